This design comes from an exercise in tuning for small area, a short achievable clock period and few clock cycles per item on the open sky130 flow, not from production work. Where RTL was checked, it was by simulation tests only, not by an equivalence proof against the original. The runs stand in the order in which they began. Some may have run side by side, so a run need not build on the results above it, and the first need not be the original design. The series may have gaps, and a smaller design here may also do less where the tests do not look. For runs 3 and 4, only the layout was checked, not whether the RTL still works. Power and IR drop assume default switching activity.

[design/flow/config.mk]
export PLATFORM = sky130hd
export DESIGN_NAME = rts_benes_solver
export DESIGN_NICKNAME = rts_benes_solver
export VERILOG_FILES = /design/flow/design.v
export SDC_FILE = /design/flow/constraint.sdc
export NUM_CORES = 4
export LEC_CHECK = 0
export CAP_MARGIN = 20
export CORE_MARGIN = 2
export CORE_UTILIZATION = 40
export PLACE_DENSITY = 0.6
export SLEW_MARGIN = 20
[design/flow/run.sh]
#!/bin/bash
# synth_recipe.tcl (not shown) runs the flow's synth.tcl, then flattens the netlist and writes it again
# the make line also repeats each setting of config.mk as NAME=value (left out here)
make -C /OpenROAD-flow-scripts/flow DESIGN_CONFIG=/design/flow/config.mk WORK_HOME=/design/flow/orfs CLKGATE_MAP_FILE= SYNTH_SCRIPT=/design/flow/synth_recipe.tcl finish
[design/flow/constraint.sdc]
create_clock -name core_clock -period 10.0 [get_ports {clk}]
set_input_delay 2.0000 -clock core_clock [delete_from_list [all_inputs] [get_ports {clk}]]
set_output_delay 2.0000 -clock core_clock [all_outputs]
set_load 0.01 [all_outputs]
[design/flow/design.v]
module rts_benes_solver #(
    parameter LOGN = 5,
    parameter N    = 1 << LOGN
) (
    input  wire                         clk,
    input  wire                         rst,
    input  wire                         start,
    input  wire [N-1:0]                 chart_valid,
    input  wire [N*LOGN-1:0]            chart_east,
    output wire                         ready,
    output reg                          done,
    output reg  [2*(2*LOGN-1)*(N/2)-1:0] states
);
    localparam STAGES = 2*LOGN - 1;
    localparam HALF   = N / 2;
    localparam CELLS  = STAGES * HALF;
    localparam [2:0] S_IDLE   = 3'd0,
                     S_MARK   = 3'd1,
                     S_FILL   = 3'd2,
                     S_SCAN   = 3'd3,
                     S_WALK   = 3'd4,
                     S_REMAP  = 3'd5,
                     S_COPY   = 3'd6,
                     S_FINISH = 3'd7;
    reg [2:0]          state;
    reg [N*LOGN-1:0]   p, q, np, nq;
    reg [N-1:0]        used;         
    reg [N-1:0]        sub;          
    reg [N-1:0]        asg;          
    reg [CELLS-1:0]    bc;           
    reg [LOGN:0]       wp, ep;       
    reg [LOGN-1:0]     cur;          
    reg [LOGN-1:0]     d;            
    assign ready = (state == S_IDLE);
    function [LOGN-1:0] row_of;      
        input [LOGN-1:0] x;
        input [LOGN-1:0] dd;
        reg   [LOGN-1:0] lowmask;
        begin
            lowmask = ({{(LOGN-1){1'b0}}, 1'b1} << dd) - 1'b1;
            row_of  = (x & lowmask) | ((x >> (dd + 1'b1)) << dd);
        end
    endfunction
    wire [LOGN-1:0] dbit   = {{(LOGN-1){1'b0}}, 1'b1} << d;
    wire [LOGN-1:0] s_in   = LOGN - 1 - d;
    wire [LOGN-1:0] s_out  = LOGN - 1 + d;
    wire [LOGN-1:0] partner   = cur ^ dbit;
    wire [LOGN-1:0] p_partner = p[partner*LOGN +: LOGN];
    wire [LOGN-1:0] walk_next = q[(p_partner ^ dbit)*LOGN +: LOGN];
    wire [LOGN-1:0] rx   = wp[LOGN-1:0];
    wire [LOGN-1:0] ry   = p[rx*LOGN +: LOGN];
    wire            ru   = sub[rx];
    wire [LOGN-1:0] rxs  = (rx & ~dbit) | (ru ? dbit : {LOGN{1'b0}});
    wire [LOGN-1:0] rys  = (ry & ~dbit) | (ru ? dbit : {LOGN{1'b0}});
    wire            wv   = chart_valid[wp[LOGN-1:0]];
    wire [LOGN-1:0] we   = chart_east[wp[LOGN-1:0]*LOGN +: LOGN];
    reg [CELLS-1:0] bc_final;
    integer m;
    always @* begin
        bc_final = bc;
        for (m = 0; m < HALF; m = m + 1)
            bc_final[(LOGN-1)*HALF + m] = (p[(2*m)*LOGN +: LOGN] != 2*m);
    end
    reg [N-1:0]     lit;
    reg [CELLS-1:0] carries;
    integer s, r, dim, l0, l1;
    reg c0, c1;
    always @* begin
        lit     = chart_valid;
        carries = {CELLS{1'b0}};
        for (s = 0; s < STAGES; s = s + 1) begin
            dim = (s <= LOGN - 1) ? (LOGN - 1 - s) : (s - LOGN + 1);
            for (r = 0; r < HALF; r = r + 1) begin
                l0 = (r % (1 << dim)) + ((r >> dim) << (dim + 1));
                l1 = l0 + (1 << dim);
                c0 = lit[l0];
                c1 = lit[l1];
                carries[s*HALF + r] = c0 | c1;
                if (bc_final[s*HALF + r]) begin
                    lit[l0] = c1;
                    lit[l1] = c0;
                end
            end
        end
    end
    always @(posedge clk) begin
        if (rst) begin
            state <= S_IDLE;
            done  <= 1'b0;
        end else begin
            done <= 1'b0;
            case (state)
            S_IDLE: begin
                if (start) begin
                    used  <= {N{1'b0}};
                    wp    <= 0;
                    state <= S_MARK;
                end
            end
            S_MARK: begin
                if (wv) begin
                    p[wp[LOGN-1:0]*LOGN +: LOGN] <= we;
                    q[we*LOGN +: LOGN]           <= wp[LOGN-1:0];
                    used[we]                     <= 1'b1;
                end
                if (wp == N - 1) begin
                    wp    <= 0;
                    ep    <= 0;
                    state <= S_FILL;
                end else begin
                    wp <= wp + 1'b1;
                end
            end
            S_FILL: begin
                if (wp == N) begin
                    d     <= LOGN - 1;
                    wp    <= 0;
                    asg   <= {N{1'b0}};
                    state <= S_SCAN;
                end else if (wv) begin
                    wp <= wp + 1'b1;
                end else if (used[ep[LOGN-1:0]]) begin
                    ep <= ep + 1'b1;
                end else begin
                    p[wp[LOGN-1:0]*LOGN +: LOGN] <= ep[LOGN-1:0];
                    q[ep[LOGN-1:0]*LOGN +: LOGN] <= wp[LOGN-1:0];
                    wp <= wp + 1'b1;
                    ep <= ep + 1'b1;
                end
            end
            S_SCAN: begin
                if (wp == N) begin
                    wp    <= 0;
                    state <= S_REMAP;
                end else if ((wp[LOGN-1:0] & dbit) != 0 || asg[wp[LOGN-1:0]]) begin
                    wp <= wp + 1'b1;
                end else begin
                    cur   <= wp[LOGN-1:0];
                    state <= S_WALK;
                end
            end
            S_WALK: begin
                sub[cur]     <= 1'b0;
                sub[partner] <= 1'b1;
                asg[cur]     <= 1'b1;
                asg[partner] <= 1'b1;
                if (asg[walk_next] || walk_next == cur) begin
                    wp    <= wp + 1'b1;
                    state <= S_SCAN;
                end else begin
                    cur <= walk_next;
                end
            end
            S_REMAP: begin
                np[rxs*LOGN +: LOGN] <= rys;
                nq[rys*LOGN +: LOGN] <= rxs;
                if ((rx & dbit) == 0)
                    bc[s_in*HALF + row_of(rx, d)] <= ru;
                if ((ry & dbit) == 0)
                    bc[s_out*HALF + row_of(ry, d)] <= ru;
                if (wp == N - 1)
                    state <= S_COPY;
                else
                    wp <= wp + 1'b1;
            end
            S_COPY: begin
                p   <= np;
                q   <= nq;
                wp  <= 0;
                asg <= {N{1'b0}};
                if (d == 1) begin
                    d     <= 0;
                    state <= S_FINISH;
                end else begin
                    d     <= d - 1'b1;
                    state <= S_SCAN;
                end
            end
            S_FINISH: begin
                bc    <= bc_final;
                state <= S_IDLE;
                done  <= 1'b1;
            end
            default: state <= S_IDLE;
            endcase
        end
    end
    integer k;
    always @(posedge clk) begin
        if (!rst && state == S_FINISH) begin
            for (k = 0; k < CELLS; k = k + 1)
                states[2*k +: 2] <= {~carries[k], bc_final[k]};
        end
    end
endmodule
==> results.toml, run 1 <==
[outcome]
status = "no timing/DRC/antenna violations"

[clocking]
path_clk_slew_ns = 0.06
cts_buffers = 140
worstSkewPairLatency_ns = 0.83
cts_root_buf = "clkbuf_16"
htree_num_levels = 4
post_cts_buffers = 0
clk_path_buf_depth = 3
clock-sinks = 1177
holdBufCountCts = 0
cts_tree = "built"
cts_resized = 0

[drt]
routed_wl_mm = 286
drcViolationCount = 0
via_per_inst = 6.42
wire_per_inst_um = 31.2
wl_met1_mm = 113
drt_iter0_markers = 8356
ant_nets = 0
vias = 58800
met3_length_mm = 27.0
route.met2.wl_mm = 128
drt_pass1_iterations = 7
highest_layer = "met5"

[critical_path]
r2r_start = "d[1]"
start_kind = "register"
critPathCaptureType = "register"
crit_fanout = 24
r2r-end = "cur[3]"
crit_type = "register to register"
arrival_ns = 9.16
cp-startpoint = "d[1]"
required_ns = 10.45
r2r_cells = 18
ff2ff_setup_slack_ns = 1.28

[placed_design]
place_congestion = 1.02
placed_area_mm2 = 0.0756
port_buffers = 484
numPlacedInstances = 8890
place_ws_ns = 1.43
post-dp-hpwl_mm = 209

[die]
chipHeight_um = 417
core_area_mm2 = 0.170
io_pins = 485
dieWidth_um = 417
rows = 151
initial_core_util_pct = 40.3
dieArea_mm2 = 0.174

[finish]
multi_input_area_mm2 = 0.0313
design_area_mm2 = 0.0801
final_common_cell = "edfxtp_1"
final_cell_mix = "edfxtp_1 (1173), nor2_1 (1031), nand2_1 (686)"
nFillCells = 15800
area.sequential_mm2 = 0.0353
fin_nets = 7069
final_cell_count_no_fill = 9158
area_growth_pct = 17.1
final_util_pct = 47.2
drive_gt1_share_pct = 12.0

[timing]
fmax_mhz = 115
rsz0062_at_grt = "false"
final-max-slew-violation-count = 0
setup_ws_ns = 1.28
period_share_pct = 87.2
period_minus_slack_ns = 8.72
finalSetupViolations = 0
worst_pin_slew_ns = 1.22
hold_violations = 0
relSlewSlack_pct = 18.7
setup_tns_ns = 0
skew_ns = 0.0449

[min_path]
whs_path_depth = 0
hold_class = "register to register"
min_from = "bc[130]"
min_to = "states[260]"

[pwr]
p_switching_mw = 11.5
clkPwrFrac_pct = 20.9
power_frac_comb_pct = 49.4
seq_power_share_pct = 29.8
switching_share_pct = 47.6
leakagePower_nw = 27.1
p_per_area_mw_per_mm2 = 301
intPower_mw = 12.6
ir_worst_vdd_uv = 335

[yosys]
synthesis.area_mm2 = 0.0684
synth_cell_types = 100
ys_ff_latch = 1177
syn_inst = 6485
synth_ff_type = "edfxtp_1"
syn_area_per_cell_um2 = 10.5
ys_warn_count = 1
ys_seq_area_share_pct = 51.6
synth-edff-count = 1173
ys_async_sr_fraction_pct = 0

[global_routing]
antenna_found_initial = 19
grt_pass1_vias = 54400
overflow = 0
grt.total_usage_pct = 31.7
grt_max_degree = 200
grt_pass1_wl_mm = 401

[flow_run]
drv_cap = 0
## logic make-up after synthesis
| family | after synthesis | share of synthesized area (%) |
|---|---|---|
| AOI/OAI and AO/OA | 1726 | 16.8 |
| muxes | 622 | 12.1 |
| and+or+nand+nor | 2296 | 14.4 |
| DFF | 1177 | 51.6 |
| xor gates and xnor gates | 67 | 0.869 |
| buffers and inverters | 538 | 3.12 |
| adders and majority gates | 59 | 1.08 |
## metrics by stage
| step | total power [mW] | hold WS, ns |
|---|---|---|
| 2_1_floorplan | 14.1 | 0.426 |
| 3_3_place_gp | 18.7 | 0.442 |
| 3_5_place_dp | 18.8 | 0.444 |
| 4_1_cts | 23.8 | 0.454 |
| 5_1_grt | 24.9 | 0.468 |
| 6_report | 24.1 | 0.455 |
## per-layer routing
layer	global-route usage, %	vias up
li1	-	25500
met1	42.2	29000
met2	48.6	3571
met3	6.46	696
met4	17.0	10
met5	0.0834	-
## worst max path at each step
stage             end  slack, ns  depth (start not counted)
6_report       cur[3]       1.28                         18
5_1_grt        cur[0]       0.77                         18
4_1_cts        cur[2]       1.45                         18
3_5_place_dp   cur[0]       1.43                         18
3_3_place_gp   cur[1]       1.37                         20
2_1_floorplan    p[0]      -3.56                          7
## power by group through the flow
stage                     clock, mW  sequential (mW)  combinational [mW]
after floorplan                   0             6.95                7.16
after global routing           5.26             7.18                12.5
final                          5.03             7.17                11.9
after global placement            0             7.22                11.5
after CTS                      5.07             7.13                11.6
after detailed placement          0             7.22                11.6
## registers in the layout, indices dropped and copies added (netlist names)
name	count
bc	128
ep	5
sub	32
done	1
nq	160
asg	32
d	5
q	160
state	3
p	160
used	32
cur	5
states	288
wp	6
np	160
## synth_stat cells (45+ instances only)
library cell | number | area (µm²)
a32oi_1 | 110 | 963
inv_1 | 104 | 390
a211oi_1 | 159 | 1190
buf_1 | 45 | 169
mux2_2 | 267 | 3010
xnor2_1 | 51 | 447
a22o_1 | 106 | 928
a21oi_1 | 461 | 2310
a221oi_1 | 121 | 1060
nor3_1 | 66 | 330
mux4_2 | 135 | 3040
nand2_1 | 689 | 2590
o21ai_0 | 353 | 1770
ha_1 | 59 | 738
o221ai_1 | 54 | 473
mux2i_1 | 219 | 2190
o22ai_1 | 81 | 507
and3_1 | 58 | 363
nand3_1 | 188 | 941
nor2_1 | 1044 | 3920
clkbuf_1 | 333 | 1250
edfxtp_1 | 1173 | 35200
## critical path: stages (launching register included)
cell	delay, ns
edfxtp_1	0.65
or3_1	0.62
o21ai_1	0.65
nand2_1	0.10
buf_4	0.27
inv_2	0.41
a2111oi_0	0.13
o41ai_1	0.67
o211a_2	0.53
nand3_1	0.60
a21oi_1	0.89
a311oi_1	0.20
nand4_1	0.31
and4_1	0.90
mux2i_1	0.29
a221oi_1	0.12
a22oi_1	0.27
nand4_2	0.22
a21oi_1	0.46
## layout make-up
type                       instances  share of cell area, %
multi-input combinational       4770                   39.0
timing repair buffer             609                   7.31
inverter                         117                  0.549
clock inverter                    78                  0.863
sequential                      1177                   44.1
tap                             2218                   3.47
antenna                           16                 0.0500
clock buffer                     173                   4.62
Testbench counts, summed over its fixed seeds: cycles 154,475, solves 384.
==> inputs of run 2 (changes only) <==
==> design/flow/design.v (replaced) <==
module rts_benes_solver #(
    parameter LOGN = 5,
    parameter N    = 1 << LOGN
) (
    input  wire                         clk,
    input  wire                         rst,
    input  wire                         start,
    input  wire [N-1:0]                 chart_valid,
    input  wire [N*LOGN-1:0]            chart_east,
    output wire                         ready,
    output reg                          done,
    output wire [2*(2*LOGN-1)*(N/2)-1:0] states
);
    localparam STAGES = 9;
    localparam HALF   = 16;
    localparam CELLS  = 144;
    localparam STEPS  = 4;           
    localparam CYCL   = 16 / STEPS;  
    localparam [1:0] P_IDLE = 2'd0, P_FILL = 2'd1, P_WALK = 2'd2;
    reg  [1:0]   phase;
    reg  [1:0]   lvl;                
    reg  [1:0]   cyc;                
    reg  [159:0] p;                  
    reg  [31:0]  X;                  
    reg  [4:0]   pst;                
    reg  [15:0]  asg;                
    reg  [15:0]  cin;                
    reg  [CELLS-1:0] cr;             
    reg  [31:0]  vst;                
    reg  [31:0]  wrem, erem;         
    assign ready = (phase == P_IDLE);
    function integer rotl5;
        input integer x;
        input integer n;
        begin
            rotl5 = ((x << n) | (x >> (5 - n))) & 31;
        end
    endfunction
    function integer lowline;        
        input integer r;
        input integer d;
        begin
            lowline = (r % (1 << d)) + ((r >> d) << (d + 1));
        end
    endfunction
    function [31:0] lowest32;
        input [31:0] v;
        begin
            lowest32 = v & (~v + 32'd1);
        end
    endfunction
    function [4:0] enc32;
        input [31:0] v;
        integer t;
        begin
            enc32 = 5'd0;
            for (t = 0; t < 32; t = t + 1)
                if (v[t]) enc32 = enc32 | t[4:0];
        end
    endfunction
    reg [31:0] used;
    integer wi;
    always @* begin
        used = 32'd0;
        for (wi = 0; wi < 32; wi = wi + 1)
            if (chart_valid[wi]) used = used | (32'd1 << chart_east[5*wi +: 5]);
    end
    wire        idle  = (phase == P_IDLE);
    wire [31:0] srcw  = idle ? ~chart_valid : wrem;
    wire [31:0] srce  = idle ? ~used        : erem;
    wire [31:0] W1    = lowest32(srcw);
    wire [31:0] E1    = lowest32(srce);
    wire [31:0] W2    = lowest32(srcw & ~W1);
    wire [31:0] E2    = lowest32(srce & ~E1);
    wire [4:0]  e1    = enc32(E1);
    wire [4:0]  e2    = enc32(E2);
    wire [31:0] wrem_n = srcw & ~W1 & ~W2;
    wire [31:0] erem_n = srce & ~E1 & ~E2;
    reg [31:0] xs, xp, m;
    reg [4:0]  y, key, ps, pns;
    reg [15:0] a, c, so, ns;
    reg        closed;
    integer i, j;
    always @* begin
        xs = X; ps = pst; a = asg; c = cin; so = 16'd0;
        for (i = 0; i < STEPS; i = i + 1) begin
            xp = {xs[15:0], xs[31:16]};
            y  = 5'd0;
            for (j = 0; j < 32; j = j + 1)
                y = y | ({5{xp[j]}} & p[5*j +: 5]);
            key = {~y[4], y[3:0]};
            for (j = 0; j < 32; j = j + 1)
                m[j] = (p[5*j +: 5] == key);
            closed = (key == ps);
            a  = a | xs[15:0] | xs[31:16];
            c  = c | xs[31:16];
            so = so | ({16{~y[4]}} & (16'd1 << y[3:0]));
            ns = ~a & (a + 16'd1);
            pns = 5'd0;
            for (j = 0; j < 16; j = j + 1)
                pns = pns | ({5{ns[j]}} & p[5*j +: 5]);
            xs = closed ? {16'd0, ns} : m;
            ps = closed ? pns : ps;
        end
    end
    reg [159:0] np;
    reg [4:0]   pe;
    integer k;
    always @* begin
        for (k = 0; k < 32; k = k + 1) begin
            pe = c[k & 15] ? p[5*(k ^ 16) +: 5] : p[5*k +: 5];
            np[5*rotl5(k, 1) +: 5] = {pe[3:0], k[4]};
        end
    end
    reg [7:0] cin1, cout0, cout1, mid0, mid1;
    reg [1:0] P0, P1, P2, P3, yy, y2;
    reg       c1;
    integer s;
    always @* begin
        for (s = 0; s < 8; s = s + 1) begin
            P0 = np[5*(0 + s) + 3 +: 2];
            P1 = np[5*(8 + s) + 3 +: 2];
            P2 = np[5*(16 + s) + 3 +: 2];
            P3 = np[5*(24 + s) + 3 +: 2];
            yy = P2;
            c1 = (P3 == (yy ^ 2'd2));
            y2 = c1 ? P1 : P3;
            cin1[s]  = c1;
            cout0[s] = yy[0] ? ~y2[1] : ~yy[1];
            cout1[s] = yy[0] ? ~yy[1] : ~y2[1];
            mid0[s]  = P0[0];
            mid1[s]  = P2[0];
        end
    end
    wire walk  = (phase == P_WALK);
    wire last  = walk && (cyc == CYCL - 1);
    wire fin   = last && (lvl == 2'd2);
    reg [CELLS-1:0] crset;
    integer r, d, st, ll, sn;
    always @* begin
        crset = {CELLS{1'b0}};
        for (d = 2; d <= 4; d = d + 1) begin
            for (r = 0; r < 16; r = r + 1) begin
                ll = rotl5(lowline(r, d), 4 - d);
                if (walk && lvl == 4 - d) begin
                    crset[(4 - d)*HALF + r] = c[ll];
                    crset[(4 + d)*HALF + r] = so[ll];
                end
            end
        end
        for (r = 0; r < 16; r = r + 1) begin
            ll = lowline(r, 1);
            sn = ll >> 2;
            if (fin) begin
                crset[3*HALF + r] = (ll & 1) ? cin1[sn] : 1'b0;
                crset[5*HALF + r] = (ll & 1) ? cout1[sn] : cout0[sn];
                crset[4*HALF + r] = (r & 1) ? mid1[r >> 1] : mid0[r >> 1];
            end
        end
    end
    reg [31:0]      lit;
    reg [CELLS-1:0] carries;
    integer l0, l1, dim;
    reg t0, t1;
    always @* begin
        lit     = vst;
        carries = {CELLS{1'b0}};
        for (st = 0; st < STAGES; st = st + 1) begin
            dim = (st <= 4) ? (4 - st) : (st - 4);
            for (r = 0; r < HALF; r = r + 1) begin
                l0 = lowline(r, dim);
                l1 = l0 + (1 << dim);
                t0 = lit[l0];
                t1 = lit[l1];
                carries[st*HALF + r] = t0 | t1;
                if (cr[st*HALF + r]) begin
                    lit[l0] = t1;
                    lit[l1] = t0;
                end
            end
        end
    end
    genvar g;
    generate
        for (g = 0; g < CELLS; g = g + 1) begin : g_st
            assign states[2*g]     = cr[g];
            assign states[2*g + 1] = ~carries[g];
        end
    endgenerate
    reg [159:0] pload;
    integer w;
    always @* begin
        for (w = 0; w < 32; w = w + 1) begin
            if (idle && chart_valid[w])
                pload[5*w +: 5] = chart_east[5*w +: 5];
            else if (W1[w])
                pload[5*w +: 5] = e1;
            else if (W2[w] || idle)
                pload[5*w +: 5] = e2;
            else
                pload[5*w +: 5] = p[5*w +: 5];
        end
    end
    wire accept = idle && start;
    always @(posedge clk) begin
        if (idle || phase == P_FILL) begin
            p    <= pload;
            wrem <= wrem_n;
            erem <= erem_n;
            X    <= 32'd1;
            pst  <= pload[4:0];
            asg  <= 16'd0;
            cin  <= 16'd0;
        end else if (last) begin
            p    <= np;
            X    <= 32'd1;
            pst  <= np[4:0];
            asg  <= 16'd0;
            cin  <= 16'd0;
        end else begin
            X    <= xs;
            pst  <= ps;
            asg  <= a;
            cin  <= c;
        end
        if (accept) begin
            vst <= chart_valid;
            cr  <= {CELLS{1'b0}};
        end else begin
            cr  <= cr | crset;
        end
        if (rst) begin
            phase <= P_IDLE;
            done  <= 1'b0;
        end else begin
            done <= fin;
            case (phase)
            P_IDLE: if (start) begin
                phase <= (wrem_n != 0) ? P_FILL : P_WALK;
                lvl   <= 2'd0;
                cyc   <= 2'd0;
            end
            P_FILL: if (wrem_n == 0) phase <= P_WALK;
            P_WALK: begin
                cyc <= cyc + 1'b1;
                if (last) begin
                    lvl <= lvl + 1'b1;
                    if (fin) phase <= P_IDLE;
                end
            end
            default: phase <= P_IDLE;
            endcase
        end
    end
endmodule
==> run 2 against run 1 <==
  * The run now fails in global routing
  * Synthesized area fell by 17%
  * Synthesized cell count rose by 20%
==> results.toml, run 2 <==
[outcome]
status = "did not finish"
haltStage = "global routing"
first-error = "[ERROR GRT-0116] Global routing finished with congestion. Check the congestion regions in the DRC Viewer."

[die]
rows = 138
chipHeight_um = 381
dieWidth_um = 381
initial_core_util_pct = 40.3
io_pins = 485

[yosys]
ys_seq_area_share_pct = 20.8
synthTopCellsByArea = "edfxtp_1 (14%), dfxtp_1 (7.3%), nor2_1 (6.5%)"
synth_cell_types = 127
synth-edff-count = 256
yosys.cell_count.top_type = "nor2_1"
syn_inst = 7778
syn_area_per_cell_um2 = 7.31
synth_ff_type = "edfxtp_1"
ys_ff_latch = 464
synthTopCellsByCount = "nor2_1 (989), a21oi_1 (671), clkbuf_1 (504)"
ys_async_sr_fraction_pct = 0
ys_warn_count = 1
synthesis.area_mm2 = 0.0569
yosysTopAreaCell = "edfxtp_1"
synth_top_area_share_pct = 13.5

[global_routing]
grt_pass1_wl_mm = 941
grt.total_usage_pct = 89.5
overflow = 4221
grt_pass1_vias = 97500
grt_max_degree = 143

[clocking]
holdBufCountCts = 0
clk_path_buf_depth = 3
cts_buffers = 52
htree_num_levels = 2
cts_root_buf = "clkbuf_16"
clock-sinks = 464

[placed_design]
place_congestion = 1.44
placed_area_mm2 = 0.0746
port_buffers = 476
place_ws_ns = -1.22
post-dp-hpwl_mm = 436
-- run 2: what timing repair did --
action                                  in CTS
gates resized for setup                     42
setup buffers                                1
pin swaps                                    3
endpoints found under the setup margin      92
-- run 2: kinds of logic after synthesis --
logic type               Yosys count  synth area share [%]
multiplexers                     491                  9.15
AO/OA/AOI/OAI                   2271                  26.9
adder cells (fa/ha/maj)            9                 0.176
AND/OR/NAND/NOR                 3223                  29.7
XOR/XNOR                         419                  6.53
buffers and inverters            900                  6.72
other                              1               0.00660
flip-flops                       464                  20.8
-- run 2: how the worst max path moves through the flow --
| stage | slack, ns | startpoint | endpoint |
|---|---|---|---|
| after CTS | 0.003 | X[16] | X[3] |
| after detailed placement | -1.22 | X[26] | pst[0] |
| after global placement | -2.34 | X[26] | pst[0] |
| after floorplan | 1.31 | chart_valid[18] | p[5] |
-- run 2: routing by layer --
layer  track usage, %  GRT overflow
met1             88.0           165
met2              103          2617
met3             78.8           142
met4             88.9          1266
met5             56.8            31
-- run 2: metrics by stage --
stage                     setup TNS (ns)  util [%]  instances
after detailed placement          -63.51      52.8      11100
after CTS                              0      54.2      11100
after global placement           -205.60      52.8      11000
after floorplan                        0         -       7785
-- run 2: power by group through the flow --
stage                     Clock [mW]  Sequential, mW  Combinational, mW
after global placement             0            2.52               53.1
after floorplan                    0            2.40               27.4
after detailed placement           0            2.53               53.4
after CTS                       2.03            2.49               53.9
Testbench counts for the RTL of run 2, summed over its fixed seeds: cycles 5,337, solves 384.
==> inputs of run 3 (changes only) <==
--- a/design/flow/design.v
+++ b/design/flow/design.v
@@ -16,4 +16,3 @@
     localparam CELLS  = 144;
-    localparam STEPS  = 4;           
-    localparam CYCL   = 16 / STEPS;  
+    localparam STEPS  = 2;           
     localparam [1:0] P_IDLE = 2'd0, P_FILL = 2'd1, P_WALK = 2'd2;
@@ -21,11 +20,11 @@
     reg  [1:0]   lvl;                
-    reg  [1:0]   cyc;                
+    reg  [3:0]   cyc;                
+    reg  [1:0]   grp;                
     reg  [159:0] p;                  
     reg  [31:0]  X;                  
-    reg  [4:0]   pst;                
     reg  [15:0]  asg;                
     reg  [15:0]  cin;                
+    reg  [19:0]  pst;                
     reg  [CELLS-1:0] cr;             
     reg  [31:0]  vst;                
-    reg  [31:0]  wrem, erem;         
     assign ready = (phase == P_IDLE);
@@ -60,25 +59,49 @@
     endfunction
-    reg [31:0] used;
+    wire idle = (phase == P_IDLE);
+    wire fill = (phase == P_FILL);
+    wire walk = (phase == P_WALK);
+    wire l4   = (lvl == 2'd0);
+    wire l3   = (lvl == 2'd1);
+    reg  [39:0] gch;                 
+    reg  [7:0]  gv;
+    always @* begin
+        case (idle ? 2'd0 : grp)
+        2'd0: begin gch = chart_east[39:0];    gv = chart_valid[7:0];   end
+        2'd1: begin gch = chart_east[79:40];   gv = chart_valid[15:8];  end
+        2'd2: begin gch = chart_east[119:80];  gv = chart_valid[23:16]; end
+        default: begin gch = chart_east[159:120]; gv = chart_valid[31:24]; end
+        endcase
+    end
+    reg  [31:0] gused, dd;
     integer wi;
     always @* begin
-        used = 32'd0;
-        for (wi = 0; wi < 32; wi = wi + 1)
-            if (chart_valid[wi]) used = used | (32'd1 << chart_east[5*wi +: 5]);
-    end
-    wire        idle  = (phase == P_IDLE);
-    wire [31:0] srcw  = idle ? ~chart_valid : wrem;
-    wire [31:0] srce  = idle ? ~used        : erem;
-    wire [31:0] W1    = lowest32(srcw);
-    wire [31:0] E1    = lowest32(srce);
-    wire [31:0] W2    = lowest32(srcw & ~W1);
-    wire [31:0] E2    = lowest32(srce & ~E1);
-    wire [4:0]  e1    = enc32(E1);
-    wire [4:0]  e2    = enc32(E2);
-    wire [31:0] wrem_n = srcw & ~W1 & ~W2;
-    wire [31:0] erem_n = srce & ~E1 & ~E2;
+        gused = 32'd0;
+        for (wi = 0; wi < 8; wi = wi + 1) begin
+            dd = 32'd1 << gch[5*wi +: 5];
+            dd[0] = dd[0] & gv[wi];
+            gused = gused | dd;
+        end
+    end
+    wire [31:0] wrem    = X;
+    wire [31:0] erem    = {cin, asg};
+    wire        dofill  = fill && (grp == 2'd0);       
+    wire [31:0] W1      = lowest32(wrem);
+    wire [31:0] E1      = lowest32(erem);
+    wire [4:0]  e1      = enc32(E1);
+    wire [31:0] wrem_n  = wrem & ~W1;
+    wire [31:0] erem_n  = dofill ? (erem & ~E1) : (erem & ~gused);
     reg [31:0] xs, xp, m;
-    reg [4:0]  y, key, ps, pns;
+    reg [4:0]  t [0:31];
+    reg [4:0]  g2 [0:3];
+    reg [4:0]  g3 [0:1];
+    reg [4:0]  g4;
+    reg [4:0]  yv [0:3];
+    reg [4:0]  h2 [0:3];
+    reg [4:0]  h3 [0:1];
+    reg [4:0]  h4;
+    reg [3:0]  clr, cl;
+    reg [19:0] ps;
     reg [15:0] a, c, so, ns;
-    reg        closed;
-    integer i, j;
+    reg        busy;
+    integer i, j, s, q;
     always @* begin
@@ -87,18 +110,40 @@
             xp = {xs[15:0], xs[31:16]};
-            y  = 5'd0;
             for (j = 0; j < 32; j = j + 1)
-                y = y | ({5{xp[j]}} & p[5*j +: 5]);
-            key = {~y[4], y[3:0]};
+                t[j] = {5{xp[j]}} & p[5*j +: 5];
+            for (s = 0; s < 4; s = s + 1)
+                g2[s] = t[s] | t[s+4] | t[s+8] | t[s+12] |
+                        t[s+16] | t[s+20] | t[s+24] | t[s+28];
+            g3[0] = g2[0] | g2[2];
+            g3[1] = g2[1] | g2[3];
+            g4    = g3[0] | g3[1];
+            for (s = 0; s < 4; s = s + 1)
+                yv[s] = l4 ? g4 : l3 ? g3[s & 1] : g2[s];
             for (j = 0; j < 32; j = j + 1)
-                m[j] = (p[5*j +: 5] == key);
-            closed = (key == ps);
+                m[j] = (p[5*j +: 4] == yv[j & 3][3:0]) & ~xp[j];
             a  = a | xs[15:0] | xs[31:16];
             c  = c | xs[31:16];
-            so = so | ({16{~y[4]}} & (16'd1 << y[3:0]));
-            ns = ~a & (a + 16'd1);
-            pns = 5'd0;
             for (j = 0; j < 16; j = j + 1)
-                pns = pns | ({5{ns[j]}} & p[5*j +: 5]);
-            xs = closed ? {16'd0, ns} : m;
-            ps = closed ? pns : ps;
+                so[j] = so[j] | ((yv[j & 3][3:0] == j) & ~yv[j & 3][4]);
+            for (s = 0; s < 4; s = s + 1)
+                clr[s] = (yv[s] == (ps[5*s +: 5] ^ 5'd16));
+            for (s = 0; s < 4; s = s + 1)
+                cl[s] = l4 ? clr[0] : l3 ? clr[s & 1] : clr[s];
+            for (j = 0; j < 16; j = j + 1) begin
+                busy = 1'b0;
+                for (q = 0; q < j; q = q + 1)
+                    if (l4 || (l3 && ((q & 1) == (j & 1))) || ((q & 3) == (j & 3)))
+                        busy = busy | ~a[q];
+                ns[j] = ~a[j] & ~busy;
+            end
+            for (j = 0; j < 16; j = j + 1)
+                t[j] = {5{ns[j]}} & p[5*j +: 5];
+            for (s = 0; s < 4; s = s + 1)
+                h2[s] = t[s] | t[s+4] | t[s+8] | t[s+12];
+            h3[0] = h2[0] | h2[2];
+            h3[1] = h2[1] | h2[3];
+            h4    = h3[0] | h3[1];
+            for (s = 0; s < 4; s = s + 1)
+                if (cl[s]) ps[5*s +: 5] = l4 ? h4 : l3 ? h3[s & 1] : h2[s];
+            for (j = 0; j < 32; j = j + 1)
+                xs[j] = cl[j & 3] ? ((j < 16) ? ns[j] : 1'b0) : m[j];
         end
@@ -115,5 +160,4 @@
     reg [7:0] cin1, cout0, cout1, mid0, mid1;
-    reg [1:0] P0, P1, P2, P3, yy, y2;
+    reg [1:0] P0, P1, P2, P3, y2;
     reg       c1;
-    integer s;
     always @* begin
@@ -124,8 +168,7 @@
             P3 = np[5*(24 + s) + 3 +: 2];
-            yy = P2;
-            c1 = (P3 == (yy ^ 2'd2));
+            c1 = (P3 == (P2 ^ 2'd2));
             y2 = c1 ? P1 : P3;
             cin1[s]  = c1;
-            cout0[s] = yy[0] ? ~y2[1] : ~yy[1];
-            cout1[s] = yy[0] ? ~yy[1] : ~y2[1];
+            cout0[s] = P2[0] ? ~y2[1] : ~P2[1];
+            cout1[s] = P2[0] ? ~P2[1] : ~y2[1];
             mid0[s]  = P0[0];
@@ -134,5 +177,5 @@
     end
-    wire walk  = (phase == P_WALK);
-    wire last  = walk && (cyc == CYCL - 1);
-    wire fin   = last && (lvl == 2'd2);
+    wire [3:0] lastcyc = l4 ? (16 / STEPS - 1) : l3 ? (8 / STEPS - 1) : (4 / STEPS - 1);
+    wire last = walk && (cyc == lastcyc);
+    wire fin  = last && (lvl == 2'd2);
     reg [CELLS-1:0] crset;
@@ -189,3 +232,3 @@
     endgenerate
-    reg [159:0] pload;
+    reg [159:0] pnext;
     integer w;
@@ -193,33 +236,33 @@
         for (w = 0; w < 32; w = w + 1) begin
-            if (idle && chart_valid[w])
-                pload[5*w +: 5] = chart_east[5*w +: 5];
-            else if (W1[w])
-                pload[5*w +: 5] = e1;
-            else if (W2[w] || idle)
-                pload[5*w +: 5] = e2;
+            if (idle)
+                pnext[5*w +: 5] = chart_east[5*w +: 5];
+            else if (fill)
+                pnext[5*w +: 5] = (dofill && W1[w]) ? e1 : p[5*w +: 5];
             else
-                pload[5*w +: 5] = p[5*w +: 5];
-        end
-    end
-    wire accept = idle && start;
+                pnext[5*w +: 5] = np[5*w +: 5];
+        end
+    end
+    wire accept  = idle && start;
+    wire full    = &chart_valid;
+    wire fillend = dofill && (wrem_n == 32'd0);
     always @(posedge clk) begin
-        if (idle || phase == P_FILL) begin
-            p    <= pload;
-            wrem <= wrem_n;
-            erem <= erem_n;
-            X    <= 32'd1;
-            pst  <= pload[4:0];
-            asg  <= 16'd0;
-            cin  <= 16'd0;
-        end else if (last) begin
-            p    <= np;
-            X    <= 32'd1;
-            pst  <= np[4:0];
-            asg  <= 16'd0;
-            cin  <= 16'd0;
+        if (idle || fill || last) begin
+            if (!walk || lvl != 2'd2)
+                p <= pnext;
+        end
+        pst <= (idle || fill || last) ? pnext[19:0] : ps;
+        if ((idle && full) || fillend || last) begin
+            X   <= (walk && l4) ? 32'h3 : (walk && l3) ? 32'hf : 32'h1;
+            asg <= 16'd0;
+            cin <= 16'd0;
+        end else if (idle) begin
+            X          <= ~chart_valid;
+            {cin, asg} <= ~gused;
+        end else if (fill) begin
+            if (dofill) X <= wrem_n;
+            {cin, asg} <= erem_n;
         end else begin
-            X    <= xs;
-            pst  <= ps;
-            asg  <= a;
-            cin  <= c;
+            X   <= xs;
+            asg <= a;
+            cin <= c;
         end
@@ -237,8 +280,12 @@
             case (phase)
-            P_IDLE: if (start) begin
-                phase <= (wrem_n != 0) ? P_FILL : P_WALK;
-                lvl   <= 2'd0;
-                cyc   <= 2'd0;
-            end
-            P_FILL: if (wrem_n == 0) phase <= P_WALK;
+            P_IDLE: begin
+                grp <= 2'd1;
+                lvl <= 2'd0;
+                cyc <= 4'd0;
+                if (start) phase <= full ? P_WALK : P_FILL;
+            end
+            P_FILL: begin
+                if (grp != 2'd0) grp <= grp + 1'b1;
+                if (fillend) phase <= P_WALK;
+            end
             P_WALK: begin
@@ -246,2 +293,3 @@
                 if (last) begin
+                    cyc <= 4'd0;
                     lvl <= lvl + 1'b1;
--- a/design/flow/config.mk
+++ b/design/flow/config.mk
@@ -9,4 +9,5 @@
 export CORE_MARGIN = 2
-export CORE_UTILIZATION = 40
-export PLACE_DENSITY = 0.6
+export CORE_UTILIZATION = 35
+export PLACE_DENSITY = 0.55
+export SETUP_SLACK_MARGIN = 2.5
 export SLEW_MARGIN = 20
==> run 3 against run 2 <==
  * The run now finishes clean
  * Synthesized cell count fell by 35%
  * Synthesized area fell by 31%
==> results.toml, run 3 <==
[drt]
via_per_inst = 7.12
wire_per_inst_um = 42.8
routed_wl_mm = 298
drcViolationCount = 0
ant_nets = 0
vias = 49600
drt_pass1_iterations = 8
drt_iter0_markers = 9018

[yosys]
ys_warn_count = 7
ys_ff_latch = 423
ys_async_sr_fraction_pct = 0
yosysTopAreaCell = "edfxtp_1"
synth_ff_type = "edfxtp_1"
synth_cell_types = 114
ys_seq_area_share_pct = 27.5
syn_inst = 5063
synthesis.area_mm2 = 0.0392
synthTopCellsByArea = "edfxtp_1 (18%), dfxtp_1 (9.8%), nor2_1 (6.2%)"
synthTopCellsByCount = "nor2_1 (646), a21oi_1 (411), o21ai_0 (383)"
syn_area_per_cell_um2 = 7.74
synth_top_area_share_pct = 17.8
synth-edff-count = 232
yosys.cell_count.top_type = "nor2_1"

[global_routing]
grt_max_degree = 119
grt_pass1_wl_mm = 395
overflow = 0
grt.total_usage_pct = 49.5
antenna_found_initial = 30
grt_pass1_vias = 44200

[die]
rows = 122
dieArea_mm2 = 0.115
core_area_mm2 = 0.111
initial_core_util_pct = 35.4
dieWidth_um = 339
chipHeight_um = 339
io_pins = 485

[timing]
skew_ns = 0.0680
rsz0062_at_grt = "true"
fmax_mhz = 131
hold_ws_ns = 0.467
final-max-slew-violation-count = 0
period_minus_slack_ns = 7.61
finalSetupViolations = 0
period_share_pct = 76.1
worst_pin_slew_ns = 1.29
relSlewSlack_pct = 13.1
hold_violations = 0
setup_tns_ns = 0

[clocking]
clk_path_buf_depth = 3
path_clk_slew_ns = 0.06
htree_num_levels = 2
clock-sinks = 423
worstSkewPairLatency_ns = 0.71
cts_tree = "built"
cts_root_buf = "clkbuf_16"
holdBufCountCts = 0
cts_buffers = 54

[finish]
nFillCells = 11400
fin_nets = 5606
largest_reg_flops = 160
final_common_cell = "nor2_1"
area_growth_pct = 22.4
drive_gt1_share_pct = 11.6
design_area_mm2 = 0.0480
final_cell_mix = "nor2_1 (641), clkdlybuf4s50_1 (476), a21oi_1 (406)"
reg.largest.list = "p x160, cr x136"
final_cell_count_no_fill = 6959
top_register = "p"

[pwr]
ir_worst_vdd_uv = 157
p_total_mw = 11.6
leakagePower_nw = 17.0
p_per_area_mw_per_mm2 = 243

[critical_path]
crit_type = "register to register"
start_kind = "register"
arrival_ns = 8.08
critPathCaptureType = "register"
crit_fanout = 19
required_ns = 10.47

[placed_design]
numPlacedInstances = 6820
post-dp-hpwl_mm = 236
port_buffers = 476
placed_area_mm2 = 0.0458
place_congestion = 1.13

[flow_run]
drv_cap = 0

[outcome]
status = "no timing/DRC/antenna violations"

[min_path]
hold_class = "register to register"
run 3: worst paths after layout:
| check | startpoint | depth (start not counted) | slack [ns] | endpoint |
|---|---|---|---|---|
| worst min-delay path | cr[136] | 1 | 0.47 | cr[136] |
| worst max-delay path | asg[7] | 16 | 2.39 | p[119] |
| worst max register to register | asg[7] | 16 | 2.39 | p[119] |
| worst min register to register | cr[136] | 1 | 0.47 | cr[136] |
run 3: cell families (layout without fill, tap and decap cells):
group | after synthesis | count (layout) | share of synthesized area (%)
AND/OR/NAND/NOR | 1772 | 1772 | 22.1
AO/OA/AOI/OAI | 1695 | 1695 | 28.5
buffers and inverters | 536 | 918 | 5.57
flip-flops | 423 | 423 | 27.5
multiplexers | 395 | 395 | 10.7
XOR/XNOR | 227 | 227 | 5.12
adder cells (fa/ha/maj) | 14 | 14 | 0.390
other | 1 | 27 | 0.00957
run 3: timing repair:
action | 4_1_cts | 5_1_grt
resized for setup | 4 | 17
pin swaps | 2 | 2
cloned | 0 | 0
endpoints found under the setup margin | 39 | 111
setup buffers | 7 | 8
run 3: per-layer routing:
layer	track usage (%)	up-vias	routed length (µm)
li1	-	19800	-
met2	67.9	4476	116000
met5	0	-	184
met1	64.1	24300	115000
met4	31.6	28	24000
met3	19.3	970	43100
run 3: area by class of cell:
cell class | instances | area (µm²) | area share [%]
Clock inverter | 23 | 269 | 0.561
Timing Repair Buffer | 700 | 6490 | 13.5
Antenna cell | 19 | 47.5 | 0.0991
Inverter | 116 | 440 | 0.918
Multi-Input combinational cell | 4111 | 26500 | 55.2
Clock buffer | 79 | 1560 | 3.25
Tap cell | 1488 | 1860 | 3.88
Sequential cell | 423 | 10800 | 22.5
run 3: critical path: stages (launching register included):
cell	delay [ns]
dfxtp_1	0.29
buf_4	0.19
nor4_1	0.81
nor4b_1	0.40
nand2_1	0.26
nor3_1	0.68
nand3b_1	0.31
or4_1	0.64
nor4_2	0.53
nand3b_1	0.20
nand2_1	0.13
a221o_1	0.17
or4_1	0.33
inv_1	0.31
nand2_1	0.88
o21ai_0	0.77
o21ai_0	0.46
run 3: through the flow:
stage | util, % | setup WS [ns]
6_report | 43.3 | 2.39
5_1_grt | 43.2 | 2.33
4_1_cts | 43.1 | 2.60
3_5_place_dp | 41.4 | 2.24
3_3_place_gp | 41.3 | 2.15
2_1_floorplan | - | 4.52
run 3: power by group:
part	total [mW]	switching (mW)	internal, mW
Sequential	3.02	0.852	2.17
Clock	2.05	0.902	1.15
Combinational	6.58	4.48	2.09
==> inputs of run 4 (changes only) <==
==> design/flow/design.v (replaced) <==
module rts_benes_solver #(
    parameter LOGN = 5,
    parameter N    = 1 << LOGN
) (
    input  wire                         clk,
    input  wire                         rst,
    input  wire                         start,
    input  wire [N-1:0]                 chart_valid,
    input  wire [N*LOGN-1:0]            chart_east,
    output wire                         ready,
    output reg                          done,
    output wire [2*(2*LOGN-1)*(N/2)-1:0] states
);
    localparam STAGES = 9;
    localparam HALF   = 16;
    localparam CELLS  = 144;
    localparam [1:0] P_IDLE = 2'd0, P_FILL = 2'd1, P_WALK = 2'd2, P_FIN = 2'd3;
    reg  [1:0]   phase;
    reg  [1:0]   lvl;                
    reg  [1:0]   grp;                
    reg  [159:0] p;                  
    reg  [31:0]  XF;                 
    reg  [31:0]  XB;                 
    reg  [3:0]   pend;               
    reg  [3:0]   flag;               
    reg  [15:0]  asg;                
    reg  [15:0]  cin;                
    reg  [4:0]   eq1, eq2;           
    reg          q1v, q2v;
    reg  [CELLS-1:0] cr;             
    reg  [31:0]  vst;                
    reg  [31:0]  litA, litB;         
    assign ready = (phase == P_IDLE);
    function integer rotl5;
        input integer x;
        input integer n;
        begin
            rotl5 = ((x << n) | (x >> (5 - n))) & 31;
        end
    endfunction
    function integer lowline;        
        input integer r;
        input integer d;
        begin
            lowline = (r % (1 << d)) + ((r >> d) << (d + 1));
        end
    endfunction
    function [63:0] low2;
        input [31:0] v;
        reg [31:0] o, t, o2, t2;
        integer sh, b;
        begin
            o = v; t = 32'd0;
            for (sh = 1; sh < 32; sh = sh * 2) begin
                o2 = o; t2 = t;
                for (b = sh; b < 32; b = b + 1) begin
                    o2[b] = o[b] | o[b - sh];
                    t2[b] = t[b] | t[b - sh] | (o[b] & o[b - sh]);
                end
                o = o2; t = t2;
            end
            low2[31:0]  = v & ~{o[30:0], 1'b0};
            low2[63:32] = v & {o[30:0], 1'b0} & ~{t[30:0], 1'b0};
        end
    endfunction
    function [4:0] enc32;
        input [31:0] v;
        integer b;
        begin
            enc32 = 5'd0;
            for (b = 0; b < 32; b = b + 1)
                if (v[b]) enc32 = enc32 | b[4:0];
        end
    endfunction
    wire idle = (phase == P_IDLE);
    wire fill = (phase == P_FILL);
    wire walk = (phase == P_WALK);
    wire fin  = (phase == P_FIN);
    wire l4   = (lvl == 2'd0);
    wire l3   = (lvl == 2'd1);
    wire [1:0]  gsel = idle ? 2'd0 : grp;
    reg  [7:0]  gfree;
    integer wi, ei;
    always @* begin
        gfree = 8'hff;
        for (wi = 0; wi < 32; wi = wi + 1)
            for (ei = 0; ei < 8; ei = ei + 1)
                if (chart_east[5*wi +: 5] == {gsel, ei[2:0]} &&
                    (chart_valid[wi] || gsel != 2'd0 || ei != 0))
                    gfree[ei] = 1'b0;
    end
    reg  [31:0] gnew;
    always @* begin
        case (gsel)
        2'd0:    gnew = {24'd0, gfree};
        2'd1:    gnew = {16'd0, gfree, 8'd0};
        2'd2:    gnew = {8'd0, gfree, 16'd0};
        default: gnew = {gfree, 24'd0};
        endcase
    end
    wire [63:0] wl = low2(XF);
    wire [63:0] el = low2(XB);
    wire [31:0] W1 = wl[31:0] & {32{q1v}};
    wire [31:0] W2 = wl[63:32] & {32{q2v}};
    wire [31:0] wrem_n = XF & ~W1 & ~W2;
    wire [31:0] erem_n = (XB & ~el[31:0] & ~el[63:32]) | ((fill && grp != 2'd0) ? gnew : 32'd0);
    function [19:0] rd;
        input [31:0]  v;
        input [159:0] pp;
        input         f4, f3;
        reg [4:0] t [0:31];
        reg [4:0] g2 [0:3];
        reg [4:0] g3a, g3b, g4;
        integer jj, ss;
        begin
            for (jj = 0; jj < 32; jj = jj + 1)
                t[jj] = {5{v[jj]}} & pp[5*jj +: 5];
            for (ss = 0; ss < 4; ss = ss + 1)
                g2[ss] = t[ss] | t[ss+4] | t[ss+8] | t[ss+12] |
                         t[ss+16] | t[ss+20] | t[ss+24] | t[ss+28];
            g3a = g2[0] | g2[2];
            g3b = g2[1] | g2[3];
            g4  = g3a | g3b;
            rd[4:0]   = f4 ? g4 : f3 ? g3a : g2[0];
            rd[9:5]   = f4 ? g4 : f3 ? g3b : g2[1];
            rd[14:10] = f4 ? g4 : f3 ? g3a : g2[2];
            rd[19:15] = f4 ? g4 : f3 ? g3b : g2[3];
        end
    endfunction
    function [3:0] grpor;
        input [31:0] v;
        input        f4, f3;
        reg [3:0] g2;
        integer ss;
        begin
            for (ss = 0; ss < 4; ss = ss + 1)
                g2[ss] = v[ss] | v[ss+4] | v[ss+8] | v[ss+12] |
                         v[ss+16] | v[ss+20] | v[ss+24] | v[ss+28];
            grpor = f4 ? {4{|g2}} :
                    f3 ? {g2[1] | g2[3], g2[0] | g2[2], g2[1] | g2[3], g2[0] | g2[2]} : g2;
        end
    endfunction
    wire [3:0] pendc = l4 ? {4{pend[0]}} : l3 ? {pend[1:0], pend[1:0]} : pend;
    wire [3:0] flagc = l4 ? {4{flag[0]}} : l3 ? {flag[1:0], flag[1:0]} : flag;
    reg [31:0] xfp, bin, mf, mb, xbn, xfn;
    reg [19:0] yf, yb;
    reg [3:0]  act, cl, fl;
    reg [15:0] a, c, so, ns;
    reg        busy;
    integer j, s, q;
    always @* begin
        xfp = {XF[15:0], XF[31:16]};
        for (j = 0; j < 32; j = j + 1)
            bin[j] = pendc[j & 3] ? XF[j] : XB[j];
        yf = rd(xfp, p, l4, l3);
        yb = rd(bin, p, l4, l3);
        for (j = 0; j < 32; j = j + 1) begin
            mf[j] = (p[5*j +: 4] == yf[5*(j & 3) +: 4]) & ~xfp[j];
            mb[j] = (p[5*j +: 4] == yb[5*(j & 3) +: 4]) & ~bin[j];
        end
        xbn = {mb[15:0], mb[31:16]};
        act = grpor({16'd0, ~asg}, l4, l3);
        for (s = 0; s < 4; s = s + 1)
            cl[s] = flagc[s] | ~act[s] |
                    ((yf[5*s +: 4] == yb[5*s +: 4]) & (yf[5*s + 4] ^ yb[5*s + 4]));
        fl = grpor(mf & xbn, l4, l3);
        a = asg | XF[15:0] | XF[31:16] | XB[15:0] | XB[31:16];
        c = cin | XF[31:16] | XB[31:16];
        for (j = 0; j < 16; j = j + 1)
            so[j] = act[j & 3] &
                    (((yf[5*(j & 3) +: 4] == j) & ~yf[5*(j & 3) + 4]) |
                     ((yb[5*(j & 3) +: 4] == j) &  yb[5*(j & 3) + 4]));
        for (j = 0; j < 16; j = j + 1) begin
            busy = 1'b0;
            for (q = 0; q < j; q = q + 1)
                if (l4 || (l3 && ((q & 1) == (j & 1))) || ((q & 3) == (j & 3)))
                    busy = busy | ~a[q];
            ns[j] = ~a[j] & ~busy;
        end
        for (j = 0; j < 32; j = j + 1) begin
            xfn[j] = cl[j & 3] ? ((j < 16) ? ns[j] : 1'b0) : mf[j];
            if (cl[j & 3]) xbn[j] = 1'b0;
        end
    end
    wire lvdone = &a;
    reg [159:0] np;
    reg [4:0]   pe;
    integer k;
    always @* begin
        for (k = 0; k < 32; k = k + 1) begin
            pe = c[k & 15] ? p[5*(k ^ 16) +: 5] : p[5*k +: 5];
            np[5*rotl5(k, 1) +: 5] = {pe[3:0], k[4]};
        end
    end
    reg [7:0] cin1, cout0, cout1, mid0, mid1;
    reg [1:0] P0, P1, P2, P3, y2;
    reg       c1;
    always @* begin
        for (s = 0; s < 8; s = s + 1) begin
            P0 = p[5*(0 + s) + 3 +: 2];
            P1 = p[5*(8 + s) + 3 +: 2];
            P2 = p[5*(16 + s) + 3 +: 2];
            P3 = p[5*(24 + s) + 3 +: 2];
            c1 = (P3 == (P2 ^ 2'd2));
            y2 = c1 ? P1 : P3;
            cin1[s]  = c1;
            cout0[s] = P2[0] ? ~y2[1] : ~P2[1];
            cout1[s] = P2[0] ? ~P2[1] : ~y2[1];
            mid0[s]  = P0[0];
            mid1[s]  = P2[0];
        end
    end
    reg [CELLS-1:0] crset;
    integer r, d, st, ll, sn;
    always @* begin
        crset = {CELLS{1'b0}};
        for (d = 2; d <= 4; d = d + 1) begin
            for (r = 0; r < 16; r = r + 1) begin
                ll = rotl5(lowline(r, d), 4 - d);
                if (walk && lvl == 4 - d) begin
                    crset[(4 - d)*HALF + r] = c[ll];
                    crset[(4 + d)*HALF + r] = so[ll];
                end
            end
        end
        for (r = 0; r < 16; r = r + 1) begin
            ll = lowline(r, 1);
            sn = ll >> 2;
            if (fin) begin
                crset[3*HALF + r] = (ll & 1) ? cin1[sn] : 1'b0;
                crset[5*HALF + r] = (ll & 1) ? cout1[sn] : cout0[sn];
                crset[4*HALF + r] = (r & 1) ? mid1[r >> 1] : mid0[r >> 1];
            end
        end
    end
    function [31:0] stage_move;
        input [31:0] lit;
        input [15:0] x;
        input integer dim;
        integer rr, m0, m1;
        begin
            stage_move = lit;
            for (rr = 0; rr < 16; rr = rr + 1) begin
                m0 = lowline(rr, dim);
                m1 = m0 + (1 << dim);
                if (x[rr]) begin
                    stage_move[m0] = lit[m1];
                    stage_move[m1] = lit[m0];
                end
            end
        end
    endfunction
    function [15:0] stage_carry;
        input [31:0] lit;
        input integer dim;
        integer rr, m0;
        begin
            for (rr = 0; rr < 16; rr = rr + 1) begin
                m0 = lowline(rr, dim);
                stage_carry[rr] = lit[m0] | lit[m0 + (1 << dim)];
            end
        end
    endfunction
    wire [CELLS-1:0] crn = cr | crset;    
    wire [31:0] lit1  = stage_move(vst, cr[0*HALF +: 16], 4);
    wire [31:0] lit2  = stage_move(lit1, cr[1*HALF +: 16], 3);
    wire [31:0] litAn = stage_move(lit2, cr[2*HALF +: 16], 2);
    wire [31:0] lit4n = stage_move(litAn, crn[3*HALF +: 16], 1);
    wire [31:0] lit5n = stage_move(lit4n, crn[4*HALF +: 16], 0);
    wire [31:0] litBn = stage_move(lit5n, crn[5*HALF +: 16], 1);
    wire [31:0] o1 = stage_move(vst,  cr[0*HALF +: 16], 4);
    wire [31:0] o2 = stage_move(o1,   cr[1*HALF +: 16], 3);
    wire [31:0] o4 = stage_move(litA, cr[3*HALF +: 16], 1);
    wire [31:0] o5 = stage_move(o4,   cr[4*HALF +: 16], 0);
    wire [31:0] o7 = stage_move(litB, cr[6*HALF +: 16], 2);
    wire [31:0] o8 = stage_move(o7,   cr[7*HALF +: 16], 3);
    wire [CELLS-1:0] carries = {
        stage_carry(o8, 4), stage_carry(o7, 3), stage_carry(litB, 2),
        stage_carry(o5, 1), stage_carry(o4, 0), stage_carry(litA, 1),
        stage_carry(o2, 2), stage_carry(o1, 3), stage_carry(vst, 4)};
    genvar g;
    generate
        for (g = 0; g < CELLS; g = g + 1) begin : g_st
            assign states[2*g]     = cr[g];
            assign states[2*g + 1] = ~carries[g];
        end
    endgenerate
    reg [159:0] pnext;
    integer w;
    always @* begin
        for (w = 0; w < 32; w = w + 1) begin
            if (idle)
                pnext[5*w +: 5] = chart_east[5*w +: 5];
            else if (fill)
                pnext[5*w +: 5] = W1[w] ? eq1 : W2[w] ? eq2 : p[5*w +: 5];
            else
                pnext[5*w +: 5] = np[5*w +: 5];
        end
    end
    wire accept  = idle && start;
    wire full    = &chart_valid;
    wire fillend = fill && (wrem_n == 32'd0);
    wire lvend   = walk && lvdone;
    wire [31:0] xinit = (lvend && l4) ? 32'h3 : (lvend && l3) ? 32'hf : 32'h1;
    always @(posedge clk) begin
        if (idle || fill || lvend)
            p <= pnext;
        if ((idle && full) || fillend || lvend) begin
            XF   <= xinit;
            XB   <= 32'd0;
            pend <= 4'hf;
            flag <= 4'h0;
            asg  <= 16'd0;
            cin  <= 16'd0;
        end else if (idle) begin
            XF  <= ~chart_valid;
            XB  <= gnew;
            q1v <= 1'b0;
            q2v <= 1'b0;
        end else if (fill) begin
            XF  <= wrem_n;
            XB  <= erem_n;
            eq1 <= enc32(el[31:0]);
            eq2 <= enc32(el[63:32]);
            q1v <= |el[31:0];
            q2v <= |el[63:32];
        end else begin
            XF   <= xfn;
            XB   <= xbn;
            for (s = 0; s < 4; s = s + 1) begin
                pend[s] <= cl[s];
                flag[s] <= fl[s] & ~cl[s];
            end
            asg  <= a;
            cin  <= c;
        end
        if (accept) begin
            vst <= chart_valid;
            cr  <= {CELLS{1'b0}};
        end else begin
            cr  <= crn;
        end
        if (fin) begin
            litA <= litAn;
            litB <= litBn;
        end
        if (rst) begin
            phase <= P_IDLE;
            done  <= 1'b0;
        end else begin
            done <= fin;
            case (phase)
            P_IDLE: begin
                grp <= 2'd1;
                lvl <= 2'd0;
                if (start) phase <= full ? P_WALK : P_FILL;
            end
            P_FILL: begin
                if (grp != 2'd0) grp <= grp + 1'b1;
                if (fillend) phase <= P_WALK;
            end
            P_WALK: if (lvdone) begin
                lvl <= lvl + 1'b1;
                if (lvl == 2'd2) phase <= P_FIN;
            end
            default: phase <= P_IDLE;
            endcase
        end
    end
endmodule
--- a/design/flow/config.mk
+++ b/design/flow/config.mk
@@ -7,2 +7,3 @@
 export LEC_CHECK = 0
+export ABC_AREA = 1
 export CAP_MARGIN = 20
@@ -11,3 +12,3 @@
 export PLACE_DENSITY = 0.55
-export SETUP_SLACK_MARGIN = 2.5
+export SETUP_SLACK_MARGIN = 5
 export SLEW_MARGIN = 20
==> run 4 against run 3 <==
  * Via count grew 24%
  * Critical path depth shrank 3
  * Synthesized cell count grew 46%
  * Power grew 120%
  * Largest power group unchanged
  * Worst hold slack lost 0.015 ns
  * Still clean on timing, DRC and antenna
  * Sequential share of layout area grew 1.1 points
  * Register-to-register slack gained 2.5 ns
  * Worst setup slack gained 2.5 ns
==> results.toml, run 4 <==
[outcome]
status = "no timing/DRC/antenna violations"

[drt]
vias = 61500
via_per_inst = 6.40
met3_length_mm = 50.9
routed_wl_mm = 359
wire_per_inst_um = 37.3
drcViolationCount = 0
highest_layer = "met5"
ant_nets = 0
route.met2.wl_mm = 140
wl_met1_mm = 125
drt_iter0_markers = 10500
drt_pass1_iterations = 8

[critical_path]
critPathCaptureType = "register"
required_ns = 10.34
crit_fanout = 26
r2r_cells = 13
arrival_ns = 5.46
ff2ff_setup_slack_ns = 4.87
crit_type = "register to register"
start_kind = "register"

[timing]
setup_ws_ns = 4.87
skew_ns = 0.0404
fmax_mhz = 195
worst_pin_slew_ns = 1.30
final-max-slew-violation-count = 0
period_minus_slack_ns = 5.13
rsz0062_at_grt = "false"
period_share_pct = 51.3
setup_tns_ns = 0
hold_violations = 0
finalSetupViolations = 0
relSlewSlack_pct = 12.3

[die]
dieWidth_um = 364
core_area_mm2 = 0.129
chipHeight_um = 364
io_pins = 485
dieArea_mm2 = 0.133
rows = 132
initial_core_util_pct = 35.2

[yosys]
ys_seq_area_share_pct = 28.7
synth_cell_types = 67
syn_area_per_cell_um2 = 6.14
synth-edff-count = 272
synthTopCellsByArea = "edfxtp_1 (18%), nand2_1 (16%), dfxtp_1 (11%)"
ys_ff_latch = 515
ys_warn_count = 5
ys_async_sr_fraction_pct = 0
synth_top_area_share_pct = 18.0
yosys.cell_count.top_type = "nand2_1"
syn_inst = 7395
yosysTopAreaCell = "edfxtp_1"
synthesis.area_mm2 = 0.0454
synth_ff_type = "edfxtp_1"
synthTopCellsByCount = "nand2_1 (1947), inv_1 (930), nor2_1 (815)"

[global_routing]
grt_max_degree = 122
grt_pass1_wl_mm = 470
grt.total_usage_pct = 52.1
grt_pass1_vias = 55100
antenna_found_initial = 42
overflow = 0

[pwr]
ir_worst_vdd_uv = 318
p_per_area_mw_per_mm2 = 454
leakagePower_nw = 23.9

[min_path]
hold_class = "register to register"
whs_path_depth = 2

[finish]
final_cell_mix = "nand2_1 (1929), inv_1 (923), nor2_1 (802)"
reg.largest.list = "p x160, cr x136"
final_common_cell = "nand2_1"
top_register = "p"
design_area_mm2 = 0.0552
fin_nets = 7999
area_growth_pct = 21.5
final_cell_count_no_fill = 9615
drive_gt1_share_pct = 6.17
largest_reg_flops = 160

[clocking]
clock-sinks = 515
cts_root_buf = "clkbuf_16"
htree_num_levels = 3
cts_buffers = 67
worstSkewPairLatency_ns = 0.73
clk_path_buf_depth = 3
path_clk_slew_ns = 0.06
cts_tree = "built"

[placed_design]
post-dp-hpwl_mm = 291
place_congestion = 1.16
placed_area_mm2 = 0.0521
numPlacedInstances = 9437
place_ws_ns = 4.15
port_buffers = 476

[flow_run]
drv_cap = 0
run 4: final cells by class:
| type | count | area [µm²] |
|---|---|---|
| Sequential cell | 515 | 13000 |
| Clock inverter | 32 | 355 |
| Antenna cell | 23 | 57.6 |
| Clock buffer | 91 | 1820 |
| Tap cell | 1742 | 2180 |
| Multi-Input combinational cell | 5625 | 28100 |
| Inverter | 965 | 3680 |
| Timing Repair Buffer | 622 | 5990 |
| Fill cell | 14000 | 74000 |
run 4: path summary, 6_finish.rpt:
kind / endpoint / start
max: p[10] / XF[17]
min: cr[142] / cr[142]
max reg2reg: p[10] / XF[17]
min reg2reg: cr[142] / cr[142]
run 4: timing repair:
| action | in CTS | in global routing |
|---|---|---|
| resized for setup | 48 | 73 |
| setup buffers | 13 | 18 |
| hold buffers | 0 | 0 |
| setup endpoints to repair | 191 | 159 |
| pin swaps | 3 | 10 |
run 4: power breakdown:
group	leakage [nW]	switching, mW	internal (mW)
Clock	1.06	1.10	1.40
Combinational	18.2	13.3	4.23
Sequential	4.58	1.69	3.36
run 4: metrics by stage:
stage / hold slack (ns) / total power [mW] / utilization [%]
after floorplan: 0.426 / 12.6 / -
after global placement: 0.438 / 20.9 / 40.4
after detailed placement: 0.442 / 20.8 / 40.4
after CTS: 0.451 / 23.5 / 42.3
after global routing: 0.463 / 25.3 / 42.7
final: 0.452 / 25.1 / 42.7
run 4: critical path, cell delays in order, from the launching register on:
cell and delay (ns):
dfxtp_1 1.08, inv_1 0.39, nand4_1 0.27, inv_1 0.11, nor4_1 0.27, nand4_1 0.13
nor4_1 0.25, buf_4 0.21, nand2_1 0.28, nand2_2 0.15, buf_4 0.57, clkinvlp_4 0.17
buf_4 0.24, a31oi_1 0.56
run 4: routing by layer:
metal,vias up,GRT usage [%]
met5,-,0.0363
met4,24,48.5
met3,1572,21.1
met2,5274,73.7
met1,28700,59.6
li1,25900,-
run 4: cell families after synthesis:
kind of cell	count (synthesis)	synth area share, %
flip-flops	515	28.7
adder cells (fa/ha/maj)	8	0.220
AND/OR/NAND/NOR	4019	38.5
multiplexers	54	1.19
AO/OA/AOI/OAI	1413	18.2
buffers and inverters	1262	10.8
other	1	0.00826
XOR/XNOR	123	2.37
==> inputs of run 5 (changes only) <==
--- a/design/flow/design.v
+++ b/design/flow/design.v
@@ -16,3 +16,3 @@
     localparam CELLS  = 144;
-    localparam [1:0] P_IDLE = 2'd0, P_FILL = 2'd1, P_WALK = 2'd2, P_FIN = 2'd3;
+    localparam [1:0] P_IDLE = 2'd0, P_FILL = 2'd1, P_WALK = 2'd2;
     reg  [1:0]   phase;
@@ -23,3 +23,2 @@
     reg  [31:0]  XB;                 
-    reg  [3:0]   pend;               
     reg  [3:0]   flag;               
@@ -77,3 +76,2 @@
     wire walk = (phase == P_WALK);
-    wire fin  = (phase == P_FIN);
     wire l4   = (lvl == 2'd0);
@@ -142,5 +140,4 @@
     endfunction
-    wire [3:0] pendc = l4 ? {4{pend[0]}} : l3 ? {pend[1:0], pend[1:0]} : pend;
     wire [3:0] flagc = l4 ? {4{flag[0]}} : l3 ? {flag[1:0], flag[1:0]} : flag;
-    reg [31:0] xfp, bin, mf, mb, xbn, xfn;
+    reg [31:0] xfp, xbp, mf, mb, xbn, xfn;
     reg [19:0] yf, yb;
@@ -152,11 +149,10 @@
         xfp = {XF[15:0], XF[31:16]};
-        for (j = 0; j < 32; j = j + 1)
-            bin[j] = pendc[j & 3] ? XF[j] : XB[j];
+        xbp = {XB[15:0], XB[31:16]};
         yf = rd(xfp, p, l4, l3);
-        yb = rd(bin, p, l4, l3);
+        yb = rd(xbp, p, l4, l3);
         for (j = 0; j < 32; j = j + 1) begin
             mf[j] = (p[5*j +: 4] == yf[5*(j & 3) +: 4]) & ~xfp[j];
-            mb[j] = (p[5*j +: 4] == yb[5*(j & 3) +: 4]) & ~bin[j];
+            mb[j] = (p[5*j +: 4] == yb[5*(j & 3) +: 4]) & ~xbp[j];
         end
-        xbn = {mb[15:0], mb[31:16]};
+        xbn = mb;
         act = grpor({16'd0, ~asg}, l4, l3);
@@ -165,5 +161,5 @@
                     ((yf[5*s +: 4] == yb[5*s +: 4]) & (yf[5*s + 4] ^ yb[5*s + 4]));
-        fl = grpor(mf & xbn, l4, l3);
+        fl = grpor(mf & {mb[15:0], mb[31:16]}, l4, l3);
         a = asg | XF[15:0] | XF[31:16] | XB[15:0] | XB[31:16];
-        c = cin | XF[31:16] | XB[31:16];
+        c = cin | XF[31:16] | XB[15:0];
         for (j = 0; j < 16; j = j + 1)
@@ -181,3 +177,3 @@
             xfn[j] = cl[j & 3] ? ((j < 16) ? ns[j] : 1'b0) : mf[j];
-            if (cl[j & 3]) xbn[j] = 1'b0;
+            if (cl[j & 3]) xbn[j] = (j >= 16) ? ns[j - 16] : 1'b0;
         end
@@ -199,6 +195,6 @@
         for (s = 0; s < 8; s = s + 1) begin
-            P0 = p[5*(0 + s) + 3 +: 2];
-            P1 = p[5*(8 + s) + 3 +: 2];
-            P2 = p[5*(16 + s) + 3 +: 2];
-            P3 = p[5*(24 + s) + 3 +: 2];
+            P0 = np[5*(0 + s) + 3 +: 2];
+            P1 = np[5*(8 + s) + 3 +: 2];
+            P2 = np[5*(16 + s) + 3 +: 2];
+            P3 = np[5*(24 + s) + 3 +: 2];
             c1 = (P3 == (P2 ^ 2'd2));
@@ -212,2 +208,3 @@
     end
+    wire fin = walk && lvdone && (lvl == 2'd2);
     reg [CELLS-1:0] crset;
@@ -266,3 +263,3 @@
     wire [31:0] lit2  = stage_move(lit1, cr[1*HALF +: 16], 3);
-    wire [31:0] litAn = stage_move(lit2, cr[2*HALF +: 16], 2);
+    wire [31:0] litAn = stage_move(lit2, crn[2*HALF +: 16], 2);
     wire [31:0] lit4n = stage_move(litAn, crn[3*HALF +: 16], 1);
@@ -309,4 +306,3 @@
             XF   <= xinit;
-            XB   <= 32'd0;
-            pend <= 4'hf;
+            XB   <= {xinit[15:0], 16'd0};
             flag <= 4'h0;
@@ -329,6 +325,4 @@
             XB   <= xbn;
-            for (s = 0; s < 4; s = s + 1) begin
-                pend[s] <= cl[s];
+            for (s = 0; s < 4; s = s + 1)
                 flag[s] <= fl[s] & ~cl[s];
-            end
             asg  <= a;
@@ -363,3 +357,3 @@
                 lvl <= lvl + 1'b1;
-                if (lvl == 2'd2) phase <= P_FIN;
+                if (lvl == 2'd2) phase <= P_IDLE;
             end
--- a/design/flow/config.mk
+++ b/design/flow/config.mk
@@ -10,4 +10,4 @@
 export CORE_MARGIN = 2
-export CORE_UTILIZATION = 35
-export PLACE_DENSITY = 0.55
+export CORE_UTILIZATION = 30
+export PLACE_DENSITY = 0.5
 export SETUP_SLACK_MARGIN = 5
==> run 5 against run 4 <==
  * Power down 43%
  * Wire length up 8.0%
  * Design area up 1.1%
  * Sequential power is 33% lower
  * Flip-flop and latch count shrank 4
  * Register-to-register slack hardly changed
  * Worst hold slack worse by 0.0065 ns
  * Combinational power down 54%
  * Critical endpoint is now flag[2]
  * Final cell count is 6.7% higher
  * Global-route usage down 4.4 points
  * Utilization decreased by 5.6 points
==> results.toml, run 5 <==
[outcome]
status = "no timing/DRC/antenna violations"

[placed_design]
place_ws_ns = 4.20
port_buffers = 476
numPlacedInstances = 10100
post-dp-hpwl_mm = 316
place_congestion = 1.12
placed_area_mm2 = 0.0529

[die]
dieArea_mm2 = 0.155
io_pins = 485
rows = 142
chipHeight_um = 393
core_area_mm2 = 0.150
dieWidth_um = 393
initial_core_util_pct = 30.3

[timing]
relSlewSlack_pct = 15.4
setup_ws_ns = 4.86
period_minus_slack_ns = 5.14
fmax_mhz = 195
finalSetupViolations = 0
period_share_pct = 51.4
setup_tns_ns = 0
rsz0062_at_grt = "false"
worst_pin_slew_ns = 1.26
skew_ns = 0.0451
final-max-slew-violation-count = 0
hold_violations = 0

[critical_path]
start_kind = "register"
critPathCaptureType = "register"
worst_path_max_delay_cell = "nand3_1"
required_ns = 10.63
cpMostUsedCell = "nand2_1"
crit_chain = "buf_4 -> nand2_1 -> nand2_1 -> nor2_1 -> and2_1 -> nand3_1 -> nand2_2 -> nand2_1 -> nand2_1 -> nand3_1 -> nor2_1 -> nand2_1 -> nand2_1 -> nor2_1 -> nand2_1 -> nor2_1 -> nand3_1 -> nand3_1 -> nand2_1"
crit_type = "register to register"
slowest_delay_ns = 0.74
cp-startpoint = "XF[28]"
arrival_ns = 5.77
crit_family = "simple AND/OR/NAND/NOR gates"
r2r_start = "XF[28]"
crit_fanout = 14
crit_buf_inv = 1

[yosys]
yosys.cell_count.top_type = "nand2_1"
ys_seq_area_share_pct = 28.5
ys_async_sr_fraction_pct = 0
synthTopCellsByCount = "nand2_1 (2454), inv_1 (992), nor2_1 (878)"
synth-edff-count = 272
syn_inst = 7720
ys_ff_latch = 511
synthTopCellsByArea = "nand2_1 (20%), edfxtp_1 (18%), dfxtp_1 (11%)"
yosysTopAreaCell = "nand2_1"
ys_warn_count = 5
synthesis.area_mm2 = 0.0455
syn_area_per_cell_um2 = 5.89
synth_top_area_share_pct = 20.2
synth_cell_types = 61
synth_ff_type = "edfxtp_1"

[finish]
final_util_pct = 37.1
area_growth_pct = 22.6
largest_reg_flops = 160
design_area_mm2 = 0.0558
final_cell_mix = "nand2_1 (2451), inv_1 (979), nor2_1 (870)"
fin_nets = 8360
drive_gt1_share_pct = 5.84
final_common_cell = "nand2_1"
final_cell_count_no_fill = 10300
reg.largest.list = "p x160, cr x136"
top_register = "p"

[global_routing]
antenna_found_initial = 54
grt.total_usage_pct = 47.7
grt_max_degree = 140
grt_pass1_wl_mm = 504
grt_pass1_vias = 55300
overflow = 0

[clocking]
worstSkewPairLatency_ns = 0.71
cts_buffers = 72
cts_root_buf = "clkbuf_16"
holdBufCountCts = 0
clock-sinks = 511
cts_tree = "built"
htree_num_levels = 3
path_clk_slew_ns = 0.06
clk_path_buf_depth = 3

[drt]
via_per_inst = 6.08
drcViolationCount = 0
ant_nets = 0
drt_iter0_markers = 11000
routed_wl_mm = 387
wire_per_inst_um = 37.8
drt_pass1_iterations = 9
vias = 62400

[flow_run]
drv_cap = 0

[pwr]
switching_share_pct = 56.9
intPower_mw = 6.14
p_per_area_mw_per_mm2 = 255
seq_power_share_pct = 23.6
clkPwrFrac_pct = 20.3
ir_worst_vdd_uv = 134
power_frac_comb_pct = 56.1
leakagePower_nw = 25.7
p_switching_mw = 8.10

[min_path]
min_from = "cr[141]"
hold_class = "register to register"
==> run 5: per-layer routing <==
layer	routed length (µm)	GRT usage [%]	part of all wire, %
met2	153000	66.3	39
met5	157	0	0.041
met4	30100	30.7	7.8
met1	151000	62.0	39
met3	53100	16.9	14
==> run 5: area by class of cell <==
class / instances / area [µm²]
multi-input cells: 5879 / 27500
repair buffers: 674 / 6300
flip-flops and latches: 511 / 13000
clock buffers: 94 / 2040
diodes: 22 / 55.1
fillers: 16700 / 94500
clock inverters: 39 / 536
well taps: 2016 / 2520
inverters: 1023 / 3870
==> run 5: power by group through the flow <==
stage	Clock (mW)	Sequential, mW	Combinational, mW
2_1_floorplan	0	2.90	3.86
3_3_place_gp	0	3.33	7.43
3_5_place_dp	0	3.32	7.41
4_1_cts	2.88	3.28	7.44
5_1_grt	2.95	3.32	8.15
6_report	2.89	3.36	7.99
==> run 5: final timing paths <==
kind	depth (start not counted)	slack, ns	to
max	19	4.86	flag[2]
min	2	0.45	cr[141]
max reg2reg	19	4.86	flag[2]
min reg2reg	2	0.45	cr[141]
==> run 5: tightest hold or removal path, stage by stage, from the launching register on <==
cell and delay, ns:
dfxtp_1 0.30, inv_1 0.04, a21oi_1 0.05
==> run 5: through the flow <==
| stage | hold slack, ns | power, mW |
|---|---|---|
| 5_1_grt | 0.474 | 14.4 |
| 6_report | 0.446 | 14.2 |
| 3_3_place_gp | 0.437 | 10.8 |
| 3_5_place_dp | 0.439 | 10.7 |
| 2_1_floorplan | 0.426 | 6.76 |
| 4_1_cts | 0.447 | 13.6 |
==> run 5: what timing repair did <==
action | 4_1_cts | 5_1_grt
setup endpoints to repair | 112 | 52
cloned | 1 | 0
setup buffers | 4 | 11
gates resized for setup | 6 | 25
pin swaps | 1 | 1
==> run 5: kinds of logic (layout without fill, tap and decap cells) <==
family          Yosys count  count (layout)  synth area share (%)
fa+ha+maj                 4               4                 0.110
flops                   511             511                  28.5
mux                      24              24                 0.528
other cells               1              30               0.00824
simple gates           4458            4459                  41.2
xor+xnor                105             105                  2.02
buf+inv                1338            1830                  11.6
compound gates         1279            1279                  16.1
Testbench counts for the RTL of run 5, summed over its fixed seeds: cycles 8,515, solves 384.
==> inputs of run 6 (changes only) <==
--- a/design/flow/design.v
+++ b/design/flow/design.v
@@ -30,3 +30,3 @@
     reg  [31:0]  vst;                
-    reg  [31:0]  litA, litB;         
+    reg  [31:0]  used;               
     assign ready = (phase == P_IDLE);
@@ -46,18 +46,23 @@
     endfunction
-    function [63:0] low2;
+    function [31:0] below;
         input [31:0] v;
-        reg [31:0] o, t, o2, t2;
+        reg [31:0] o;
         integer sh, b;
         begin
-            o = v; t = 32'd0;
-            for (sh = 1; sh < 32; sh = sh * 2) begin
-                o2 = o; t2 = t;
-                for (b = sh; b < 32; b = b + 1) begin
-                    o2[b] = o[b] | o[b - sh];
-                    t2[b] = t[b] | t[b - sh] | (o[b] & o[b - sh]);
-                end
-                o = o2; t = t2;
-            end
-            low2[31:0]  = v & ~{o[30:0], 1'b0};
-            low2[63:32] = v & {o[30:0], 1'b0} & ~{t[30:0], 1'b0};
+            o = v;
+            for (sh = 1; sh < 32; sh = sh * 2)
+                for (b = 0; b < 32; b = b + 1)
+                    if ((b & sh) != 0)
+                        o[b] = o[b] | o[(b & ~(sh - 1)) - 1];
+            below = {o[30:0], 1'b0};
+        end
+    endfunction
+    function [63:0] low2;
+        input [31:0] v;
+        reg [31:0] b1, v2;
+        begin
+            b1 = below(v);
+            v2 = v & b1;
+            low2[31:0]  = v & ~b1;
+            low2[63:32] = v2 & ~below(v2);
         end
@@ -79,11 +84,12 @@
     wire [1:0]  gsel = idle ? 2'd0 : grp;
-    reg  [7:0]  gfree;
-    integer wi, ei;
+    reg  [7:0]  gfree, gd;
+    integer wi;
     always @* begin
         gfree = 8'hff;
-        for (wi = 0; wi < 32; wi = wi + 1)
-            for (ei = 0; ei < 8; ei = ei + 1)
-                if (chart_east[5*wi +: 5] == {gsel, ei[2:0]} &&
-                    (chart_valid[wi] || gsel != 2'd0 || ei != 0))
-                    gfree[ei] = 1'b0;
+        for (wi = 0; wi < 32; wi = wi + 1) begin
+            gd = 8'd1 << chart_east[5*wi +: 3];
+            gd[0] = gd[0] & (chart_valid[wi] | chart_east[5*wi + 3] | chart_east[5*wi + 4]);
+            if (chart_east[5*wi + 3 +: 2] == gsel)
+                gfree = gfree & ~gd;
+        end
     end
@@ -100,4 +106,4 @@
     wire [63:0] el = low2(XB);
-    wire [31:0] W1 = wl[31:0] & {32{q1v}};
-    wire [31:0] W2 = wl[63:32] & {32{q2v}};
+    wire [31:0] W1 = wl[31:0] & {32{q1v & fill}};
+    wire [31:0] W2 = wl[63:32] & {32{q2v & fill}};
     wire [31:0] wrem_n = XF & ~W1 & ~W2;
@@ -145,3 +151,3 @@
     reg [15:0] a, c, so, ns;
-    reg        busy;
+    reg [15:0] z2, z3, z4;
     integer j, s, q;
@@ -169,7 +175,6 @@
         for (j = 0; j < 16; j = j + 1) begin
-            busy = 1'b0;
-            for (q = 0; q < j; q = q + 1)
-                if (l4 || (l3 && ((q & 1) == (j & 1))) || ((q & 3) == (j & 3)))
-                    busy = busy | ~a[q];
-            ns[j] = ~a[j] & ~busy;
+            z2[j] = (j >= 4) ? (z2[j - 4] | ~a[j - 4]) : 1'b0;
+            z3[j] = (j >= 2) ? (z2[j] | z2[j - 2] | ((j >= 2) ? ~a[j - 2] : 1'b0)) : 1'b0;
+            z4[j] = (j >= 1) ? (z3[j] | z3[j - 1] | ~a[j - 1]) : 1'b0;
+            ns[j] = ~a[j] & ~(l4 ? z4[j] : l3 ? z3[j] : z2[j]);
         end
@@ -261,18 +266,13 @@
     wire [CELLS-1:0] crn = cr | crset;    
-    wire [31:0] lit1  = stage_move(vst, cr[0*HALF +: 16], 4);
-    wire [31:0] lit2  = stage_move(lit1, cr[1*HALF +: 16], 3);
-    wire [31:0] litAn = stage_move(lit2, crn[2*HALF +: 16], 2);
-    wire [31:0] lit4n = stage_move(litAn, crn[3*HALF +: 16], 1);
-    wire [31:0] lit5n = stage_move(lit4n, crn[4*HALF +: 16], 0);
-    wire [31:0] litBn = stage_move(lit5n, crn[5*HALF +: 16], 1);
-    wire [31:0] o1 = stage_move(vst,  cr[0*HALF +: 16], 4);
-    wire [31:0] o2 = stage_move(o1,   cr[1*HALF +: 16], 3);
-    wire [31:0] o4 = stage_move(litA, cr[3*HALF +: 16], 1);
-    wire [31:0] o5 = stage_move(o4,   cr[4*HALF +: 16], 0);
-    wire [31:0] o7 = stage_move(litB, cr[6*HALF +: 16], 2);
-    wire [31:0] o8 = stage_move(o7,   cr[7*HALF +: 16], 3);
+    wire [31:0] f1 = stage_move(vst, cr[0*HALF +: 16], 4);
+    wire [31:0] f2 = stage_move(f1,  cr[1*HALF +: 16], 3);
+    wire [31:0] f3 = stage_move(f2,  cr[2*HALF +: 16], 2);
+    wire [31:0] f4 = stage_move(f3,  cr[3*HALF +: 16], 1);
+    wire [31:0] b8 = stage_move(used, cr[8*HALF +: 16], 4);
+    wire [31:0] b7 = stage_move(b8,  cr[7*HALF +: 16], 3);
+    wire [31:0] b6 = stage_move(b7,  cr[6*HALF +: 16], 2);
     wire [CELLS-1:0] carries = {
-        stage_carry(o8, 4), stage_carry(o7, 3), stage_carry(litB, 2),
-        stage_carry(o5, 1), stage_carry(o4, 0), stage_carry(litA, 1),
-        stage_carry(o2, 2), stage_carry(o1, 3), stage_carry(vst, 4)};
+        stage_carry(used, 4), stage_carry(b8, 3), stage_carry(b7, 2),
+        stage_carry(b6, 1), stage_carry(f4, 0), stage_carry(f3, 1),
+        stage_carry(f2, 2), stage_carry(f1, 3), stage_carry(vst, 4)};
     genvar g;
@@ -288,8 +288,7 @@
         for (w = 0; w < 32; w = w + 1) begin
-            if (idle)
-                pnext[5*w +: 5] = chart_east[5*w +: 5];
-            else if (fill)
-                pnext[5*w +: 5] = W1[w] ? eq1 : W2[w] ? eq2 : p[5*w +: 5];
-            else
+            if (walk)
                 pnext[5*w +: 5] = np[5*w +: 5];
+            else
+                pnext[5*w +: 5] = chart_east[5*w +: 5] | ({5{W1[w]}} & eq1) |
+                                  ({5{W2[w]}} & eq2);
         end
@@ -302,4 +301,5 @@
     always @(posedge clk) begin
-        if (idle || fill || lvend)
-            p <= pnext;
+        for (w = 0; w < 32; w = w + 1)
+            if (idle || lvend || W1[w] || W2[w])
+                p[5*w +: 5] <= pnext[5*w +: 5];
         if ((idle && full) || fillend || lvend) begin
@@ -336,6 +336,6 @@
         end
-        if (fin) begin
-            litA <= litAn;
-            litB <= litBn;
-        end
+        if (accept)
+            used <= full ? 32'hffffffff : ~gnew;
+        else if (fill && grp != 2'd0)
+            used <= used & ~gnew;
         if (rst) begin
--- a/design/flow/config.mk
+++ b/design/flow/config.mk
@@ -8,7 +8,7 @@
 export ABC_AREA = 1
-export CAP_MARGIN = 20
+export CAP_MARGIN = 40
 export CORE_MARGIN = 2
-export CORE_UTILIZATION = 30
+export CORE_UTILIZATION = 32
 export PLACE_DENSITY = 0.5
 export SETUP_SLACK_MARGIN = 5
-export SLEW_MARGIN = 20
+export SLEW_MARGIN = 40
==> run 6 against run 5 <==
  * Final cell count down 10%
  * Worst hold slack better by 0.0049 ns
  * Critical endpoint is now XF[17]
  * Power up 38%
  * Non-clock buffer count down 40
  * Largest power group unchanged
  * Synthesized area down 9.0%
  * Combinational power up 63%
  * Wire length down 13%
  * Via count down 10%
  * Clock power down 15%
==> results.toml, run 6 <==
[outcome]
status = "no timing/DRC/antenna violations"

[timing]
rsz0062_at_grt = "true"
finalSetupViolations = 0
final-max-slew-violation-count = 0
period_share_pct = 51.9
skew_ns = 0.0668
fmax_mhz = 193
hold_violations = 0
relSlewSlack_pct = 23.1
setup_tns_ns = 0
worst_pin_slew_ns = 1.15
period_minus_slack_ns = 5.19
setup_ws_ns = 4.81

[drt]
ant_nets = 0
wire_per_inst_um = 36.3
drt_pass1_iterations = 9
wl_met1_mm = 122
met3_length_mm = 46.2
highest_layer = "met5"
via_per_inst = 6.08
route.met2.wl_mm = 137
vias = 56100
routed_wl_mm = 335
drt_iter0_markers = 9467
drcViolationCount = 0

[critical_path]
arrival_ns = 5.75
crit_chain = "inv_1 -> ha_1 -> clkbuf_8 -> inv_1 -> nor2_1 -> buf_4 -> nand2_1 -> nand2_1 -> inv_1 -> a211oi_1 -> nand2_1 -> nand3_1 -> clkinvlp_4 -> nand2_1 -> o21ai_0 -> nor2_1 -> nor2_1"
crit_fanout = 37
required_ns = 10.56
worst_path_max_delay_cell = "nor2_1"
slowest_delay_ns = 0.44
crit_buf_inv = 6
start_kind = "register"
crit_type = "register to register"
crit_family = "simple AND/OR/NAND/NOR gates"
critPathCaptureType = "register"
cpMostUsedCell = "nand2_1"

[pwr]
leakagePower_nw = 23.4
p_per_area_mw_per_mm2 = 383
ir_worst_vdd_uv = 213

[placed_design]
post-dp-hpwl_mm = 272
place_ws_ns = 4.04
port_buffers = 476
place_congestion = 1.13

[clocking]
cts_buffers = 61
path_clk_slew_ns = 0.06
worstSkewPairLatency_ns = 0.74
cts_root_buf = "clkbuf_16"
htree_num_levels = 2
clock-sinks = 479
clk_path_buf_depth = 3
cts_tree = "built"

[yosys]
syn_area_per_cell_um2 = 5.92
yosysTopAreaCell = "nand2_1"
synth_ff_type = "edfxtp_1"
syn_inst = 6993
ys_async_sr_fraction_pct = 0
ys_seq_area_share_pct = 28.9
ys_ff_latch = 479
synthTopCellsByCount = "nand2_1 (2161), nor2_1 (920), inv_1 (909)"
synthTopCellsByArea = "nand2_1 (20%), edfxtp_1 (17%), dfxtp_1 (12%)"
synth-edff-count = 240
yosys.cell_count.top_type = "nand2_1"
ys_warn_count = 5
synth_top_area_share_pct = 19.6
synth_cell_types = 65
synthesis.area_mm2 = 0.0414

[die]
rows = 132
io_pins = 485
dieWidth_um = 364
core_area_mm2 = 0.129
initial_core_util_pct = 32.1
chipHeight_um = 364
dieArea_mm2 = 0.132

[flow_run]
drv_cap = 0

[min_path]
hold_class = "register to register"

[finish]
area.sequential_mm2 = 0.0120
reg.largest.list = "p x160, cr x136"
multi_input_area_mm2 = 0.0252
final_common_cell = "nand2_1"
largest_reg_flops = 160
area_growth_pct = 23.8
drive_gt1_share_pct = 6.11
fin_nets = 7610
nFillCells = 14200
top_register = "p"
final_cell_mix = "nand2_1 (2144), inv_1 (903), nor2_1 (896)"

[global_routing]
grt_max_degree = 148
grt.total_usage_pct = 48.8
grt_pass1_wl_mm = 440
grt_pass1_vias = 51000
overflow = 0
antenna_found_initial = 42
-- run 6: cell count changes in the layout (fill, tap and decap cells not counted), moves of 27 or more --
cell / previous run / this run
buf_4: 189 / 138
o22ai_1: 78 / 42
o211ai_1: 101 / 54
nand3_1: 627 / 518
edfxtp_1: 272 / 240
or2_2: 12 / 43
nor4_1: 94 / 23
a21oi_1: 385 / 342
o21ai_0: 436 / 373
nand2_1: 2451 / 2144
nor3_1: 138 / 111
a221oi_1: 0 / 33
inv_1: 979 / 903
a31oi_1: 94 / 14
-- run 6: final timing paths --
| kind | startpoint | depth (start not counted) | endpoint | slack, ns |
|---|---|---|---|---|
| setup / recovery | lvl[1] | 17 | XF[17] | 4.81 |
| hold / removal | cr[78] | 2 | cr[78] | 0.45 |
| setup reg to reg | lvl[1] | 17 | XF[17] | 4.81 |
| hold reg to reg | cr[78] | 2 | cr[78] | 0.45 |
-- run 6: layout make-up --
cell class	instances	share of cell area, %
clock inverters	40	0.922
clock buffers	76	3.24
inverters	928	6.83
repair buffers	634	12.0
diodes	22	0.107
well taps	1742	4.25
flip-flops and latches	479	23.4
multi-input cells	5307	49.2
-- run 6: per-layer routing --
layer	up-vias	global-route usage [%]
met5	-	0.944
met1	26700	57.7
met4	38	36.0
met3	1165	19.5
li1	23800	-
met2	4433	70.9
-- run 6: kinds of logic after synthesis --
kind of cell | after synthesis | synth area share (%)
compound gates | 1161 | 16.6
fa+ha+maj | 4 | 0.121
simple gates | 4010 | 40.4
mux | 19 | 0.459
other cells | 1 | 0.00905
buf+inv | 1216 | 11.3
xor+xnor | 103 | 2.18
flops | 479 | 28.9
-- run 6: tightest hold or removal path, cell delays in order, from the launching register on --
cell and delay [ns]:
dfxtp_1 0.31, inv_1 0.04, a21oi_1 0.05
-- run 6: through the flow --
step | utilization, % | total power, mW | instances | area [µm²] | hold WS [ns]
after floorplan | - | 9.73 | 7000 | 41500 | 0.444
after global placement | 37.4 | 16.0 | 9063 | 48300 | 0.439
after detailed placement | 37.6 | 16.0 | 9070 | 48500 | 0.440
after CTS | 39.4 | 18.5 | 9190 | 50800 | 0.450
after global routing | 39.7 | 19.9 | 9210 | 51200 | 0.462
final | 39.7 | 19.6 | 9228 | 51300 | 0.451
-- run 6: repair_timing --
action	CTS	global route
gates resized for setup	42	79
hold buffers	0	0
pin swaps	0	8
setup endpoints to repair	93	110
setup buffers	3	10
gates cloned	1	3
-- run 6: report_power, final --
part / switching, mW / leakage (nW) / internal (mW)
clock: 1.07 / 1.04 / 1.39
sequential: 1.30 / 4.31 / 2.89
combinational: 9.82 / 18.0 / 3.16
total: 12.2 / 23.4 / 7.44
Testbench counts for the RTL of run 6, summed over its fixed seeds: cycles 8,515, solves 384.
==> inputs of run 7 (changes only) <==
==> design/flow/flow/run.sh (new file) <==
#!/bin/bash
# Layout flow: the standard flow, unchanged except that the buffer placed
# on every input and output port is the platform's smallest buffer cell
# (sky130_fd_sc_hd__buf_1) instead of the default choice.
# standard.sh logs every ORFS step under orfs/logs; its own output goes to
# standard.log here.
export BUFFER_PORTS_ARGS="-buffer_cell sky130_fd_sc_hd__buf_1"
bash standard.sh > standard.log 2>&1
==> design/flow/standard.sh (new file) <==
#!/bin/bash
# synth_recipe.tcl (not shown) runs the flow's synth.tcl, then flattens the netlist and writes it again
# the make line also repeats each setting of config.mk as NAME=value (left out here)
make -C /OpenROAD-flow-scripts/flow DESIGN_CONFIG=/design/flow/config.mk WORK_HOME=/design/flow/orfs CLKGATE_MAP_FILE= SYNTH_SCRIPT=/design/flow/synth_recipe.tcl "${@:-finish}"
removed: design/flow/run.sh
==> run 7 against run 6 <==
  * Synthesized cell count unchanged
  * Clock skew grew 0.0042 ns
  * Power down 4.6%
  * Worst setup slack better by 0.095 ns
  * Critical path depth up 4
  * Utilization shrank 2.7 points
  * Maximum frequency grew 1.9%
  * Clock power shrank 5%
  * Non-clock buffer count shrank 19
  * Combinational power decreased by 6%
==> results.toml, run 7 <==
[outcome]
status = "no timing/DRC/antenna violations"

[drt]
drt_iter0_markers = 9054
routed_wl_mm = 323
drt_pass1_iterations = 7
wire_per_inst_um = 35.1
vias = 55700
via_per_inst = 6.05
ant_nets = 0
drcViolationCount = 0

[yosys]
synth-edff-count = 240
syn_area_per_cell_um2 = 5.92
ys_ff_latch = 479
synthAdderAreaFrac_pct = 0.121
yosys.cell_count.top_type = "nand2_1"
yosysTopAreaCell = "nand2_1"
synth_comb_area_leader = "simple AND/OR/NAND/NOR gates"
synth_cell_types = 65
synth_mux_area_share_pct = 0.459
synthTopCellsByCount = "nand2_1 (2161), nor2_1 (920), inv_1 (909)"
synth_top_area_share_pct = 19.6
syn_inst = 6993
yosys.area_share.simple_pct = 40.4
ys_warn_count = 5
synthesis.area_mm2 = 0.0414
synthTopCellsByArea = "nand2_1 (20%), edfxtp_1 (17%), dfxtp_1 (12%)"
ys_async_sr_fraction_pct = 0
ys_seq_area_share_pct = 28.9
synth_ff_type = "edfxtp_1"
synthXorXnorAreaFrac_pct = 2.18
synth-compound-area-share_pct = 16.6

[critical_path]
required_ns = 10.60
r2r_start = "lvl[1]"
cpMostUsedCell = "nand2_1"
r2r-end = "flag[2]"
crit_type = "register to register"
critPathCaptureType = "register"
r2r_cells = 21
worst_path_max_delay_cell = "buf_4"
start_kind = "register"
crit_fanout = 37
arrival_ns = 5.69
slowest_delay_ns = 0.50
ff2ff_setup_slack_ns = 4.91
crit_chain = "inv_1 -> ha_1 -> buf_4 -> inv_1 -> buf_4 -> nor2_4 -> buf_4 -> nand2_1 -> nand3_1 -> nand2_1 -> inv_1 -> nand3_1 -> nor2_1 -> nand2_1 -> nand2_1 -> nor2_1 -> nand2_1 -> nor2_1 -> nand3_1 -> nand2_1 -> a21oi_1"

[finish]
multi_input_area_mm2 = 0.0251
final_common_cell = "nand2_1"
largest_reg_flops = 160
area.sequential_mm2 = 0.0120
nFillCells = 14600
reg.largest.list = "p x160, cr x136"
top_register = "p"
drive_gt1_share_pct = 5.37
area_growth_pct = 15.4
final_cell_count_no_fill = 9209
final_cell_mix = "nand2_1 (2151), inv_1 (904), nor2_1 (899)"
fin_nets = 7591

[clocking]
worstSkewPairLatency_ns = 0.74
htree_num_levels = 2
path_clk_slew_ns = 0.06
cts_root_buf = "clkbuf_16"
clock-sinks = 479
cts_buffers = 61
cts_tree = "built"
clk_path_buf_depth = 3

[timing]
hold_ws_ns = 0.449
rsz0062_at_grt = "false"
skew_ns = 0.0709
relSlewSlack_pct = 30.5
setup_tns_ns = 0
finalSetupViolations = 0
period_share_pct = 50.9
hold_violations = 0
final-max-slew-violation-count = 0
period_minus_slack_ns = 5.09
fmax_mhz = 196
worst_pin_slew_ns = 1.04

[global_routing]
overflow = 0
antenna_found_initial = 34
grt_max_degree = 152
grt_pass1_wl_mm = 425
grt_pass1_vias = 49900
grt.total_usage_pct = 46.8

[die]
io_pins = 485
core_area_mm2 = 0.129
dieWidth_um = 364
chipHeight_um = 364
dieArea_mm2 = 0.132
initial_core_util_pct = 32.1
rows = 132

[flow_run]
drv_cap = 0

[pwr]
p_per_area_mw_per_mm2 = 392
leakagePower_nw = 21.9
ir_worst_vdd_uv = 190
p_total_mw = 18.7

[placed_design]
port_buffers = 476
place_congestion = 1.14
numPlacedInstances = 9061
post-dp-hpwl_mm = 264

[min_path]
min_from = "cr[78]"
min_to = "cr[78]"
whs_path_depth = 2
hold_class = "register to register"
## run 7: cell counts after synthesis
No cell type changed its count.
## run 7: repair_timing
action | in CTS | in global routing
cloned | 0 | 2
resized for setup | 12 | 27
setup buffers | 3 | 2
endpoints found under the setup margin | 68 | 70
hold buffers | 0 | 0
pin swaps | 0 | 2
## run 7: worst max-delay path, delay by kind of cell (launching register included)
family	cells	cell delay, ns
buffers and inverters	6	1.41
adder cells (fa/ha/maj)	1	0.15
flip-flops	1	0.39
AO/OA/AOI/OAI	1	0.13
AND/OR/NAND/NOR	13	2.88
## run 7: final cells by class
| cell class | count | share of cell area [%] |
|---|---|---|
| Clock inverter | 20 | 0.487 |
| Multi-Input combinational cell | 5307 | 52.6 |
| Clock buffer | 96 | 3.79 |
| Antenna cell | 22 | 0.115 |
| Timing Repair Buffer | 615 | 6.09 |
| Inverter | 928 | 7.31 |
| Tap cell | 1742 | 4.56 |
| Sequential cell | 479 | 25.1 |
## run 7: worst max-delay path by stage
stage	start	endpoint	slack [ns]	cells after the start
finish	lvl[1]	flag[2]	4.91	21
global route	XF[7]	XB[28]	4.97	18
CTS	p[135]	flag[2]	5.01	21
detailed placement	chart_east[79]	XB[27]	4.50	17
global placement	phase[1]	XB[6]	3.93	15
floorplan	start	vst[0]	6.12	3
## run 7: layer usage
layer	part of all wire, %	vias to the layer above	global-route usage (%)
met5	0.12	-	1.20
met4	9.4	26	35.2
met3	14	1178	18.4
met2	40	4236	68.1
met1	37	26500	55.3
li1	-	23800	-
## run 7: stage by stage
stage          setup slack, ns  instance area (µm²)  util (%)
3_3_place_gp              3.93                45300      35.1
6_report                  4.91                47800      37.1
3_5_place_dp              4.50                45400      35.2
5_1_grt                   4.97                47800      37.0
2_1_floorplan             6.12                41500         -
4_1_cts                   5.01                47600      36.9
## run 7: power breakdown
group	switching (mW)	internal (mW)	total (mW)	leakage (nW)
logic	9.50	2.70	12.2	16.6
clock network	1.01	1.32	2.34	0.997
registers	1.29	2.89	4.19	4.31
## run 7: cell families after synthesis
| kind of cell | Yosys count |
|---|---|
| muxes | 19 |
| DFF | 479 |
| and+or+nand+nor | 4010 |
| other | 1 |
| adders and majority gates | 4 |
| AOI/OAI and AO/OA | 1161 |
| buffers and inverters | 1216 |
| xor gates and xnor gates | 103 |
==> inputs of run 8 (changes only) <==
--- a/design/flow/design.v
+++ b/design/flow/design.v
@@ -105,3 +105,4 @@
     wire [63:0] wl = low2(XF);
-    wire [63:0] el = low2(XB);
+    wire [31:0] ecand = (idle ? 32'd0 : XB) | ((idle || grp != 2'd0) ? gnew : 32'd0);
+    wire [63:0] el = low2(ecand);
     wire [31:0] W1 = wl[31:0] & {32{q1v & fill}};
@@ -109,3 +110,3 @@
     wire [31:0] wrem_n = XF & ~W1 & ~W2;
-    wire [31:0] erem_n = (XB & ~el[31:0] & ~el[63:32]) | ((fill && grp != 2'd0) ? gnew : 32'd0);
+    wire [31:0] erem_n = ecand & ~el[31:0] & ~el[63:32];
     function [19:0] rd;
@@ -310,9 +311,4 @@
             cin  <= 16'd0;
-        end else if (idle) begin
-            XF  <= ~chart_valid;
-            XB  <= gnew;
-            q1v <= 1'b0;
-            q2v <= 1'b0;
-        end else if (fill) begin
-            XF  <= wrem_n;
+        end else if (idle || fill) begin
+            XF  <= idle ? ~chart_valid : wrem_n;
             XB  <= erem_n;
==> run 8 against run 7 <==
  * Final cell count down 6.2%
  * First-iteration DRC count down 13%
  * Sequential power up 5.7%
  * Global-route usage up 0.23 points
  * Clock power up 9.4%
  * Critical path depth up 6
  * Non-clock buffer count up 122
  * Critical path type is now input port to register
==> results.toml, run 8 <==
[placed_design]
post-dp-hpwl_mm = 256
place_ws_ns = 3.27
port_buffers = 476
place_congestion = 1.09

[die]
rows = 130
chipHeight_um = 359
core_area_mm2 = 0.125
initial_core_util_pct = 32.2
io_pins = 485
dieArea_mm2 = 0.129
dieWidth_um = 359

[drt]
vias = 53700
drt_iter0_markers = 7914
wire_per_inst_um = 36.7
routed_wl_mm = 317
drt_pass1_iterations = 8
via_per_inst = 6.22
ant_nets = 0
drcViolationCount = 0

[critical_path]
start_kind = "input port"
r2r_cells = 14
critPathCaptureType = "register"
required_ns = 10.56
crit_family = "simple AND/OR/NAND/NOR gates"
crit_fanout = 8
slowest_delay_ns = 0.41
cp_num_cells = 27
arrival_ns = 5.77
worst_path_max_delay_cell = "buf_1"
ff2ff_setup_slack_ns = 4.85
crit_type = "input port to register"
cpMostUsedCell = "nand2_2"
crit_buf_inv = 5

[timing]
rsz0062_at_grt = "true"
final-max-slew-violation-count = 0
period_minus_slack_ns = 5.21
fmax_mhz = 192
relSlewSlack_pct = 32.1
skew_ns = 0.0565
finalSetupViolations = 0
setup_tns_ns = 0
hold_violations = 0
worst_pin_slew_ns = 1.01
setup_ws_ns = 4.79
period_share_pct = 52.1

[clocking]
path_clk_slew_ns = 0.07
htree_num_levels = 3
clk_path_buf_depth = 3
cts_tree = "built"
clock-sinks = 479
worstSkewPairLatency_ns = 0.70
cts_buffers = 66
cts_root_buf = "clkbuf_16"

[yosys]
synthAdderAreaFrac_pct = 0.124
synth_mux_area_share_pct = 0.570
yosys.cell_count.top_type = "nand2_1"
synthXorXnorAreaFrac_pct = 2.97
ys_ff_latch = 479
synth-compound-area-share_pct = 20.8
synthesis.area_mm2 = 0.0404
synth_top_area_share_pct = 17.9
yosys.area_share.simple_pct = 34.6
ys_async_sr_fraction_pct = 0
ys_seq_area_share_pct = 29.7
syn_area_per_cell_um2 = 6.34
synthTopCellsByCount = "nand2_1 (1486), inv_1 (851), nor2_1 (744)"
synthTopCellsByArea = "edfxtp_1 (18%), nand2_1 (14%), dfxtp_1 (12%)"
synth-edff-count = 240
synth_comb_area_leader = "simple AND/OR/NAND/NOR gates"
synth_cell_types = 77
synth_ff_type = "edfxtp_1"
yosysTopAreaCell = "edfxtp_1"
syn_inst = 6362
ys_warn_count = 5

[finish]
largest_reg_flops = 160
top_register = "p"
final_cell_mix = "nand2_1 (1424), inv_1 (811), nor2_1 (675)"
nFillCells = 14000
final_common_cell = "nand2_1"
fin_nets = 7115
reg.largest.list = "p x160, cr x136"
area_growth_pct = 22.8
drive_gt1_share_pct = 13.2

[global_routing]
overflow = 0
grt_pass1_wl_mm = 419
grt_pass1_vias = 48500
grt_max_degree = 94
antenna_found_initial = 32
grt.total_usage_pct = 47.1

[pwr]
ir_worst_vdd_uv = 253
leakagePower_nw = 21.1
p_per_area_mw_per_mm2 = 466
p_total_mw = 23.1

[flow_run]
drv_cap = 0

[min_path]
whs_path_depth = 2
hold_class = "register to register"

[outcome]
status = "no timing/DRC/antenna violations"
==> run 8: cell types whose count changed in the layout (fill, tap and decap cells not counted), moves of 55 or more <==
cell,delta
nand2_1,-727
o22ai_1,+70
inv_1,-93
nand4_1,+98
buf_4,+92
nand2_2,+55
nand3_1,-191
nor2_1,-224
==> run 8: routing by layer <==
layer | part of all wire [%] | vias to the layer above | wire length [µm] | global-route usage (%)
met1 | 38 | 25700 | 120000 | 57.5
li1 | - | 22700 | - | -
met2 | 40 | 4274 | 128000 | 68.4
met4 | 9.3 | 10 | 29600 | 35.7
met3 | 13 | 1053 | 39600 | 15.4
met5 | 0.018 | - | 57 | 0
==> run 8: timing repair <==
item / 4_1_cts / 5_1_grt
hold buffers: 0 / 0
setup buffers: 76 / 41
gates cloned: 3 / 0
resized for setup: 224 / 213
pin swaps: 59 / 59
setup endpoints to repair: 93 / 113
hold endpoints to repair: 0 / 0
==> run 8: path summary, 6_finish.rpt <==
path | startpoint | to
worst max-delay path | chart_valid[8] | eq2[0]
worst min-delay path | cr[85] | cr[85]
worst max register to register | XF[22] | flag[0]
worst min register to register | cr[85] | cr[85]
==> run 8: worst min-delay path, stage by stage, from the launching register on <==
cell and delay [ns]:
dfxtp_1 0.31, inv_1 0.05, a21oi_1 0.05
==> run 8: area by class of cell <==
cell class                      instances  area [µm²]  area share (%)
Multi-Input combinational cell       4732       25500            51.5
Timing Repair Buffer                  737        4220            8.52
Clock buffer                           86        1870            3.78
Inverter                              900        3460            6.99
Antenna cell                           15        37.5          0.0758
Sequential cell                       479       12000            24.2
Clock inverter                         36         388           0.783
Tap cell                             1650        2060            4.17
==> run 8: through the flow <==
stage	hold slack [ns]	instance area [µm²]	cells	utilization [%]
detailed placement	0.443	44500	8378	35.5
floorplan	0.429	40400	6369	-
finish	0.450	49600	8635	39.5
global route	0.471	49500	8622	39.5
global placement	0.438	44200	8369	35.2
CTS	0.451	48300	8579	38.5
==> run 8: power breakdown <==
| group | switching [mW] | total, mW | internal, mW |
|---|---|---|---|
| registers | 1.38 | 4.43 | 3.05 |
| clock network | 1.07 | 2.56 | 1.49 |
| logic | 12.0 | 16.1 | 4.08 |
| total | 14.5 | 23.1 | 8.62 |
==> run 8: kinds of logic after synthesis <==
family | Yosys count
flip-flops | 479
buffers and inverters | 1161
AO/OA/AOI/OAI | 1393
adder cells (fa/ha/maj) | 4
multiplexers | 23
AND/OR/NAND/NOR | 3166
other | 1
XOR/XNOR | 135
Testbench counts for the RTL of run 8, summed over its fixed seeds: cycles 8,372, solves 384.
==> inputs of run 9 (changes only) <==
--- a/design/flow/design.v
+++ b/design/flow/design.v
@@ -105,4 +105,3 @@
     wire [63:0] wl = low2(XF);
-    wire [31:0] ecand = (idle ? 32'd0 : XB) | ((idle || grp != 2'd0) ? gnew : 32'd0);
-    wire [63:0] el = low2(ecand);
+    wire [63:0] el = low2(XB);
     wire [31:0] W1 = wl[31:0] & {32{q1v & fill}};
@@ -110,3 +109,3 @@
     wire [31:0] wrem_n = XF & ~W1 & ~W2;
-    wire [31:0] erem_n = ecand & ~el[31:0] & ~el[63:32];
+    wire [31:0] erem_n = (XB & ~el[31:0] & ~el[63:32]) | ((fill && grp != 2'd0) ? gnew : 32'd0);
     function [19:0] rd;
@@ -311,4 +310,9 @@
             cin  <= 16'd0;
-        end else if (idle || fill) begin
-            XF  <= idle ? ~chart_valid : wrem_n;
+        end else if (idle) begin
+            XF  <= ~chart_valid;
+            XB  <= gnew;
+            q1v <= 1'b0;
+            q2v <= 1'b0;
+        end else if (fill) begin
+            XF  <= wrem_n;
             XB  <= erem_n;
--- a/design/flow/config.mk
+++ b/design/flow/config.mk
@@ -11,2 +11,3 @@
 export CORE_UTILIZATION = 32
+export CTS_BUF_LIST = sky130_fd_sc_hd__clkbuf_8
 export PLACE_DENSITY = 0.5
==> run 9 against run 8 <==
  * Still clean on timing, DRC and antenna
  * Sequential share of layout area increased by 0.87 points
  * Clock power decreased by 12%
  * Critical path depth decreased by 19
  * Final cell count increased by 7.3%
  * Critical path type is now register to output pin
==> results.toml, run 9 <==
[outcome]
status = "no timing/DRC/antenna violations"

[flow_run]
drv_cap = 0

[global_routing]
grt_pass1_wl_mm = 426
antenna_found_initial = 35
grt_max_degree = 152
grt.total_usage_pct = 47.1
grt_pass1_vias = 50200
overflow = 0

[clocking]
clock-sinks = 479
cts_root_buf = "clkbuf_8"
cts_buffers = 94
cts_tree = "built"
path_clk_slew_ns = 0.08
clk_path_buf_depth = 3
worstSkewPairLatency_ns = 0.88
htree_num_levels = 3

[timing]
fmax_mhz = 196
rsz0062_at_grt = "true"
setup_tns_ns = 0
relSlewSlack_pct = 30.7
period_share_pct = 50.9
skew_ns = 0.0768
period_minus_slack_ns = 5.09
final-max-slew-violation-count = 0
finalSetupViolations = 0
hold_violations = 0
worst_pin_slew_ns = 1.03

[placed_design]
post-dp-hpwl_mm = 264
placed_area_mm2 = 0.0454
place_congestion = 1.14
port_buffers = 476

[drt]
ant_nets = 0
drt_iter0_markers = 9002
drcViolationCount = 0
wire_per_inst_um = 35.0
vias = 56000
routed_wl_mm = 325
drt_pass1_iterations = 10
via_per_inst = 6.05

[finish]
final_util_pct = 37.0
fin_nets = 7624
final_cell_mix = "nand2_1 (2151), inv_1 (929), nor2_1 (897)"
top_register = "p"
area.sequential_mm2 = 0.0120
final_common_cell = "nand2_1"
multi_input_area_mm2 = 0.0251
largest_reg_flops = 160
nFillCells = 14600
area_growth_pct = 15.4
drive_gt1_share_pct = 6.00
reg.largest.list = "p x160, cr x136"
design_area_mm2 = 0.0478

[yosys]
synth_top_area_share_pct = 19.6
synth_ff_type = "edfxtp_1"
ys_warn_count = 5
yosysTopAreaCell = "nand2_1"
synth_cell_types = 65
yosys.cell_count.top_type = "nand2_1"
synthTopCellsByCount = "nand2_1 (2161), nor2_1 (920), inv_1 (909)"
syn_area_per_cell_um2 = 5.92
ys_seq_area_share_pct = 28.9
syn_inst = 6993
synthesis.area_mm2 = 0.0414
synthTopCellsByArea = "nand2_1 (20%), edfxtp_1 (17%), dfxtp_1 (12%)"
synth-edff-count = 240
ys_async_sr_fraction_pct = 0
ys_ff_latch = 479

[critical_path]
required_ns = 8.00
arrival_ns = 3.09
critPathCaptureType = "output pin"
r2r_cells = 19
start_kind = "register"
crit_fanout = 47
r2r-end = "XB[17]"
r2r_start = "phase[1]"
ff2ff_setup_slack_ns = 4.97
crit_type = "register to output pin"

[min_path]
hold_class = "register to register"
min_to = "cr[78]"
whs_path_depth = 2
min_from = "cr[78]"

[die]
core_area_mm2 = 0.129
dieWidth_um = 364
chipHeight_um = 364
io_pins = 485
rows = 132
initial_core_util_pct = 32.1
dieArea_mm2 = 0.132

[pwr]
leakagePower_nw = 22.0
p_per_area_mw_per_mm2 = 390
ir_worst_vdd_uv = 172
run 9: worst max-delay path, cell delays in order (launching register included):
cell and delay [ns]:
dfxtp_2 0.35, buf_8 0.35, inv_1 0.12, nand2_2 0.20, buf_4 0.40, buf_8 0.35
inv_1 0.07, buf_4 0.22, buf_1 0.15
run 9: routing by layer:
| layer | wire [µm] | GRT usage, % |
|---|---|---|
| met1 | 120000 | 56.0 |
| met2 | 131000 | 68.1 |
| met3 | 43200 | 18.2 |
| met4 | 30800 | 35.9 |
| met5 | 364 | 0 |
run 9: repair_timing:
item	4_1_cts	5_1_grt
endpoints found under the setup margin	69	73
gates cloned	0	2
setup buffers	3	4
pin swaps	0	2
hold buffers	0	0
gates resized for setup	10	35
run 9: how the worst max path moves through the flow:
stage	start	end	slack, ns
after floorplan	start	vst[0]	6.12
after global placement	phase[1]	XB[6]	3.93
after detailed placement	chart_east[79]	XB[27]	4.50
after CTS	phase[1]	ready	4.88
after global routing	phase[1]	ready	4.94
final	phase[1]	ready	4.91
run 9: area by class of cell:
cell class                      count  area share (%)
Antenna cell                       18          0.0943
Clock buffer                      115            3.31
Sequential cell                   479            25.1
Clock inverter                     62           0.943
Multi-Input combinational cell   5307            52.6
Tap cell                         1742            4.56
Timing Repair Buffer              615            6.08
Inverter                          928            7.32
run 9: metrics by stage:
step / setup slack, ns / instances / hold slack, ns / total power, mW
after CTS: 4.88 / 9241 / 0.450 / 17.7
after floorplan: 6.12 / 7000 / 0.444 / 9.73
final: 4.91 / 9266 / 0.451 / 18.7
after global placement: 3.93 / 9057 / 0.436 / 15.5
after detailed placement: 4.50 / 9061 / 0.439 / 15.4
after global routing: 4.94 / 9254 / 0.481 / 19.0
run 9: logic make-up after synthesis:
group / count (synthesis) / synth area share [%]
compound gates: 1161 / 16.6
simple gates: 4010 / 40.4
xor+xnor: 103 / 2.18
fa+ha+maj: 4 / 0.121
buf+inv: 1216 / 11.3
flops: 479 / 28.9
mux: 19 / 0.459
other cells: 1 / 0.00905
run 9: where the power goes:
group / internal (mW) / total, mW / switching, mW
Combinational: 2.70 / 12.2 / 9.52
Clock: 1.17 / 2.25 / 1.09
Sequential: 2.89 / 4.18 / 1.29
Total: 6.76 / 18.7 / 11.9
Testbench counts for the RTL of run 9, summed over its fixed seeds: cycles 8,515, solves 384.
==> inputs of run 10 (changes only) <==
--- a/design/flow/design.v
+++ b/design/flow/design.v
@@ -18,3 +18,3 @@
     reg  [1:0]   phase;
-    reg  [1:0]   lvl;                
+    reg          l4, l3, l2;         
     reg  [1:0]   grp;                
@@ -81,4 +81,2 @@
     wire walk = (phase == P_WALK);
-    wire l4   = (lvl == 2'd0);
-    wire l3   = (lvl == 2'd1);
     wire [1:0]  gsel = idle ? 2'd0 : grp;
@@ -213,3 +211,3 @@
     end
-    wire fin = walk && lvdone && (lvl == 2'd2);
+    wire fin = walk && lvdone && l2;
     reg [CELLS-1:0] crset;
@@ -221,3 +219,3 @@
                 ll = rotl5(lowline(r, d), 4 - d);
-                if (walk && lvl == 4 - d) begin
+                if (walk && (d == 4 ? l4 : d == 3 ? l3 : l2)) begin
                     crset[(4 - d)*HALF + r] = c[ll];
@@ -348,3 +346,5 @@
                 grp <= 2'd1;
-                lvl <= 2'd0;
+                l4 <= 1'b1;
+                l3 <= 1'b0;
+                l2 <= 1'b0;
                 if (start) phase <= full ? P_WALK : P_FILL;
@@ -356,4 +356,6 @@
             P_WALK: if (lvdone) begin
-                lvl <= lvl + 1'b1;
-                if (lvl == 2'd2) phase <= P_IDLE;
+                l4 <= 1'b0;
+                l3 <= l4;
+                l2 <= l3;
+                if (l2) phase <= P_IDLE;
             end
--- a/design/flow/config.mk
+++ b/design/flow/config.mk
@@ -11,3 +11,2 @@
 export CORE_UTILIZATION = 32
-export CTS_BUF_LIST = sky130_fd_sc_hd__clkbuf_8
 export PLACE_DENSITY = 0.5
==> run 10 against run 9 <==
  * Critical path type is now register to register
  * Clock power rose by 18%
  * Largest power group unchanged
  * Final cell count fell by 2.0%
  * Combinational power increased by 25%
  * Register-to-register slack got worse by 0.05 ns
  * Synthesized cell count decreased by 1.0%
  * Die area fell by 0.40%
  * Still clean on timing, DRC and antenna
  * Critical endpoint is now flag[0]
  * Critical path depth increased by 13
==> results.toml, run 10 <==
[critical_path]
crit_chain = "nand2_1 -> nand2_1 -> nor2_1 -> nand2_1 -> nor2_2 -> nand2_1 -> nand2_2 -> nand2_1 -> inv_2 -> nand2_1 -> nand2_1 -> nand2_1 -> nor2_1 -> nand2_1 -> nand2_1 -> nor2_1 -> nand2_1 -> nor2_1 -> a21oi_1 -> nand3_1 -> nand2_1"
r2r_start = "p[152]"
cpMostUsedCell = "nand2_1"
critPathCaptureType = "register"
crit_family = "simple AND/OR/NAND/NOR gates"
cp_num_cells = 21
cp-startpoint = "p[152]"
crit_buf_inv = 1
crit_type = "register to register"
r2r_cells = 21
start_kind = "register"
worst_path_max_delay_cell = "edfxtp_1"
r2r-end = "flag[0]"
ff2ff_setup_slack_ns = 4.92
cp-endpoint = "flag[0]"
slowest_delay_ns = 0.64
crit_fanout = 11
arrival_ns = 5.73
required_ns = 10.65

[timing]
period_share_pct = 50.8
fmax_mhz = 197
final-max-slew-violation-count = 0
rsz0062_at_grt = "false"
finalSetupViolations = 0
hold_violations = 0
worst_pin_slew_ns = 1.25
setup_tns_ns = 0
relSlewSlack_pct = 16.7
period_minus_slack_ns = 5.08
skew_ns = 0.0330

[drt]
wire_per_inst_um = 36.7
routed_wl_mm = 333
drt_iter0_markers = 8523
drt_pass1_iterations = 9
vias = 56400
via_per_inst = 6.21
drcViolationCount = 0
ant_nets = 0

[die]
dieWidth_um = 363
chipHeight_um = 363
io_pins = 485
rows = 131
dieArea_mm2 = 0.132
initial_core_util_pct = 32.3
core_area_mm2 = 0.128

[finish]
largest_reg_flops = 160
top_register = "p"
area_growth_pct = 16.4
drive_gt1_share_pct = 5.80
final_common_cell = "nand2_1"
final_cell_mix = "nand2_1 (2103), inv_1 (904), nor2_1 (772)"
reg.largest.list = "p x160, cr x136"
final_util_pct = 37.6
fin_nets = 7541
final_cell_count_no_fill = 9079
design_area_mm2 = 0.0480

[placed_design]
port_buffers = 476
post-dp-hpwl_mm = 270
place_congestion = 1.13
numPlacedInstances = 8925
placed_area_mm2 = 0.0454

[clocking]
clk_path_buf_depth = 3
cts_root_buf = "clkbuf_16"
path_clk_slew_ns = 0.06
htree_num_levels = 3
worstSkewPairLatency_ns = 0.71
cts_buffers = 67
cts_tree = "built"
clock-sinks = 480

[yosys]
syn_inst = 6920
synthesis.area_mm2 = 0.0413
synth_top_area_share_pct = 19.3
synthTopCellsByCount = "nand2_1 (2116), inv_1 (910), nor2_1 (799)"
yosysTopAreaCell = "nand2_1"
syn_area_per_cell_um2 = 5.96
yosys.cell_count.top_type = "nand2_1"
synth-edff-count = 241
synth_ff_type = "edfxtp_1"
ys_async_sr_fraction_pct = 0
ys_ff_latch = 480
ys_warn_count = 5
ys_seq_area_share_pct = 29.1
synthTopCellsByArea = "nand2_1 (19%), edfxtp_1 (18%), dfxtp_1 (12%)"
synth_cell_types = 65

[global_routing]
grt_pass1_wl_mm = 437
grt.total_usage_pct = 48.5
grt_pass1_vias = 50700
grt_max_degree = 85
antenna_found_initial = 31
overflow = 0

[outcome]
status = "no timing/DRC/antenna violations"

[min_path]
hold_class = "register to register"

[pwr]
ir_worst_vdd_uv = 304
leakagePower_nw = 21.6
p_per_area_mw_per_mm2 = 471

[flow_run]
drv_cap = 0
==> run 10: changes by cell type after synthesis, moves of 13 or more <==
cell and delta:
clkbuf_1 -14, or2_2 -19, o21ai_0 +46, nor2_1 -121, a21oi_1 -70, nand2_1 -45, a31oi_1 +31, nor3_1 +13
nand4_1 +46, nand3_1 +75, nand3b_1 +21
==> run 10: layout make-up <==
type                       instances  area, µm²
timing repair buffer             631       3040
clock buffer                      85       1850
tap                             1662       2080
fill                           14300      79600
multi-input combinational       5241      25000
sequential                       480      12000
clock inverter                    38        494
antenna                           18       45.0
inverter                         924       3480
==> run 10: worst min path at each step <==
stage	start	end	slack, ns	depth (start not counted)
2_1_floorplan	flag[2]	flag[2]	0.43	2
3_5_place_dp	cr[72]	cr[72]	0.44	2
3_3_place_gp	cr[72]	cr[72]	0.44	2
6_report	cr[71]	cr[71]	0.45	2
4_1_cts	cr[74]	cr[74]	0.45	2
5_1_grt	cr[65]	cr[65]	0.47	2
==> run 10: tightest hold or removal path, stage by stage, from the launching register on <==
cell     delay [ns]
dfxtp_1        0.31
inv_1          0.05
a21oi_1        0.05
==> run 10: logic make-up after synthesis <==
group	Yosys count	synth area share, %
mux	14	0.340
fa+ha+maj	1	0.0303
simple gates	3983	40.8
compound gates	1146	16.4
other cells	1	0.00909
flops	480	29.1
xor+xnor	87	1.85
buf+inv	1208	11.4
==> run 10: timing repair <==
item	CTS	global route
endpoints found under the hold margin	0	0
gates cloned	0	2
endpoints found under the setup margin	109	97
pin swaps	1	3
setup buffers	1	8
gates resized for setup	16	27
hold buffers	0	0
==> run 10: power breakdown <==
| group | switching [mW] | leakage, nW | total (mW) | internal (mW) |
|---|---|---|---|---|
| Combinational | 11.8 | 16.2 | 15.2 | 3.39 |
| Clock | 1.11 | 1.15 | 2.65 | 1.54 |
| Sequential | 1.71 | 4.32 | 4.83 | 3.12 |
| Total | 14.6 | 21.6 | 22.6 | 8.04 |
==> run 10: through the flow <==
stage / total power, mW / hold WS (ns) / worst slack (ns)
2_1_floorplan: 11.3 / 0.427 / 5.98
3_3_place_gp: 18.7 / 0.440 / 4.16
3_5_place_dp: 18.8 / 0.443 / 4.36
4_1_cts: 21.5 / 0.452 / 4.96
5_1_grt: 23.1 / 0.472 / 5.02
6_report: 22.6 / 0.452 / 4.92
==> run 10: per-layer routing <==
layer  global-route usage, %  wire length (µm)
met3                    18.1             43500
met1                    57.7            123000
met5                       0                91
met2                    70.8            135000
met4                    36.6             31700
Testbench counts for the RTL of run 10, summed over its fixed seeds: cycles 8,515, solves 384.
==> inputs of run 11 (changes only) <==
--- a/design/flow/config.mk
+++ b/design/flow/config.mk
@@ -10,4 +10,4 @@
 export CORE_MARGIN = 2
-export CORE_UTILIZATION = 32
-export PLACE_DENSITY = 0.5
+export CORE_UTILIZATION = 36
+export PLACE_DENSITY = 0.55
 export SETUP_SLACK_MARGIN = 5
==> run 11 against run 10 <==
  * Now fails the layout checks on capacitance limit, slew limit
  * Synthesized cell count is the same
  * Global-route usage grew 3.9 points
  * Utilization grew 4.1 points
  * Non-clock buffer count grew 2
  * Critical path depth shrank 8
  * Design area shrank 0.98%
  * Register-to-register slack lost 0.13 ns
  * Worst hold slack is essentially flat
  * Via count grew 0.81%
  * Die area shrank 11%
  * Sequential power grew 1%
  * First-iteration DRC count grew 16%
  * Largest cell class unchanged
==> results.toml, run 11 <==
[die]
initial_core_util_pct = 36.2
core_area_mm2 = 0.114
chipHeight_um = 343
dieArea_mm2 = 0.117
io_pins = 485
rows = 124
dieWidth_um = 343

[critical_path]
start_kind = "register"
crit_type = "register to register"
r2r-end = "XB[26]"
critPathCaptureType = "register"
required_ns = 10.64
slowest_delay_ns = 1.09
crit_family = "simple AND/OR/NAND/NOR gates"
worst_path_max_delay_cell = "a31oi_1"
r2r_start = "XF[4]"
arrival_ns = 5.85
crit_chain = "inv_1 -> nand4_1 -> nand2_1 -> nor2_1 -> nand2_1 -> nor4_1 -> nand2_1 -> inv_1 -> a31oi_1 -> nand2_8 -> inv_2 -> nand2_1 -> nor2_1"
r2r_cells = 13
crit_fanout = 19
cpMostUsedCell = "nand2_1"
cp_num_cells = 13
crit_buf_inv = 3
ff2ff_setup_slack_ns = 4.79

[timing]
worst_pin_slew_ns = 1.51
hold_violations = 0
final-max-slew-violation-count = 3
period_share_pct = 52.1
setup_tns_ns = 0
finalSetupViolations = 0
period_minus_slack_ns = 5.21
rsz0062_at_grt = "false"
relSlewSlack_pct = -1.01
fmax_mhz = 192
skew_ns = 0.0268
setup_ws_ns = 4.79

[drt]
routed_wl_mm = 319
drt_iter0_markers = 9879
via_per_inst = 6.36
ant_nets = 0
wire_per_inst_um = 35.7
vias = 56800
drcViolationCount = 0
drt_pass1_iterations = 9

[global_routing]
antenna_found_initial = 47
grt_pass1_vias = 50700
grt.total_usage_pct = 52.4
overflow = 0
grt_pass1_wl_mm = 423
grt_max_degree = 146

[outcome]
violations = "capacitance limit, slew limit"
status = "failed layout checks"

[yosys]
ys_seq_area_share_pct = 29.1
synth_top_area_share_pct = 19.3
synth_ff_type = "edfxtp_1"
synthTopCellsByArea = "nand2_1 (19%), edfxtp_1 (18%), dfxtp_1 (12%)"
synthTopCellsByCount = "nand2_1 (2116), inv_1 (910), nor2_1 (799)"
syn_area_per_cell_um2 = 5.96
ys_ff_latch = 480
synth_cell_types = 65
syn_inst = 6920
yosys.cell_count.top_type = "nand2_1"
ys_async_sr_fraction_pct = 0
synthesis.area_mm2 = 0.0413
yosysTopAreaCell = "nand2_1"
ys_warn_count = 5
synth-edff-count = 241

[pwr]
leakagePower_nw = 21.5
p_per_area_mw_per_mm2 = 468
ir_worst_vdd_uv = 437

[flow_run]
drv_cap = 1

[finish]
final_common_cell = "nand2_1"
top_register = "p"
area_growth_pct = 15.3
reg.largest.list = "p x160, cr x136"
drive_gt1_share_pct = 5.56
final_cell_mix = "nand2_1 (2101), inv_1 (906), nor2_1 (775)"
nFillCells = 12700
fin_nets = 7536
largest_reg_flops = 160

[placed_design]
place_ws_ns = 4.64
port_buffers = 476
post-dp-hpwl_mm = 254
place_congestion = 1.16

[clocking]
cts_root_buf = "clkbuf_16"
htree_num_levels = 2
clock-sinks = 480
path_clk_slew_ns = 0.07
worstSkewPairLatency_ns = 0.72
clk_path_buf_depth = 3
cts_buffers = 60
cts_tree = "built"

[min_path]
min_to = "cr[78]"
min_from = "cr[78]"
whs_path_depth = 2
hold_class = "register to register"
[run 11: tightest hold or removal path, cell delays in order, from the launching register on]
cell,delay (ns)
dfxtp_1,0.31
inv_1,0.04
a21oi_1,0.05
[run 11: timing repair]
action	CTS	global route
resized for setup	7	22
cloned	1	1
pin swaps	1	5
hold buffers	0	0
setup buffers	0	20
setup endpoints to repair	57	100
[run 11: worst max-delay path by stage]
stage	slack, ns	startpoint	end
final	4.79	XF[4]	XB[26]
after global routing	5.01	vst[27]	states[131]
after floorplan	5.98	start	vst[0]
after CTS	5.02	l4	flag[1]
after detailed placement	4.64	chart_valid[13]	XB[15]
after global placement	4.28	chart_valid[24]	XB[11]
[run 11: cell families (layout without fill, tap and decap cells)]
group / Yosys count / after routing / share of synthesized area [%]
xor gates and xnor gates: 87 / 87 / 1.85
and+or+nand+nor: 3983 / 3985 / 40.8
DFF: 480 / 480 / 29.1
other: 1 / 36 / 0.00909
adders and majority gates: 1 / 1 / 0.0303
buffers and inverters: 1208 / 1670 / 11.4
AOI/OAI and AO/OA: 1146 / 1146 / 16.4
muxes: 14 / 14 / 0.340
[run 11: power by group]
| part | leakage (nW) | switching (mW) | internal [mW] |
|---|---|---|---|
| Combinational | 16.2 | 11.6 | 3.43 |
| Sequential | 4.32 | 1.77 | 3.11 |
| Clock | 0.967 | 1.05 | 1.30 |
| Total | 21.5 | 14.4 | 7.85 |
[run 11: stage by stage]
stage | cells | utilization [%] | cell area, µm² | power [mW] | hold WS, ns
4_1_cts | 8880 | 41.3 | 47100 | 20.8 | 0.453
5_1_grt | 8904 | 41.7 | 47500 | 22.6 | 0.479
3_3_place_gp | 8762 | 39.3 | 44800 | 18.4 | 0.440
6_report | 8931 | 41.7 | 47600 | 22.3 | 0.452
2_1_floorplan | 6927 | - | 41300 | 11.3 | 0.427
3_5_place_dp | 8766 | 39.5 | 45100 | 18.4 | 0.443
[run 11: final cells by class]
class	count	area, µm²	area share (%)
clock buffers	74	1610	3.37
flip-flops and latches	480	12000	25.3
multi-input cells	5241	25000	52.5
clock inverters	39	422	0.886
diodes	28	70.1	0.147
inverters	924	3480	7.32
repair buffers	633	3100	6.53
well taps	1512	1890	3.98
[run 11: routing by layer]
metal | vias up | share of wire (%) | global-route usage [%]
met2 | 4950 | 39 | 73.6
met3 | 1425 | 15 | 23.6
li1 | 23800 | - | -
met5 | - | 0.080 | 0.120
met1 | 26600 | 35 | 61.4
met4 | 36 | 10 | 42.0

==> static timing again, ports no longer ideal <==
In the flow no input, the clock included, has a driving cell. The finished layouts below were timed again as built, in two steps. Step 1: set_driving_cell puts a clkbuf_16 on clk and a buf_2 on each other input, an assumption about the parent block. Step 2 times the ports against the registers' clock, not the clock port: input delays grow and output delays shrink by t, the midpoint of the rising clock arrivals with the driver on. Slacks: no drivers / after step 1 / after step 2; pairs: no drivers / after step 1.
| run | t, ns | setup WS [ns] | clock arrival spread, ns |
|---|---|---|---|
| run 1 | 0.895 | 1.284 / 1.284 / 1.284 | 0.045 / 0.045 |
| run 3 | 0.755 | 2.388 / 2.388 / 2.388 | 0.068 / 0.068 |
| run 4 | 0.793 | 4.873 / 4.846 / 4.253 | 0.040 / 0.040 |
| run 5 | 0.778 | 4.860 / 4.860 / 4.188 | 0.047 / 0.046 |
| run 6 | 0.805 | 4.813 / 4.813 / 4.165 | 0.067 / 0.067 |
| run 7 | 0.777 | 4.908 / 4.908 / 4.495 | 0.072 / 0.072 |
| run 8 | 0.752 | 4.788 / 4.836 / 4.085 | 0.057 / 0.057 |
| run 9 | 0.921 | 4.906 / 4.827 / 4.370 | 0.077 / 0.076 |
| run 10 | 0.786 | 4.923 / 4.923 / 4.557 | 0.033 / 0.033 |
| run 11 | 0.791 | 4.789 / 4.789 / 4.416 | 0.027 / 0.028 |
The setup slack of run 8, which loses most, moves by +0.048 ns with the drivers and by -0.703 ns with both steps.
